Context: an optimization exercise on an open-source flow, tuned for small area, a short achievable clock period and few clock cycles. The choices shown serve that exercise and are no tape-out recipe.
Where RTL was checked, it was by simulation tests only, not by an equivalence proof against the original.
Order is by start time. A run may have started before the one above it ended, and the first run may already hold edits.
The series may have gaps, and a smaller design here may also do less where the tests do not look.
No functional check of the RTL was part of run 4.

## design/flow/design.v

```verilog
module loop_law (
    input  wire        clk,
    input  wire        rst,
    input  wire        wr_en,
    input  wire [5:0]  addr,
    input  wire [63:0] wdata,
    output reg  [63:0] rdata,
    input  wire        start,
    input  wire [31:0] r,
    input  wire [31:0] y,
    input  wire        trk,
    input  wire [31:0] t,
    input  wire        first,
    output wire        ready,
    output reg         done,
    output reg  [31:0] out,
    output reg         sat
);
    localparam A_CFG = 6'd24, A_UMIN = 6'd25, A_UMAX = 6'd26, A_RMAX = 6'd27;
    localparam A_I = 6'd28, A_DD = 6'd29, A_X = 6'd30, A_S1 = 6'd31, A_S2 = 6'd35;   
    localparam A_EPREV = 6'd39, A_YPREV = 6'd40, A_OUTPREV = 6'd41;
    reg signed [31:0] coef_c  [0:23];
    reg        [4:0]  coef_sh [0:23];
    reg        [1:0]  strct;
    reg        [2:0]  nsec;
    reg        [1:0]  flags;
    reg signed [31:0] umin, umax, rmax;
    reg signed [63:0] st_i, st_dd, st_x;
    reg signed [63:0] st_s1 [0:3];
    reg signed [63:0] st_s2 [0:3];
    reg signed [31:0] eprev, yprev, outprev;
    wire [1:0] a_k = addr[1:0] + 2'd1;
    localparam S_IDLE = 5'd0,
               S_DD0  = 5'd1,  S_DD1  = 5'd2,
               S_V0   = 5'd3,  S_V1   = 5'd4,  S_V2  = 5'd5,  S_V3 = 5'd6,
               S_TI0  = 5'd7,  S_TI1  = 5'd8,  S_TI2 = 5'd9,
               S_LL0  = 5'd10, S_LL1  = 5'd11, S_LL2 = 5'd12, S_LL3 = 5'd13,
               S_TX0  = 5'd14, S_TX1  = 5'd15,
               S_SEC  = 5'd16,
               S_Z0   = 5'd17, S_Z1   = 5'd18,
               S_S10  = 5'd19, S_S11  = 5'd20, S_S12 = 5'd21,
               S_S20  = 5'd22, S_S21  = 5'd23,
               S_TS10 = 5'd24, S_TS11 = 5'd25, S_TS20 = 5'd26, S_TS21 = 5'd27,
               S_CLMP = 5'd28, S_I0   = 5'd29, S_I1   = 5'd30, S_FIN = 5'd31;
    localparam D_NONE = 3'd0, D_DD = 3'd1, D_I = 3'd2, D_X = 3'd3,
               D_S1 = 3'd4, D_S2 = 3'd5, D_V = 3'd6, D_Z = 3'd7;
    reg [4:0] state;
    reg [1:0] q;                  
    reg signed [31:0] e_r, y_r, t_r;
    reg               trk_r;
    reg signed [32:0] ddin;       
    reg signed [31:0] v_r, z_r;   
    reg               di_pos, di_nz, windup;
    reg signed [131:0] acc;
    assign ready = (state == S_IDLE);
    wire signed [32:0] e_wide = flags[1] ? ({y[31], y} - {r[31], r})
                                         : ({r[31], r} - {y[31], y});
    wire e_hi = (e_wide > 33'sd2147483647);
    wire e_lo = (e_wide < -33'sd2147483648);
    wire signed [31:0] e_new = e_hi ? 32'sh7fffffff : e_lo ? 32'sh80000000 : e_wide[31:0];
    reg        op_one;            
    reg [4:0]  op_j;              
    reg        op_st;             
    reg signed [64:0] op_b;       
    reg        op_neg, op_clr, op_zero;
    reg [2:0]  op_dst;
    wire [4:0] sb = 5'd4 + {q, 2'b00} + {3'b000, q};    
    always @* begin
        op_one = 1'b0; op_j = 5'd0; op_st = 1'b0; op_b = 65'sd0;
        op_neg = 1'b0; op_clr = 1'b0; op_zero = 1'b0; op_dst = D_NONE;
        case (state)
            S_DD0:  begin op_clr = 1'b1; op_j = 5'd2; op_st = 1'b1; op_b = st_dd; end
            S_DD1:  begin op_j = 5'd3; op_b = ddin; op_dst = D_DD; end
            S_V0:   begin op_clr = 1'b1; op_j = 5'd0; op_b = e_r; end
            S_V1:   begin op_j = 5'd1; op_b = e_r; end
            S_V2:   begin op_one = 1'b1; op_st = 1'b1; op_b = st_i; end
            S_V3:   begin op_one = 1'b1; op_st = 1'b1; op_b = st_dd; op_dst = D_V; end
            S_TI0:  begin op_clr = 1'b1; op_one = 1'b1; op_b = t_r; end
            S_TI1:  begin op_neg = 1'b1; op_j = 5'd0; op_b = e_r; end
            S_TI2:  begin op_neg = 1'b1; op_one = 1'b1; op_st = 1'b1; op_b = st_dd; op_dst = D_I; end
            S_LL0:  begin op_clr = 1'b1; op_j = 5'd0; op_b = e_r; end
            S_LL1:  begin op_one = 1'b1; op_st = 1'b1; op_b = st_x; op_dst = D_V; end
            S_LL2:  begin op_clr = 1'b1; op_j = 5'd1; op_b = e_r; end
            S_LL3:  begin op_neg = 1'b1; op_j = 5'd2; op_b = v_r; op_dst = D_X; end
            S_TX0:  begin op_clr = 1'b1; op_one = 1'b1; op_b = t_r; end
            S_TX1:  begin op_neg = 1'b1; op_j = 5'd0; op_b = e_r; op_dst = D_X; end
            S_Z0:   begin op_clr = 1'b1; op_j = sb; op_b = v_r; end
            S_Z1:   begin op_one = 1'b1; op_st = 1'b1; op_b = st_s1[q]; op_dst = D_Z; end
            S_S10:  begin op_clr = 1'b1; op_j = sb + 5'd1; op_b = v_r; end
            S_S11:  begin op_neg = 1'b1; op_j = sb + 5'd3; op_b = z_r; end
            S_S12:  begin op_one = 1'b1; op_st = 1'b1; op_b = st_s2[q]; op_dst = D_S1; end
            S_S20:  begin op_clr = 1'b1; op_j = sb + 5'd2; op_b = v_r; end
            S_S21:  begin op_neg = 1'b1; op_j = sb + 5'd4; op_b = z_r; op_dst = D_S2; end
            S_TS10: begin op_clr = 1'b1; op_one = 1'b1; op_b = t_r; end
            S_TS11: begin op_neg = 1'b1; op_j = sb; op_b = t_r; op_dst = D_S1; end
            S_TS20: begin op_clr = 1'b1; op_j = sb + 5'd2; op_b = t_r; end
            S_TS21: begin op_neg = 1'b1; op_j = sb + 5'd4; op_b = t_r; op_dst = D_S2; end
            S_I0:   begin op_clr = 1'b1; op_one = 1'b1; op_st = 1'b1; op_b = st_i; end
            S_I1:   begin op_j = 5'd1; op_b = e_r; op_zero = windup; op_dst = D_I; end
            default: ;
        endcase
    end
    wire signed [32:0] mul_a  = op_one ? 33'sd1 : {coef_c[op_j][31], coef_c[op_j]};
    wire        [4:0]  mul_sh = op_one ? 5'd0 : coef_sh[op_j];
    wire signed [97:0] prod   = mul_a * op_b;
    wire        [5:0]  amt    = op_st ? (6'd31 - {1'b0, mul_sh}) : (6'd63 - {1'b0, mul_sh});
    wire signed [131:0] prod_x = {{34{prod[97]}}, prod};
    wire signed [131:0] term   = op_zero ? 132'sd0 : (prod_x <<< amt);
    wire signed [131:0] acc_in = op_clr ? 132'sd0 : acc;
    wire signed [131:0] acc_nx = op_neg ? (acc_in - term) : (acc_in + term);
    wire signed [131:0] rs_st  = (acc_nx + (132'sd1 <<< 30)) >>> 31;
    wire signed [131:0] rs_sg  = (acc_nx + (132'sd1 <<< 62)) >>> 63;
    wire st_hi = (rs_st > 132'sh7fffffffffffffff);
    wire st_lo = (rs_st < -(132'sh8000000000000000));
    wire sg_hi = (rs_sg > 132'sh7fffffff);
    wire sg_lo = (rs_sg < -(132'sh80000000));
    wire signed [63:0] st_val = st_hi ? 64'sh7fffffffffffffff : st_lo ? 64'sh8000000000000000 : rs_st[63:0];
    wire signed [31:0] sg_val = sg_hi ? 32'sh7fffffff : sg_lo ? 32'sh80000000 : rs_sg[31:0];
    wire st_sat = st_hi | st_lo;
    wire sg_sat = sg_hi | sg_lo;
    wire signed [33:0] v_x    = {{2{v_r[31]}}, v_r};
    wire signed [33:0] umin_x = {{2{umin[31]}}, umin};
    wire signed [33:0] umax_x = {{2{umax[31]}}, umax};
    wire signed [33:0] op_x   = {{2{outprev[31]}}, outprev};
    wire signed [33:0] rm_x   = {{2{rmax[31]}}, rmax};
    wire signed [33:0] w_a    = (v_x < umin_x) ? umin_x : v_x;
    wire signed [33:0] w_b    = (w_a > umax_x) ? umax_x : w_a;
    wire signed [33:0] lo_r   = op_x - rm_x;
    wire signed [33:0] hi_r   = op_x + rm_x;
    wire signed [33:0] w_c    = (w_b < lo_r) ? lo_r : w_b;
    wire signed [33:0] w_d    = (w_c > hi_r) ? hi_r : w_c;
    wire signed [33:0] w      = (rmax != 32'sd0) ? w_d : w_b;
    wire signed [33:0] o_a    = (w < umin_x) ? umin_x : w;
    wire signed [33:0] o_b    = (o_a > umax_x) ? umax_x : o_a;
    wire               clamped = (w != v_x);
    wire [4:0] after_core = (nsec != 3'd0) ? S_SEC : (trk_r ? S_FIN : S_CLMP);
    integer k;
    always @(posedge clk) begin
        if (rst) begin
            state <= S_IDLE;
            q <= 2'd0;
            done <= 1'b0;
            out <= 32'sd0;
            sat <= 1'b0;
            e_r <= 32'sd0; y_r <= 32'sd0; t_r <= 32'sd0; trk_r <= 1'b0;
            ddin <= 33'sd0; v_r <= 32'sd0; z_r <= 32'sd0;
            di_pos <= 1'b0; di_nz <= 1'b0; windup <= 1'b0;
            acc <= 132'sd0;
            for (k = 0; k < 24; k = k + 1) begin
                coef_c[k] <= 32'sd0;
                coef_sh[k] <= 5'd0;
            end
            strct <= 2'd0; nsec <= 3'd0; flags <= 2'd0;
            umin <= 32'sd0; umax <= 32'sd0; rmax <= 32'sd0;
            st_i <= 64'sd0; st_dd <= 64'sd0; st_x <= 64'sd0;
            for (k = 0; k < 4; k = k + 1) begin
                st_s1[k] <= 64'sd0;
                st_s2[k] <= 64'sd0;
            end
            eprev <= 32'sd0; yprev <= 32'sd0; outprev <= 32'sd0;
        end else begin
            done <= 1'b0;
            if (wr_en && state == S_IDLE) begin
                if (addr < 6'd24) begin
                    coef_c[addr[4:0]]  <= wdata[31:0];
                    coef_sh[addr[4:0]] <= wdata[36:32];
                end
                case (addr)
                    A_CFG:     begin strct <= wdata[1:0]; nsec <= wdata[6:4]; flags <= wdata[9:8]; end
                    A_UMIN:    umin <= wdata[31:0];
                    A_UMAX:    umax <= wdata[31:0];
                    A_RMAX:    rmax <= wdata[31:0];
                    A_I:       st_i <= wdata;
                    A_DD:      st_dd <= wdata;
                    A_X:       st_x <= wdata;
                    6'd31, 6'd32, 6'd33, 6'd34: st_s1[a_k] <= wdata;
                    6'd35, 6'd36, 6'd37, 6'd38: st_s2[a_k] <= wdata;
                    A_EPREV:   eprev <= wdata[31:0];
                    A_YPREV:   yprev <= wdata[31:0];
                    A_OUTPREV: outprev <= wdata[31:0];
                    default: ;
                endcase
            end
            if (state != S_IDLE && state != S_SEC && state != S_CLMP && state != S_FIN) begin
                acc <= acc_nx;
                if (op_dst != D_NONE)
                    sat <= sat | ((op_dst == D_V || op_dst == D_Z) ? sg_sat : st_sat);
                case (op_dst)
                    D_DD: st_dd <= st_val;
                    D_I:  st_i  <= st_val;
                    D_X:  st_x  <= st_val;
                    D_S1: st_s1[q] <= st_val;
                    D_S2: st_s2[q] <= st_val;
                    D_V:  v_r <= sg_val;
                    D_Z:  z_r <= sg_val;
                    default: ;
                endcase
            end
            case (state)
                S_IDLE: if (start) begin
                    e_r   <= e_new;
                    y_r   <= y;
                    t_r   <= t;
                    trk_r <= trk;
                    v_r   <= e_new;
                    sat   <= e_hi | e_lo;
                    q     <= 2'd0;
                    windup <= 1'b0;
                    if (flags[0])
                        ddin <= (first ? {y[31], y} : {yprev[31], yprev}) - {y[31], y};
                    else
                        ddin <= {e_new[31], e_new} - (first ? {e_new[31], e_new} : {eprev[31], eprev});
                    if (strct == 2'd1)      state <= S_DD0;
                    else if (strct == 2'd2) state <= trk ? S_TX0 : S_LL0;
                    else                    state <= (nsec != 3'd0) ? S_SEC : (trk ? S_FIN : S_CLMP);
                end
                S_DD0: state <= S_DD1;
                S_DD1: state <= trk_r ? S_TI0 : S_V0;
                S_V0:  state <= S_V1;
                S_V1:  begin
                    di_pos <= (term > 132'sd0);
                    di_nz  <= (term != 132'sd0);
                    state  <= S_V2;
                end
                S_V2:  state <= S_V3;
                S_V3:  state <= after_core;
                S_TI0: state <= S_TI1;
                S_TI1: state <= S_TI2;
                S_TI2: state <= after_core;
                S_LL0: state <= S_LL1;
                S_LL1: state <= S_LL2;
                S_LL2: state <= S_LL3;
                S_LL3: state <= after_core;
                S_TX0: state <= S_TX1;
                S_TX1: state <= after_core;
                S_SEC: state <= trk_r ? S_TS10 : S_Z0;
                S_Z0:  state <= S_Z1;
                S_Z1:  state <= S_S10;
                S_S10: state <= S_S11;
                S_S11: state <= S_S12;
                S_S12: state <= S_S20;
                S_S20: state <= S_S21;
                S_S21: begin
                    v_r <= z_r;
                    q <= q + 2'd1;
                    state <= ({1'b0, q} + 3'd1 == nsec) ? S_CLMP : S_SEC;
                end
                S_TS10: state <= S_TS11;
                S_TS11: state <= S_TS20;
                S_TS20: state <= S_TS21;
                S_TS21: begin
                    q <= q + 2'd1;
                    state <= ({1'b0, q} + 3'd1 == nsec) ? S_FIN : S_SEC;
                end
                S_CLMP: begin
                    out <= o_b[31:0];
                    if (clamped) sat <= 1'b1;
                    windup <= clamped && di_nz && (di_pos == (v_x > w));
                    state <= (strct == 2'd1) ? S_I0 : S_FIN;
                end
                S_I0:  state <= S_I1;
                S_I1:  state <= S_FIN;
                S_FIN: begin
                    if (trk_r) out <= t_r;
                    eprev   <= e_r;
                    yprev   <= y_r;
                    outprev <= trk_r ? t_r : out;
                    done    <= 1'b1;
                    state   <= S_IDLE;
                end
                default: state <= S_IDLE;
            endcase
        end
    end
    always @* begin
        rdata = 64'd0;
        if (addr < 6'd24)
            rdata = {27'd0, coef_sh[addr[4:0]], coef_c[addr[4:0]]};
        else case (addr)
            A_CFG:     rdata = {54'd0, flags, 1'b0, nsec, 2'b00, strct};
            A_UMIN:    rdata = {32'd0, umin};
            A_UMAX:    rdata = {32'd0, umax};
            A_RMAX:    rdata = {32'd0, rmax};
            A_I:       rdata = st_i;
            A_DD:      rdata = st_dd;
            A_X:       rdata = st_x;
            6'd31, 6'd32, 6'd33, 6'd34: rdata = st_s1[a_k];
            6'd35, 6'd36, 6'd37, 6'd38: rdata = st_s2[a_k];
            A_EPREV:   rdata = {32'd0, eprev};
            A_YPREV:   rdata = {32'd0, yprev};
            A_OUTPREV: rdata = {32'd0, outprev};
            default:   rdata = 64'd0;
        endcase
    end
endmodule
```

## design/flow/run.sh

```bash
#!/bin/bash
# synth_recipe.tcl (not shown) runs the flow's synth.tcl, then flattens the netlist and writes it again
# the make line also repeats each setting of config.mk as NAME=value (left out here)
make -C /OpenROAD-flow-scripts/flow DESIGN_CONFIG=/design/flow/config.mk WORK_HOME=/design/flow/orfs CLKGATE_MAP_FILE= SYNTH_SCRIPT=/design/flow/synth_recipe.tcl finish
```

## design/flow/config.mk

```make
export PLATFORM = sky130hd
export DESIGN_NAME = loop_law
export DESIGN_NICKNAME = loop_law
export VERILOG_FILES = /design/flow/design.v
export SDC_FILE = /design/flow/constraint.sdc
export NUM_CORES = 4
export LEC_CHECK = 0
export CAP_MARGIN = 20
export CELL_PAD_IN_SITES_DETAIL_PLACEMENT = 2
export CELL_PAD_IN_SITES_GLOBAL_PLACEMENT = 4
export CORE_MARGIN = 2
export CORE_UTILIZATION = 25
export PLACE_DENSITY = 0.45
export SLEW_MARGIN = 20
```

## design/flow/constraint.sdc

```tcl
create_clock -name core_clock -period 25.0 [get_ports {clk}]
set_input_delay 5.0000 -clock core_clock [delete_from_list [all_inputs] [get_ports {clk}]]
set_output_delay 5.0000 -clock core_clock [all_outputs]
set_load 0.01 [all_outputs]
```

==> run_results.csv, run 1 <==
group,metric,value,unit
clocking,cts_tree,"done",
synthesis,yosys.area.top_type,"edfxtp_1",
worst_setup_path,slowest_stage,"a211oi_1",
final_layout,finish.utilization,0.295,
synthesis,ys_types,107,
timing,timing.hold.ws,0.451,ns
job,max_cap_viol_count,0,
synthesis,ys_ff_latch,2459,
floorplan,fp.dieH,982,microns
synthesis,syn_avg_cell_area,9.10,sq um
worst_setup_path,critical_path.max_fanout,88,
timing,max_freq,41.1,MHz
timing,rsz0062_at_grt,"no",
clocking,clk_pin_slew,0.06,ns
synthesis,seq_area_frac_synth,0.277,
floorplan,num_rows,359,
route,vias,223774,
worst_setup_path,cpMostUsedCell,"fa_1",
synthesis,yosys_warnings,1,
route,ant_nets,0,
clocking,clk_latency,1.08,ns
worst_setup_path,worstPathRequired,25.79,ns
clocking,cts_root_buf,"clkbuf_16",
final_layout,layout_commonest_cell,"nand2_1",
placed_design,globalplace.congestion,0.942,
synthesis,synth-simple-area-share,0.196,
floorplan,core,0.954,sq mm
route,drtIter0Drc,21792,
floorplan,pin_count,271,
global_route,antenna_found_initial,228,
timing,relSlewSlack,0.0671,
synthesis,synth_area,0.239,sq mm
synthesis,synth_top_area_frac,0.213,
synthesis,synthCells,26254,
timing,clock_skew,0.156,ns
placed_design,numPortBuffers,270,
worst_setup_path,critPathMaxStageDelay,0.94,ns
clocking,cts_num_sinks,2459,
timing,drv_slew,0,
worst_setup_path,crit_type,"reg2reg",
final_layout,drive_gt1_frac,0.139,
timing,hold_viol_final,0,
synthesis,yosys_most_used_dff,"edfxtp_1",
worst_setup_path,startpoint_type,"register",
hold_path,hold_class,"reg2reg",
synthesis,synth_compound_area_frac,0.149,
global_route,gr-total-overflow,0,
timing,finalCriticalPeriod,24.35,ns
clocking,cts_buffer_depth,4,
final_layout,area_growth,17.8,%
worst_setup_path,cpLargestDelayFamily,"simple AND/OR/NAND/NOR gates",
global_route,grt_max_degree,158,
synthesis,synth_comb_area_leader,"adder cells",
synthesis,synth_xor_area_frac,0.0218,
timing,tightest_slew,1.40,ns
global_route,grt_pass1_vias,237227,
worst_setup_path,path_buf_inv,11,
route,drtPass1Iterations,19,
synthesis,synth_edf_count,1696,
floorplan,start_util,0.250,
final_layout,nets,30228,
timing,setup_violations,0,
worst_setup_path,cp-end-kind,"register",
final_layout,final_cell_mix,"nand2_1 (4768), fa_1 (2116), buf_4 (1884)",
route,wl_per_cell,39.7,microns
floorplan,die_area,0.964,sq mm
synthesis,yosys.area_share.adder,0.222,
synthesis,synth_area_leaders,"edfxtp_1 (21%), fa_1 (18%), nand2_1 (7.5%)",
clocking,cts_buffers,344,
route,vias_per_cell,5.58,
status,status,"complete, no violations",
synthesis,async_flop_share,0,
route,routed_wirelength,1590,mm
floorplan,die_w,982,microns
global_route,grt_use_total,0.321,
global_route,grt_first_pass_wirelength,2150,mm
worst_setup_path,crit_arrival,25.15,ns
placed_design,hpwl,1200,mm
route,post-route-drc-count,0,
timing,period_share,0.974,
clocking,cts_max_level,5,
synthesis,muxShareOfSynthArea,0.0730,
-- cell type report --
cell class | count | area (sq um)
Sequential cell | 2459 | 66200
Timing Repair Buffer | 2308 | 19800
Multi-Input combinational cell | 20261 | 162000
Tap cell | 12635 | 15800
Inverter | 1716 | 6440
Clock buffer | 442 | 9260
Fill cell | 106060 | 673000
Clock inverter | 177 | 1940
Antenna cell | 94 | 235
-- worst paths after layout --
check | startpoint | cells after the start | slack, ns | endpoint
setup / recovery | state[1] | 70 | 0.65 | st_s2[2][15]
hold / removal | acc[18] | 2 | 0.45 | acc[18]
setup reg to reg | state[1] | 70 | 0.65 | st_s2[2][15]
hold reg to reg | acc[18] | 2 | 0.45 | acc[18]
-- cells by family (layout without fill, tap and decap cells) --
group	Yosys count	count (layout)
DFF	2459	2459
adders and majority gates	2967	2967
AOI/OAI and AO/OA	5339	5339
and+or+nand+nor	10024	10025
xor gates and xnor gates	595	595
other	1	390
muxes	1039	1039
buffers and inverters	3830	4643
-- through the flow --
| step | cell area [sq um] | TNS (ns) | instances | setup slack, ns |
|---|---|---|---|---|
| finish | 281000 | 0 | 40092 | 0.646 |
| global route | 281000 | 0 | 40023 | 0.00647 |
| CTS | 280000 | 0 | 39976 | 0.00249 |
| detailed placement | 269000 | -338.67 | 39352 | -0.698 |
| global placement | 269000 | -187.23 | 39341 | -0.461 |
| floorplan | 240000 | 0 | 26549 | 2.10 |
-- synthesized netlist by cell type, types with 234 or more instances --
cell	n
a211oi_1	377
a21o_1	310
a21oi_1	1641
a22oi_1	282
and2_1	1438
and3_1	341
clkbuf_1	1853
dfxtp_1	763
edfxtp_1	1696
fa_1	2122
ha_1	844
inv_1	1712
mux2i_1	390
mux4_2	554
nand2_1	4780
nand3_1	920
nand4_1	234
nor2_1	1075
nor3_1	471
o21ai_0	742
xnor2_1	364
-- state kept, by name, indices dropped and copies added, names as in the netlist, 32 cells and up, named ones only --
signal   flops
t_r         32
ddin        33
coef_c    1024
st_i        64
st_dd       64
st_s1      256
yprev       32
umax        32
st_x        64
acc        132
v_r         32
e_r         32
coef_sh    160
rmax        32
eprev       32
out         32
outprev     32
y_r         32
st_s2      256
z_r         32
umin        32
-- routing by layer --
| layer | track usage | routed length, microns | up-vias |
|---|---|---|---|
| li1 | - | - | 93314 |
| met1 | 0.466 | 743000 | 121355 |
| met2 | 0.497 | 692000 | 7576 |
| met3 | 0.0460 | 100000 | 1491 |
| met4 | 0.0876 | 54000 | 38 |
| met5 | 0 | 290 | - |
-- tightest hold or removal path, cell delays in order (launching register included) --
cell and delay [ns]:
dfxtp_1 0.30, nand2_1 0.05, a21oi_1 0.05
-- repair_timing --
item                       CTS  global route
resized for setup           16            82
setup buffers                4            20
pin swaps                    3            18
cloned                       1             0
setup endpoints to repair  706           769
hold buffers                 0             0
Testbench counts, summed over its fixed seeds: cycles 251,924.
Power of run 1 is not shown: default switching activity piles up to over one toggle a cycle in this logic, so the estimate is an artifact.
==> inputs of run 2 (changes only) <==
==> design/flow/design.v (replaced) <==
module loop_law (
    input  wire        clk,
    input  wire        rst,
    input  wire        wr_en,
    input  wire [5:0]  addr,
    input  wire [63:0] wdata,
    output reg  [63:0] rdata,
    input  wire        start,
    input  wire [31:0] r,
    input  wire [31:0] y,
    input  wire        trk,
    input  wire [31:0] t,
    input  wire        first,
    output wire        ready,
    output reg         done,
    output reg  [31:0] out,
    output reg         sat
);
    localparam [4:0] MS_IDLE = 5'd0,
                     MS_PID1 = 5'd1,  MS_PID2 = 5'd2,  MS_PID3 = 5'd3,
                     MS_PID4 = 5'd4,  MS_PID5 = 5'd5,  MS_BUB  = 5'd6,
                     MS_IU   = 5'd7,
                     MS_LL1  = 5'd8,  MS_LL2  = 5'd9,  MS_LL3  = 5'd10,
                     MS_SA   = 5'd11, MS_SB   = 5'd12, MS_SC   = 5'd13,
                     MS_SD   = 5'd14, MS_SE   = 5'd15,
                     MS_TA   = 5'd16, MS_TB   = 5'd17, MS_TC   = 5'd18;
    localparam [2:0] X_E = 3'd0, X_DD = 3'd1, X_V = 3'd2, X_Z = 3'd3,
                     X_T = 3'd4, X_DHI = 3'd5, X_DLO = 3'd6;
    localparam [1:0] AC_ACC = 2'd0, AC_ZERO = 2'd1, AC_RND = 2'd2, AC_TSH = 2'd3;
    localparam [2:0] AD_NONE = 3'd0, AD_DD = 3'd1, AD_I = 3'd2, AD_X = 3'd3,
                     AD_S1 = 3'd4, AD_S2 = 3'd5;
    localparam [2:0] DS_ACC = 3'd0, DS_DD = 3'd1, DS_I = 3'd2, DS_X = 3'd3,
                     DS_S1 = 3'd4, DS_S2 = 3'd5, DS_V = 3'd6, DS_Z = 3'd7;
    wire [36:0] coef [0:23];        
    reg [1:0]  strct;
    reg [2:0]  nsec;
    reg [1:0]  flags;
    reg [31:0] umin, umax, rmax;
    reg [63:0] st_i, st_dd, st_x;
    wire [63:0] st_s1 [0:3];
    wire [63:0] st_s2 [0:3];
    reg [31:0] eprev, yprev, outprev;
    reg [4:0]  ms;                  
    reg [1:0]  q;                   
    reg [31:0] e_r, y_r, t_r;
    reg        trk_r, first_r;
    reg [32:0] dd_r;
    reg [31:0] v_r, z_r;
    reg        sat_acc;
    reg [5:0]  addr_r;
    reg        a_val, a_fin;
    reg [1:0]  a_acc;
    reg        a_neg, a_lo, a_addneg;
    reg [2:0]  a_add, a_dst;
    reg [1:0]  a_q;
    reg        a_iu;
    reg [64:0] p_r;
    reg [4:0]  sh_r;
    reg [98:0] acc;
    wire idle = (ms == MS_IDLE);
    assign ready = idle;
    wire [4:0] sb = 5'd4 + {q, 2'b00} + {3'b000, q};
    reg [4:0] m_j;
    reg [2:0] m_x;
    always @* begin
        m_j = 5'd2; m_x = X_DLO;
        case (ms)
            MS_PID1: begin m_j = 5'd2; m_x = X_DLO; end
            MS_PID2: begin m_j = 5'd2; m_x = X_DHI; end
            MS_PID3: begin m_j = 5'd3; m_x = X_DD;  end
            MS_PID4: begin m_j = 5'd0; m_x = X_E;   end
            MS_PID5: begin m_j = 5'd1; m_x = X_E;   end
            MS_IU:   begin m_j = 5'd1; m_x = X_E;   end
            MS_LL1:  begin m_j = 5'd0; m_x = X_E;   end
            MS_LL2:  begin m_j = 5'd1; m_x = X_E;   end
            MS_LL3:  begin m_j = 5'd2; m_x = X_V;   end
            MS_SA:   begin m_j = sb;          m_x = X_V; end
            MS_SB:   begin m_j = sb + 5'd1;   m_x = X_V; end
            MS_SC:   begin m_j = sb + 5'd3;   m_x = X_Z; end
            MS_SD:   begin m_j = sb + 5'd2;   m_x = X_V; end
            MS_SE:   begin m_j = sb + 5'd4;   m_x = X_Z; end
            MS_TA:   begin m_j = sb;          m_x = X_T; end
            MS_TB:   begin m_j = sb + 5'd2;   m_x = X_T; end
            MS_TC:   begin m_j = sb + 5'd4;   m_x = X_T; end
            default: ;
        endcase
    end
    wire [4:0]  cj   = (idle && !a_fin) ? addr_r[4:0] : m_j;
    wire [36:0] cw   = (cj < 5'd24) ? coef[cj] : 37'd0;
    reg [32:0] m_xv;
    always @* begin
        case (m_x)
            X_E:     m_xv = {e_r[31], e_r};
            X_DD:    m_xv = dd_r;
            X_V:     m_xv = {v_r[31], v_r};
            X_Z:     m_xv = {z_r[31], z_r};
            X_T:     m_xv = {t_r[31], t_r};
            X_DHI:   m_xv = {st_dd[63], st_dd[63:32]};
            default: m_xv = {1'b0, st_dd[31:0]};
        endcase
    end
    wire signed [31:0] mul_a = cw[31:0];
    wire signed [32:0] mul_b = m_xv;
    wire signed [64:0] prod  = mul_a * mul_b;
    reg [63:0] ad_v;                
    always @* begin
        if (a_val) begin
            case (a_add)
                AD_DD:   ad_v = st_dd;
                AD_I:    ad_v = st_i;
                AD_X:    ad_v = st_x;
                AD_S1:   ad_v = st_s1[a_q];
                AD_S2:   ad_v = st_s2[a_q];
                default: ad_v = 64'd0;
            endcase
        end else begin
            case (addr_r)
                6'd28: ad_v = st_i;
                6'd29: ad_v = st_dd;
                6'd30: ad_v = st_x;
                6'd31: ad_v = st_s1[0];
                6'd32: ad_v = st_s1[1];
                6'd33: ad_v = st_s1[2];
                6'd34: ad_v = st_s1[3];
                6'd35: ad_v = st_s2[0];
                6'd36: ad_v = st_s2[1];
                6'd37: ad_v = st_s2[2];
                6'd38: ad_v = st_s2[3];
                default: ad_v = 64'd0;
            endcase
        end
    end
    wire [98:0] p_x  = {{34{p_r[64]}}, p_r};
    wire [98:0] t_s0 = p_x << (~sh_r);
    wire [98:0] t_sh = {t_s0[97:0], 1'b0};                  
    wire [98:0] t_l  = a_lo ? {{32{t_sh[98]}}, t_sh[98:32]} : t_sh;
    wire        cin1 = a_neg | (a_lo & t_sh[31]);
    wire [98:0] t_n  = a_neg ? ~t_l : t_l;
    reg [98:0] acc_in;
    always @* begin
        case (a_acc)
            AC_ACC:  acc_in = acc;
            AC_RND:  acc_in = 99'd1 << 31;
            AC_TSH:  acc_in = {{35{t_r[31]}}, t_r, 32'd0};
            default: acc_in = 99'd0;
        endcase
    end
    wire [98:0] ad_x = {{35{ad_v[63]}}, ad_v};
    wire [98:0] ad_n = a_addneg ? ~ad_x : ad_x;
    wire [98:0] cs_s = acc_in ^ t_n ^ ad_n;
    wire [98:0] cs_c = (acc_in & t_n) | (acc_in & ad_n) | (t_n & ad_n);
    wire [98:0] sum  = cs_s + {cs_c[97:0], cin1} + {98'd0, a_addneg};
    wire        ovf    = ~((&sum[98:63]) | ~(|sum[98:63]));
    wire [63:0] st_val = ovf ? {sum[98], {63{~sum[98]}}} : sum[63:0];
    wire [31:0] sg_val = ovf ? {sum[98], {31{~sum[98]}}} : sum[63:32];
    wire signed [33:0] v_x    = {{2{v_r[31]}}, v_r};
    wire signed [33:0] umin_x = {{2{umin[31]}}, umin};
    wire signed [33:0] umax_x = {{2{umax[31]}}, umax};
    wire signed [33:0] lo_c   = {{2{outprev[31]}}, outprev} - {{2{rmax[31]}}, rmax};
    wire signed [33:0] hi_c   = {{2{outprev[31]}}, outprev} + {{2{rmax[31]}}, rmax};
    reg  signed [33:0] lo_q, hi_q;
    reg         rm_nz, mn_lt_lo, mn_gt_lo, mx_lt_lo, mn_gt_hi, mx_gt_hi, mx_lt_hi;
    always @(posedge clk) begin
        lo_q <= lo_c;
        hi_q <= hi_c;
        rm_nz    <= (rmax != 32'd0);
        mn_lt_lo <= (umin_x < lo_c);
        mn_gt_lo <= (umin_x > lo_c);
        mx_lt_lo <= (umax_x < lo_c);
        mn_gt_hi <= (umin_x > hi_c);
        mx_gt_hi <= (umax_x > hi_c);
        mx_lt_hi <= (umax_x < hi_c);
    end
    wire c_a   = v_x < umin_x;
    wire c_b   = v_x > umax_x;
    wire c_c   = v_x < lo_q;
    wire c_d   = v_x > hi_q;
    wire c_elo = (v_x == lo_q);
    wire c_ehi = (v_x == hi_q);
    wire below = c_a ? mn_lt_lo : c_b ? mx_lt_lo : c_c;
    wire above = c_a ? mn_gt_hi : c_b ? mx_gt_hi : c_d;
    wire w_lo  = rm_nz & below;
    wire w_hi  = rm_nz & ~below & above;
    wire w_mn  = ~w_lo & ~w_hi & c_a;
    wire w_mx  = ~w_lo & ~w_hi & ~c_a & c_b;
    wire w_v   = ~w_lo & ~w_hi & ~c_a & ~c_b;
    wire [31:0] lim_lo = mn_gt_lo ? umin : mx_lt_lo ? umax : lo_q[31:0];
    wire [31:0] lim_hi = mn_gt_hi ? umin : mx_lt_hi ? umax : hi_q[31:0];
    wire [31:0] lim_out = w_lo ? lim_lo : w_hi ? lim_hi : w_mn ? umin : w_mx ? umax : v_r;
    wire clamped = ~w_v & ~(w_lo & c_elo) & ~(w_hi & c_ehi);
    wire v_gt_w  = w_mx | (w_lo & ~c_c & ~c_elo) | (w_hi & c_d);
    wire di_pos  = ~p_r[64] & (|p_r[63:0]);
    wire di_nz   = |p_r;
    wire windup  = clamped & di_nz & (di_pos == v_gt_w);
    wire        a_st   = a_val && (a_dst != DS_ACC);
    wire        a_wr   = a_st && !(a_iu && windup);
    wire [63:0] s_bus  = rst ? 64'd0 : wr_en ? wdata : st_val;
    wire [36:0] c_bus  = rst ? 37'd0 : wdata[36:0];
    wire [31:0] w_bus  = rst ? 32'd0 : wdata[31:0];
    wire        hw     = wr_en;
    genvar g;
    generate
        for (g = 0; g < 24; g = g + 1) begin : g_coef
            reg [36:0] q;
            always @(posedge clk)
                if (rst || (hw && addr == g)) q <= c_bus;
            assign coef[g] = q;
        end
        for (g = 0; g < 4; g = g + 1) begin : g_sec
            reg [63:0] s1, s2;
            always @(posedge clk) begin
                if (rst || (hw && addr == 31 + g) || (!hw && a_st && a_dst == DS_S1 && a_q == g))
                    s1 <= s_bus;
                if (rst || (hw && addr == 35 + g) || (!hw && a_st && a_dst == DS_S2 && a_q == g))
                    s2 <= s_bus;
            end
            assign st_s1[g] = s1;
            assign st_s2[g] = s2;
        end
    endgenerate
    always @(posedge clk) begin
        if (rst || (hw && addr == 6'd28) || (!hw && a_wr && a_dst == DS_I))  st_i  <= s_bus;
        if (rst || (hw && addr == 6'd29) || (!hw && a_st && a_dst == DS_DD)) st_dd <= s_bus;
        if (rst || (hw && addr == 6'd30) || (!hw && a_st && a_dst == DS_X))  st_x  <= s_bus;
        if (rst || (hw && addr == 6'd24)) begin
            strct <= w_bus[1:0]; nsec <= w_bus[6:4]; flags <= w_bus[9:8];
        end
        if (rst || (hw && addr == 6'd25)) umin <= w_bus;
        if (rst || (hw && addr == 6'd26)) umax <= w_bus;
        if (rst || (hw && addr == 6'd27)) rmax <= w_bus;
        if (rst || (hw && addr == 6'd39) || a_fin) eprev <= rst ? 32'd0 : hw ? wdata[31:0] : e_r;
        if (rst || (hw && addr == 6'd40) || a_fin) yprev <= rst ? 32'd0 : hw ? wdata[31:0] : y_r;
        if (rst || (hw && addr == 6'd41) || a_fin) outprev <= rst ? 32'd0 : hw ? wdata[31:0] : (trk_r ? t_r : lim_out);
    end
    wire [32:0] e_w = flags[1] ? ({y[31], y} - {r[31], r}) : ({r[31], r} - {y[31], y});
    wire        e_s = (e_w[32] != e_w[31]);
    wire [31:0] e_n = e_s ? {e_w[32], {31{~e_w[32]}}} : e_w[31:0];
    wire acc_ok = idle && start;
    wire last_q = ({1'b0, q} + 3'd1 == nsec);
    wire has_s  = (nsec != 3'd0);
    reg [4:0] ms_n;
    reg       o_v, o_fin;
    reg [1:0] o_acc;
    reg       o_neg, o_lo, o_addneg, o_iu;
    reg [2:0] o_add, o_dst;
    always @* begin
        ms_n = ms;
        o_v = 1'b1; o_acc = AC_ZERO; o_neg = 1'b0; o_lo = 1'b0; o_addneg = 1'b0;
        o_add = AD_NONE; o_dst = DS_ACC; o_iu = 1'b0;
        case (ms)
            MS_IDLE: begin
                o_v = 1'b0;
                if (start) begin
                    if (strct == 2'd1) begin
                        if (a_fin) begin
                            ms_n = MS_PID2; o_v = 1'b1; o_lo = 1'b1;
                        end else
                            ms_n = MS_PID1;
                    end else if (strct == 2'd2)
                        ms_n = MS_LL1;
                    else if (has_s)
                        ms_n = trk ? MS_TA : MS_SA;
                    else begin
                        ms_n = MS_IDLE; o_v = 1'b1; o_add = AD_NONE;
                    end
                end
            end
            MS_PID1: begin ms_n = MS_PID2; o_lo = 1'b1; end
            MS_PID2: begin ms_n = MS_PID3; o_acc = AC_ACC; end
            MS_PID3: begin ms_n = MS_PID4; o_acc = AC_ACC; o_dst = DS_DD; end
            MS_PID4: begin
                if (trk_r) begin
                    ms_n = has_s ? MS_TA : MS_IDLE;
                    o_acc = AC_TSH; o_neg = 1'b1; o_add = AD_DD; o_addneg = 1'b1; o_dst = DS_I;
                end else begin
                    ms_n = MS_PID5;
                    o_acc = AC_RND; o_add = AD_DD;
                end
            end
            MS_PID5: begin ms_n = has_s ? MS_BUB : MS_IU; o_acc = AC_ACC; o_add = AD_I; o_dst = DS_V; end
            MS_BUB:  begin ms_n = MS_SA; o_v = 1'b0; end
            MS_IU:   begin ms_n = MS_IDLE; o_add = AD_I; o_dst = DS_I; o_iu = 1'b1; end
            MS_LL1: begin
                if (trk_r) begin
                    ms_n = has_s ? MS_TA : MS_IDLE;
                    o_acc = AC_TSH; o_neg = 1'b1; o_dst = DS_X;
                end else begin
                    ms_n = MS_LL2;
                    o_acc = AC_RND; o_add = AD_X; o_dst = DS_V;
                end
            end
            MS_LL2: begin ms_n = MS_LL3; end
            MS_LL3: begin ms_n = has_s ? MS_SA : MS_IDLE; o_acc = AC_ACC; o_neg = 1'b1; o_dst = DS_X; end
            MS_SA:  begin ms_n = MS_SB; o_acc = AC_RND; o_add = AD_S1; o_dst = DS_Z; end
            MS_SB:  begin ms_n = MS_SC; o_add = AD_S2; end
            MS_SC:  begin ms_n = MS_SD; o_acc = AC_ACC; o_neg = 1'b1; o_dst = DS_S1; end
            MS_SD:  begin ms_n = MS_SE; end
            MS_SE:  begin
                ms_n = !last_q ? MS_SA : (strct == 2'd1) ? MS_IU : MS_IDLE;
                o_acc = AC_ACC; o_neg = 1'b1; o_dst = DS_S2;
            end
            MS_TA:  begin ms_n = MS_TB; o_acc = AC_TSH; o_neg = 1'b1; o_dst = DS_S1; end
            MS_TB:  begin ms_n = MS_TC; end
            MS_TC:  begin ms_n = last_q ? MS_IDLE : MS_TA; o_acc = AC_ACC; o_neg = 1'b1; o_dst = DS_S2; end
            default: begin ms_n = MS_IDLE; o_v = 1'b0; end
        endcase
        o_fin = o_v && (ms_n == MS_IDLE);
    end
    always @(posedge clk) begin
        addr_r <= addr;
        p_r  <= prod;
        sh_r <= cw[36:32];
        a_acc <= o_acc; a_neg <= o_neg; a_lo <= o_lo; a_addneg <= o_addneg;
        a_add <= o_add; a_dst <= o_dst; a_q <= q; a_iu <= o_iu;
        if (flags[0])
            dd_r <= (first_r ? {y_r[31], y_r} : {yprev[31], yprev}) - {y_r[31], y_r};
        else
            dd_r <= {e_r[31], e_r} - (first_r ? {e_r[31], e_r} : {eprev[31], eprev});
        if (a_val && a_dst == DS_ACC) acc <= sum;
        if (a_val && a_dst == DS_Z) z_r <= sg_val;
        if (a_val && a_dst == DS_V) v_r <= sg_val;
        else if (ms == MS_SE) v_r <= z_r;
        else if (acc_ok) v_r <= e_n;
        if (acc_ok) begin
            e_r <= e_n; y_r <= y; t_r <= t; trk_r <= trk; first_r <= first;
        end
        if (rst) begin
            ms <= MS_IDLE; q <= 2'd0;
            a_val <= 1'b0; a_fin <= 1'b0;
            done <= 1'b0; out <= 32'd0; sat <= 1'b0; sat_acc <= 1'b0;
        end else begin
            ms <= ms_n;
            if (ms == MS_SE || ms == MS_TC) q <= q + 2'd1;
            else if (acc_ok) q <= 2'd0;
            a_val <= o_v;
            a_fin <= o_fin;
            done <= a_fin;
            if (a_fin) begin
                out <= trk_r ? t_r : lim_out;
                sat <= sat_acc | (a_wr & ovf) | (~trk_r & clamped);
            end
            if (acc_ok) sat_acc <= e_s;
            else if (a_wr) sat_acc <= sat_acc | ovf;
        end
    end
    always @* begin
        rdata = 64'd0;
        if (addr_r < 6'd24)
            rdata = {27'd0, cw};
        else if (addr_r >= 6'd28 && addr_r <= 6'd38)
            rdata = ad_v;
        else case (addr_r)
            6'd24: rdata = {54'd0, flags, 1'b0, nsec, 2'b00, strct};
            6'd25: rdata = {32'd0, umin};
            6'd26: rdata = {32'd0, umax};
            6'd27: rdata = {32'd0, rmax};
            6'd39: rdata = {32'd0, eprev};
            6'd40: rdata = {32'd0, yprev};
            6'd41: rdata = {32'd0, outprev};
            default: rdata = 64'd0;
        endcase
    end
endmodule
==> run_results.csv, run 2 <==
group,metric,value,unit
status,status,"complete, no violations",
synthesis,ys_ff_latch,2291,
synthesis,yosys.area.top_type,"edfxtp_1",
synthesis,synthCells,14621,
placed_design,numPortBuffers,270,
route,vias,128668,
synthesis,async_flop_share,0,
route,ant_nets,0,
hold_path,min_to,"out[11]",
worst_setup_path,startpoint_type,"register",
final_layout,drive_gt1_frac,0.108,
synthesis,yosysMostFrequentCell,"edfxtp_1",
synthesis,yosys_warnings,1,
hold_path,worstHoldPathCells,2,
final_layout,instances_no_fill,23763,
timing,max_freq,65.1,MHz
floorplan,start_util,0.251,
global_route,antenna_found_initial,155,
timing,hold_viol_final,0,
global_route,grt_use_total,0.291,
timing,setup_tns,0,ns
floorplan,fp.dieH,807,microns
synthesis,yosys.area_share.adder,0.209,
clocking,cts_root_buf,"clkbuf_16",
worst_setup_path,critPathMaxStageDelay,0.92,ns
synthesis,muxShareOfSynthArea,0.0552,
final_layout,final_cell_mix,"edfxtp_1 (2052), inv_1 (1480), fa_1 (1218)",
worst_setup_path,r2r_slack,9.65,ns
clocking,cts_setup_buffers,0,
synthesis,synth_comb_area_leader,"adder cells",
timing,setup_violations,0,
route,routed_wirelength,972,mm
clocking,cts_num_sinks,2291,
synthesis,synth_edf_count,2052,
route,drtIter0Drc,12960,
synthesis,yosys-top-cells-count,"edfxtp_1 (2052), inv_1 (1481), nand2_1 (1227)",
clocking,clk_pin_slew,0.06,ns
synthesis,synth_xor_area_frac,0.0255,
clocking,cts_hold_buffers,0,
worst_setup_path,crit_arrival,16.20,ns
synthesis,syn_avg_cell_area,11.0,sq um
clocking,cts_buffers,308,
route,drtPass1Iterations,9,
worst_setup_path,cp-end-kind,"register",
route,wl_per_cell,40.9,microns
route,post-route-drc-count,0,
final_layout,reg_top3,"g_coef.q x888, g_sec.s1 x256, g_sec.s2 x256",
final_layout,largest_reg_flops,888,
job,max_cap_viol_count,0,
floorplan,pin_count,271,
worst_setup_path,slowest_stage,"o31ai_1",
synthesis,yosys_most_used_dff,"edfxtp_1",
timing,clock_skew,0.142,ns
floorplan,die_area,0.651,sq mm
global_route,grt_max_degree,65,
timing,rsz0062_at_grt,"no",
final_layout,area_growth,16.3,%
placed_design,globalplace.congestion,0.884,
worst_setup_path,r2r_start,"ms[0]",
timing,tightest_slew,1.32,ns
clocking,cts_buffer_depth,4,
hold_path,hold_class,"reg2reg",
synthesis,synth_area_leaders,"edfxtp_1 (38%), fa_1 (15%), ha_1 (5.8%)",
clocking,ctsResizeCount,0,
synthesis,ys_types,100,
clocking,cts_tree,"done",
worst_setup_path,cpMostUsedCell,"fa_1",
placed_design,hpwl,725,mm
global_route,gr-total-overflow,0,
timing,drv_slew,0,
worst_setup_path,worstPathRequired,25.85,ns
synthesis,synth-simple-area-share,0.0944,
worst_setup_path,crit_type,"reg2reg",
synthesis,synth_compound_area_frac,0.149,
clocking,cts_max_level,5,
route,vias_per_cell,5.41,
hold_path,worstHoldStart,"out[11]",
timing,relSlewSlack,0.114,
timing,period_share,0.614,
worst_setup_path,rr_worst_depth,50,
timing,finalCriticalPeriod,15.35,ns
synthesis,synth_top_area_frac,0.382,
global_route,grt_pass1_vias,139252,
final_layout,top_register,"g_coef.q",
synthesis,seq_area_frac_synth,0.412,
floorplan,num_rows,294,
global_route,grt_first_pass_wirelength,1290,mm
floorplan,core,0.642,sq mm
timing,timing.hold.ws,0.507,ns
worst_setup_path,critical_path.max_fanout,34,
final_layout,layout_commonest_cell,"edfxtp_1",
placed_design,dp.cells,23152,
floorplan,die_w,807,microns
worst_setup_path,r2r-end,"p_r[64]",
synthesis,synth_area,0.161,sq mm
final_layout,nets,17010,
clocking,clk_latency,1.04,ns
## run 2: metal layers
metal,GRT usage,routed length (microns),vias up
met5,0,166,-
met3,0.0334,47400,1005
met2,0.485,459000,4245
met4,0.0866,32700,24
met1,0.397,433000,70205
li1,-,-,53189
## run 2: how the worst max path moves through the flow
stage	start	to	cells past startpoint
global route	ms[0]	p_r[60]	49
floorplan	wr_en	st_i[0]	3
CTS	ms[0]	p_r[60]	49
global placement	ms[0]	p_r[64]	50
finish	ms[0]	p_r[64]	50
detailed placement	ms[0]	p_r[64]	50
## run 2: kinds of logic (layout without fill, tap and decap cells)
group / Yosys count / count (layout)
muxes: 654 / 654
DFF: 2291 / 2291
other: 0 / 46
xor gates and xnor gates: 470 / 470
AOI/OAI and AO/OA: 3476 / 3476
adders and majority gates: 1965 / 1965
buffers and inverters: 2353 / 2865
and+or+nand+nor: 3412 / 3412
## run 2: layout make-up
cell class,count,area (sq um)
fill,68874,454000
timing repair buffer,814,6860
multi-input combinational,9977,87600
sequential,2291,66500
clock inverter,195,1990
tap,8584,10700
antenna,46,115
inverter,1486,5590
clock buffer,370,8120
## run 2: metrics by stage
stage | util | setup slack, ns | instance area (sq um)
floorplan | - | 12.38 | 161000
global placement | 0.276 | 9.81 | 177000
detailed placement | 0.276 | 9.76 | 177000
CTS | 0.292 | 9.75 | 187000
global route | 0.292 | 8.91 | 187000
finish | 0.292 | 9.65 | 187000
## run 2: worst max-delay path: cells and delay by family (launching register included)
kind	cells	cell delay (ns)
buffers and inverters	8	1.70
adder cells (fa/ha/maj)	11	4.58
multiplexers	1	0.21
AO/OA/AOI/OAI	18	5.46
XOR/XNOR	2	0.22
AND/OR/NAND/NOR	10	2.58
flip-flops	1	0.31
Testbench counts for the RTL of run 2, summed over its fixed seeds: cycles 149,520.
Power of run 2 is left out for the same reason.
==> inputs of run 3 (changes only) <==
--- a/design/flow/design.v
+++ b/design/flow/design.v
@@ -5,5 +5,5 @@
     input  wire [5:0]  addr,
     input  wire [63:0] wdata,
-    output reg  [63:0] rdata,
+    output wire [63:0] rdata,
     input  wire        start,
     input  wire [31:0] r,
@@ -17,5 +17,5 @@
     output reg         sat
 );
-    localparam [4:0] MS_IDLE = 5'd0,
+    localparam [4:0] MS_IDLE = 5'd0,  MS_W    = 5'd19,
                      MS_PID1 = 5'd1,  MS_PID2 = 5'd2,  MS_PID3 = 5'd3,
                      MS_PID4 = 5'd4,  MS_PID5 = 5'd5,  MS_BUB  = 5'd6,
@@ -25,6 +25,5 @@
                      MS_SD   = 5'd14, MS_SE   = 5'd15,
                      MS_TA   = 5'd16, MS_TB   = 5'd17, MS_TC   = 5'd18;
-    localparam [2:0] X_E = 3'd0, X_DD = 3'd1, X_V = 3'd2, X_Z = 3'd3,
-                     X_T = 3'd4, X_DHI = 3'd5, X_DLO = 3'd6;
+    localparam X_E = 0, X_DD = 1, X_V = 2, X_Z = 3, X_T = 4, X_DHI = 5, X_DLO = 6;
     localparam [1:0] AC_ACC = 2'd0, AC_ZERO = 2'd1, AC_RND = 2'd2, AC_TSH = 2'd3;
     localparam [2:0] AD_NONE = 3'd0, AD_DD = 3'd1, AD_I = 3'd2, AD_X = 3'd3,
@@ -33,12 +32,12 @@
                      DS_S1 = 3'd4, DS_S2 = 3'd5, DS_V = 3'd6, DS_Z = 3'd7;
     wire [36:0] coef [0:23];        
-    reg [1:0]  strct;
-    reg [2:0]  nsec;
-    reg [1:0]  flags;
-    reg [31:0] umin, umax, rmax;
-    reg [63:0] st_i, st_dd, st_x;
+    reg  [1:0]  strct;
+    reg  [2:0]  nsec;
+    reg  [1:0]  flags;
+    reg  [31:0] umin, umax, rmax;
+    reg  [63:0] st_i, st_dd, st_x;
     wire [63:0] st_s1 [0:3];
     wire [63:0] st_s2 [0:3];
-    reg [31:0] eprev, yprev, outprev;
+    reg  [31:0] eprev, yprev, outprev;
     reg [4:0]  ms;                  
     reg [1:0]  q;                   
@@ -48,9 +47,13 @@
     reg [31:0] v_r, z_r;
     reg        sat_acc;
-    reg [5:0]  addr_r;
+    reg [36:0] cw_r;                
+    reg [6:0]  xs_r;                
+    reg [10:0] as_r;                
+    reg [6:0]  rs_r;                
+    reg        rc_r;                
     reg        a_val, a_fin;
     reg [1:0]  a_acc;
     reg        a_neg, a_lo, a_addneg;
-    reg [2:0]  a_add, a_dst;
+    reg [2:0]  a_dst;
     reg [1:0]  a_q;
     reg        a_iu;
@@ -60,75 +63,80 @@
     wire idle = (ms == MS_IDLE);
     assign ready = idle;
-    wire [4:0] sb = 5'd4 + {q, 2'b00} + {3'b000, q};
-    reg [4:0] m_j;
-    reg [2:0] m_x;
-    always @* begin
-        m_j = 5'd2; m_x = X_DLO;
-        case (ms)
-            MS_PID1: begin m_j = 5'd2; m_x = X_DLO; end
-            MS_PID2: begin m_j = 5'd2; m_x = X_DHI; end
-            MS_PID3: begin m_j = 5'd3; m_x = X_DD;  end
-            MS_PID4: begin m_j = 5'd0; m_x = X_E;   end
-            MS_PID5: begin m_j = 5'd1; m_x = X_E;   end
-            MS_IU:   begin m_j = 5'd1; m_x = X_E;   end
-            MS_LL1:  begin m_j = 5'd0; m_x = X_E;   end
-            MS_LL2:  begin m_j = 5'd1; m_x = X_E;   end
-            MS_LL3:  begin m_j = 5'd2; m_x = X_V;   end
-            MS_SA:   begin m_j = sb;          m_x = X_V; end
-            MS_SB:   begin m_j = sb + 5'd1;   m_x = X_V; end
-            MS_SC:   begin m_j = sb + 5'd3;   m_x = X_Z; end
-            MS_SD:   begin m_j = sb + 5'd2;   m_x = X_V; end
-            MS_SE:   begin m_j = sb + 5'd4;   m_x = X_Z; end
-            MS_TA:   begin m_j = sb;          m_x = X_T; end
-            MS_TB:   begin m_j = sb + 5'd2;   m_x = X_T; end
-            MS_TC:   begin m_j = sb + 5'd4;   m_x = X_T; end
-            default: ;
-        endcase
-    end
-    wire [4:0]  cj   = (idle && !a_fin) ? addr_r[4:0] : m_j;
-    wire [36:0] cw   = (cj < 5'd24) ? coef[cj] : 37'd0;
-    reg [32:0] m_xv;
-    always @* begin
-        case (m_x)
-            X_E:     m_xv = {e_r[31], e_r};
-            X_DD:    m_xv = dd_r;
-            X_V:     m_xv = {v_r[31], v_r};
-            X_Z:     m_xv = {z_r[31], z_r};
-            X_T:     m_xv = {t_r[31], t_r};
-            X_DHI:   m_xv = {st_dd[63], st_dd[63:32]};
-            default: m_xv = {1'b0, st_dd[31:0]};
-        endcase
-    end
-    wire signed [31:0] mul_a = cw[31:0];
-    wire signed [32:0] mul_b = m_xv;
-    wire signed [64:0] prod  = mul_a * mul_b;
-    reg [63:0] ad_v;                
-    always @* begin
-        if (a_val) begin
-            case (a_add)
-                AD_DD:   ad_v = st_dd;
-                AD_I:    ad_v = st_i;
-                AD_X:    ad_v = st_x;
-                AD_S1:   ad_v = st_s1[a_q];
-                AD_S2:   ad_v = st_s2[a_q];
-                default: ad_v = 64'd0;
-            endcase
-        end else begin
-            case (addr_r)
-                6'd28: ad_v = st_i;
-                6'd29: ad_v = st_dd;
-                6'd30: ad_v = st_x;
-                6'd31: ad_v = st_s1[0];
-                6'd32: ad_v = st_s1[1];
-                6'd33: ad_v = st_s1[2];
-                6'd34: ad_v = st_s1[3];
-                6'd35: ad_v = st_s2[0];
-                6'd36: ad_v = st_s2[1];
-                6'd37: ad_v = st_s2[2];
-                6'd38: ad_v = st_s2[3];
-                default: ad_v = 64'd0;
-            endcase
+    wire [32:0] m_xv = ({33{xs_r[X_E]}}   & {e_r[31], e_r})
+                     | ({33{xs_r[X_DD]}}  & dd_r)
+                     | ({33{xs_r[X_V]}}   & {v_r[31], v_r})
+                     | ({33{xs_r[X_Z]}}   & {z_r[31], z_r})
+                     | ({33{xs_r[X_T]}}   & {t_r[31], t_r})
+                     | ({33{xs_r[X_DHI]}} & {st_dd[63], st_dd[63:32]})
+                     | ({33{xs_r[X_DLO]}} & {1'b0, st_dd[31:0]});
+    wire [34:0] bm_x  = {m_xv[32], m_xv, 1'b0};
+    wire [32:0] bm_a1 = {cw_r[31], cw_r[31:0]};
+    wire [32:0] bm_a2 = {cw_r[31:0], 1'b0};
+    wire [65:0] bm_row [0:17];
+    wire [16:0] bm_neg;
+    genvar g;
+    generate
+        for (g = 0; g < 17; g = g + 1) begin : g_bm
+            wire d0 = bm_x[2*g], d1 = bm_x[2*g+1], d2 = bm_x[2*g+2];
+            wire one = d0 ^ d1;
+            wire two = (d2 & ~d1 & ~d0) | (~d2 & d1 & d0);
+            wire neg = d2 & ~(d1 & d0);
+            wire [32:0] mag = ({33{one}} & bm_a1) | ({33{two}} & bm_a2);
+            wire [32:0] v   = mag ^ {33{neg}};
+            wire [33:0] row = {~v[32], v};
+            assign bm_neg[g] = neg;
+            if (g == 0) begin : g_r0
+                assign bm_row[g] = {32'd0, row};
+            end else begin : g_rn
+                assign bm_row[g] = ({32'd0, row} << (2*g)) | ({65'd0, bm_neg[g-1]} << (2*g-2));
+            end
         end
-    end
+    endgenerate
+    assign bm_row[17] = 66'h15555555600000000 | ({65'd0, bm_neg[16]} << 32);
+    wire [65:0] bw0s = bm_row[0] ^ bm_row[1] ^ bm_row[2];
+    wire [65:0] bw0c = {((bm_row[0][64:0] & bm_row[1][64:0]) | (bm_row[0][64:0] & bm_row[2][64:0]) | (bm_row[1][64:0] & bm_row[2][64:0])), 1'b0};
+    wire [65:0] bw1s = bm_row[3] ^ bm_row[4] ^ bm_row[5];
+    wire [65:0] bw1c = {((bm_row[3][64:0] & bm_row[4][64:0]) | (bm_row[3][64:0] & bm_row[5][64:0]) | (bm_row[4][64:0] & bm_row[5][64:0])), 1'b0};
+    wire [65:0] bw2s = bm_row[6] ^ bm_row[7] ^ bm_row[8];
+    wire [65:0] bw2c = {((bm_row[6][64:0] & bm_row[7][64:0]) | (bm_row[6][64:0] & bm_row[8][64:0]) | (bm_row[7][64:0] & bm_row[8][64:0])), 1'b0};
+    wire [65:0] bw3s = bm_row[9] ^ bm_row[10] ^ bm_row[11];
+    wire [65:0] bw3c = {((bm_row[9][64:0] & bm_row[10][64:0]) | (bm_row[9][64:0] & bm_row[11][64:0]) | (bm_row[10][64:0] & bm_row[11][64:0])), 1'b0};
+    wire [65:0] bw4s = bm_row[12] ^ bm_row[13] ^ bm_row[14];
+    wire [65:0] bw4c = {((bm_row[12][64:0] & bm_row[13][64:0]) | (bm_row[12][64:0] & bm_row[14][64:0]) | (bm_row[13][64:0] & bm_row[14][64:0])), 1'b0};
+    wire [65:0] bw5s = bm_row[15] ^ bm_row[16] ^ bm_row[17];
+    wire [65:0] bw5c = {((bm_row[15][64:0] & bm_row[16][64:0]) | (bm_row[15][64:0] & bm_row[17][64:0]) | (bm_row[16][64:0] & bm_row[17][64:0])), 1'b0};
+    wire [65:0] bw6s = bw0s ^ bw0c ^ bw1s;
+    wire [65:0] bw6c = {((bw0s[64:0] & bw0c[64:0]) | (bw0s[64:0] & bw1s[64:0]) | (bw0c[64:0] & bw1s[64:0])), 1'b0};
+    wire [65:0] bw7s = bw1c ^ bw2s ^ bw2c;
+    wire [65:0] bw7c = {((bw1c[64:0] & bw2s[64:0]) | (bw1c[64:0] & bw2c[64:0]) | (bw2s[64:0] & bw2c[64:0])), 1'b0};
+    wire [65:0] bw8s = bw3s ^ bw3c ^ bw4s;
+    wire [65:0] bw8c = {((bw3s[64:0] & bw3c[64:0]) | (bw3s[64:0] & bw4s[64:0]) | (bw3c[64:0] & bw4s[64:0])), 1'b0};
+    wire [65:0] bw9s = bw4c ^ bw5s ^ bw5c;
+    wire [65:0] bw9c = {((bw4c[64:0] & bw5s[64:0]) | (bw4c[64:0] & bw5c[64:0]) | (bw5s[64:0] & bw5c[64:0])), 1'b0};
+    wire [65:0] bw10s = bw6s ^ bw6c ^ bw7s;
+    wire [65:0] bw10c = {((bw6s[64:0] & bw6c[64:0]) | (bw6s[64:0] & bw7s[64:0]) | (bw6c[64:0] & bw7s[64:0])), 1'b0};
+    wire [65:0] bw11s = bw7c ^ bw8s ^ bw8c;
+    wire [65:0] bw11c = {((bw7c[64:0] & bw8s[64:0]) | (bw7c[64:0] & bw8c[64:0]) | (bw8s[64:0] & bw8c[64:0])), 1'b0};
+    wire [65:0] bw12s = bw10s ^ bw10c ^ bw11s;
+    wire [65:0] bw12c = {((bw10s[64:0] & bw10c[64:0]) | (bw10s[64:0] & bw11s[64:0]) | (bw10c[64:0] & bw11s[64:0])), 1'b0};
+    wire [65:0] bw13s = bw11c ^ bw9s ^ bw9c;
+    wire [65:0] bw13c = {((bw11c[64:0] & bw9s[64:0]) | (bw11c[64:0] & bw9c[64:0]) | (bw9s[64:0] & bw9c[64:0])), 1'b0};
+    wire [65:0] bw14s = bw12s ^ bw12c ^ bw13s;
+    wire [65:0] bw14c = {((bw12s[64:0] & bw12c[64:0]) | (bw12s[64:0] & bw13s[64:0]) | (bw12c[64:0] & bw13s[64:0])), 1'b0};
+    wire [65:0] bw15s = bw14s ^ bw14c ^ bw13c;
+    wire [65:0] bw15c = {((bw14s[64:0] & bw14c[64:0]) | (bw14s[64:0] & bw13c[64:0]) | (bw14c[64:0] & bw13c[64:0])), 1'b0};
+    wire [65:0] bm_sum = bw15s + bw15c;
+    wire [64:0] prod = bm_sum[64:0];
+    wire [63:0] ad_v = ({64{as_r[0]}}  & st_i)
+                     | ({64{as_r[1]}}  & st_dd)
+                     | ({64{as_r[2]}}  & st_x)
+                     | ({64{as_r[3]}}  & st_s1[0])
+                     | ({64{as_r[4]}}  & st_s1[1])
+                     | ({64{as_r[5]}}  & st_s1[2])
+                     | ({64{as_r[6]}}  & st_s1[3])
+                     | ({64{as_r[7]}}  & st_s2[0])
+                     | ({64{as_r[8]}}  & st_s2[1])
+                     | ({64{as_r[9]}}  & st_s2[2])
+                     | ({64{as_r[10]}} & st_s2[3]);
     wire [98:0] p_x  = {{34{p_r[64]}}, p_r};
     wire [98:0] t_s0 = p_x << (~sh_r);
@@ -160,15 +168,16 @@
     wire signed [33:0] hi_c   = {{2{outprev[31]}}, outprev} + {{2{rmax[31]}}, rmax};
     reg  signed [33:0] lo_q, hi_q;
-    reg         rm_nz, mn_lt_lo, mn_gt_lo, mx_lt_lo, mn_gt_hi, mx_gt_hi, mx_lt_hi;
+    reg         rm_nz, mn_gt_lo, mx_lt_lo, mn_gt_hi, mx_lt_hi;
+    reg         mn_lt_lo_r, mx_lt_lo_r, mn_gt_hi_r, mx_gt_hi_r;
     always @(posedge clk) begin
         lo_q <= lo_c;
         hi_q <= hi_c;
-        rm_nz    <= (rmax != 32'd0);
-        mn_lt_lo <= (umin_x < lo_c);
-        mn_gt_lo <= (umin_x > lo_c);
-        mx_lt_lo <= (umax_x < lo_c);
-        mn_gt_hi <= (umin_x > hi_c);
-        mx_gt_hi <= (umax_x > hi_c);
-        mx_lt_hi <= (umax_x < hi_c);
+        rm_nz      <= (rmax != 32'd0);
+        mn_lt_lo_r <= (umin_x < lo_c);
+        mn_gt_lo   <= (umin_x > lo_c);
+        mx_lt_lo   <= (umax_x < lo_c);
+        mn_gt_hi   <= (umin_x > hi_c);
+        mx_gt_hi_r <= (umax_x > hi_c);
+        mx_lt_hi   <= (umax_x < hi_c);
     end
     wire c_a   = v_x < umin_x;
@@ -178,6 +187,6 @@
     wire c_elo = (v_x == lo_q);
     wire c_ehi = (v_x == hi_q);
-    wire below = c_a ? mn_lt_lo : c_b ? mx_lt_lo : c_c;
-    wire above = c_a ? mn_gt_hi : c_b ? mx_gt_hi : c_d;
+    wire below = c_a ? mn_lt_lo_r : c_b ? mx_lt_lo : c_c;
+    wire above = c_a ? mn_gt_hi   : c_b ? mx_gt_hi_r : c_d;
     wire w_lo  = rm_nz & below;
     wire w_hi  = rm_nz & ~below & above;
@@ -185,7 +194,8 @@
     wire w_mx  = ~w_lo & ~w_hi & ~c_a & c_b;
     wire w_v   = ~w_lo & ~w_hi & ~c_a & ~c_b;
-    wire [31:0] lim_lo = mn_gt_lo ? umin : mx_lt_lo ? umax : lo_q[31:0];
-    wire [31:0] lim_hi = mn_gt_hi ? umin : mx_lt_hi ? umax : hi_q[31:0];
-    wire [31:0] lim_out = w_lo ? lim_lo : w_hi ? lim_hi : w_mn ? umin : w_mx ? umax : v_r;
+    wire [31:0] lim_lo  = mn_gt_lo ? umin : mx_lt_lo ? umax : lo_q[31:0];
+    wire [31:0] lim_hi  = mn_gt_hi ? umin : mx_lt_hi ? umax : hi_q[31:0];
+    wire [31:0] lim_out = ({32{w_lo}} & lim_lo) | ({32{w_hi}} & lim_hi)
+                        | ({32{w_mn}} & umin)   | ({32{w_mx}} & umax) | ({32{w_v}} & v_r);
     wire clamped = ~w_v & ~(w_lo & c_elo) & ~(w_hi & c_ehi);
     wire v_gt_w  = w_mx | (w_lo & ~c_c & ~c_elo) | (w_hi & c_d);
@@ -195,9 +205,8 @@
     wire        a_st   = a_val && (a_dst != DS_ACC);
     wire        a_wr   = a_st && !(a_iu && windup);
-    wire [63:0] s_bus  = rst ? 64'd0 : wr_en ? wdata : st_val;
+    wire        hw     = wr_en;
+    wire [63:0] s_bus  = rst ? 64'd0 : hw ? wdata : st_val;
     wire [36:0] c_bus  = rst ? 37'd0 : wdata[36:0];
     wire [31:0] w_bus  = rst ? 32'd0 : wdata[31:0];
-    wire        hw     = wr_en;
-    genvar g;
     generate
         for (g = 0; g < 24; g = g + 1) begin : g_coef
@@ -244,4 +253,11 @@
     reg       o_neg, o_lo, o_addneg, o_iu;
     reg [2:0] o_add, o_dst;
+    reg [4:0] first_s;
+    always @* begin
+        if (strct == 2'd1)      first_s = MS_PID1;
+        else if (strct == 2'd2) first_s = MS_LL1;
+        else if (has_s)         first_s = trk_r ? MS_TA : MS_SA;
+        else                    first_s = MS_IDLE;
+    end
     always @* begin
         ms_n = ms;
@@ -252,9 +268,8 @@
                 o_v = 1'b0;
                 if (start) begin
-                    if (strct == 2'd1) begin
-                        if (a_fin) begin
-                            ms_n = MS_PID2; o_v = 1'b1; o_lo = 1'b1;
-                        end else
-                            ms_n = MS_PID1;
+                    if (!a_fin)
+                        ms_n = MS_W;                        
+                    else if (strct == 2'd1) begin
+                        ms_n = MS_PID2; o_v = 1'b1; o_lo = 1'b1;
                     end else if (strct == 2'd2)
                         ms_n = MS_LL1;
@@ -262,8 +277,13 @@
                         ms_n = trk ? MS_TA : MS_SA;
                     else begin
-                        ms_n = MS_IDLE; o_v = 1'b1; o_add = AD_NONE;
+                        ms_n = MS_IDLE; o_v = 1'b1;
                     end
                 end
             end
+            MS_W: begin
+                o_v = 1'b0;
+                ms_n = first_s;
+                if (first_s == MS_IDLE) o_v = 1'b1;
+            end
             MS_PID1: begin ms_n = MS_PID2; o_lo = 1'b1; end
             MS_PID2: begin ms_n = MS_PID3; o_acc = AC_ACC; end
@@ -307,10 +327,74 @@
         o_fin = o_v && (ms_n == MS_IDLE);
     end
+    wire [1:0] q_n = (ms == MS_SE || ms == MS_TC) ? q + 2'd1 : acc_ok ? 2'd0 : q;
+    reg [4:0] j_n;
+    reg [6:0] x_n;
+    reg       busy_n;
+    reg [4:0] sb_n;
+    always @* begin
+        case (q_n)
+            2'd0: sb_n = 5'd4;
+            2'd1: sb_n = 5'd9;
+            2'd2: sb_n = 5'd14;
+            default: sb_n = 5'd19;
+        endcase
+        busy_n = 1'b1;
+        j_n = 5'd2; x_n = 7'd1 << X_DLO;
+        case (ms_n)
+            MS_PID1: begin j_n = 5'd2;        x_n = 7'd1 << X_DLO; end
+            MS_PID2: begin j_n = 5'd2;        x_n = 7'd1 << X_DHI; end
+            MS_PID3: begin j_n = 5'd3;        x_n = 7'd1 << X_DD;  end
+            MS_PID4: begin j_n = 5'd0;        x_n = 7'd1 << X_E;   end
+            MS_PID5: begin j_n = 5'd1;        x_n = 7'd1 << X_E;   end
+            MS_IU:   begin j_n = 5'd1;        x_n = 7'd1 << X_E;   end
+            MS_LL1:  begin j_n = 5'd0;        x_n = 7'd1 << X_E;   end
+            MS_LL2:  begin j_n = 5'd1;        x_n = 7'd1 << X_E;   end
+            MS_LL3:  begin j_n = 5'd2;        x_n = 7'd1 << X_V;   end
+            MS_SA:   begin j_n = sb_n;        x_n = 7'd1 << X_V;   end
+            MS_SB:   begin j_n = sb_n + 5'd1; x_n = 7'd1 << X_V;   end
+            MS_SC:   begin j_n = sb_n + 5'd3; x_n = 7'd1 << X_Z;   end
+            MS_SD:   begin j_n = sb_n + 5'd2; x_n = 7'd1 << X_V;   end
+            MS_SE:   begin j_n = sb_n + 5'd4; x_n = 7'd1 << X_Z;   end
+            MS_TA:   begin j_n = sb_n;        x_n = 7'd1 << X_T;   end
+            MS_TB:   begin j_n = sb_n + 5'd2; x_n = 7'd1 << X_T;   end
+            MS_TC:   begin j_n = sb_n + 5'd4; x_n = 7'd1 << X_T;   end
+            MS_W: begin
+                busy_n = 1'b1;
+                j_n = (strct == 2'd1) ? 5'd2 : (strct == 2'd2) ? 5'd0 : 5'd4;
+            end
+            default: begin
+                busy_n = o_fin;
+                j_n = 5'd2; x_n = 7'd1 << X_DLO;
+            end
+        endcase
+    end
+    wire [4:0]  cj    = busy_n ? j_n : addr[4:0];
+    wire [36:0] cw_n  = (cj < 5'd24) ? coef[cj] : 37'd0;
+    reg [10:0] as_n;
+    always @* begin
+        as_n = 11'd0;
+        if (o_v) begin
+            case (o_add)
+                AD_I:    as_n[0] = 1'b1;
+                AD_DD:   as_n[1] = 1'b1;
+                AD_X:    as_n[2] = 1'b1;
+                AD_S1:   as_n[3 + q] = 1'b1;
+                AD_S2:   as_n[7 + q] = 1'b1;
+                default: ;
+            endcase
+        end else if (addr >= 6'd28 && addr <= 6'd38)
+            as_n[addr - 6'd28] = 1'b1;
+    end
     always @(posedge clk) begin
-        addr_r <= addr;
+        cw_r <= (!busy_n && hw) ? wdata[36:0] : cw_n;
+        xs_r <= x_n;
+        as_r <= as_n;
+        rc_r <= (addr < 6'd24);
+        rs_r <= {addr == 6'd41, addr == 6'd40, addr == 6'd39, addr == 6'd27,
+                 addr == 6'd26, addr == 6'd25, addr == 6'd24};
         p_r  <= prod;
-        sh_r <= cw[36:32];
+        sh_r <= cw_r[36:32];
         a_acc <= o_acc; a_neg <= o_neg; a_lo <= o_lo; a_addneg <= o_addneg;
-        a_add <= o_add; a_dst <= o_dst; a_q <= q; a_iu <= o_iu;
+        a_dst <= o_dst; a_q <= q; a_iu <= o_iu;
         if (flags[0])
             dd_r <= (first_r ? {y_r[31], y_r} : {yprev[31], yprev}) - {y_r[31], y_r};
@@ -331,6 +415,5 @@
         end else begin
             ms <= ms_n;
-            if (ms == MS_SE || ms == MS_TC) q <= q + 2'd1;
-            else if (acc_ok) q <= 2'd0;
+            q <= q_n;
             a_val <= o_v;
             a_fin <= o_fin;
@@ -344,20 +427,12 @@
         end
     end
-    always @* begin
-        rdata = 64'd0;
-        if (addr_r < 6'd24)
-            rdata = {27'd0, cw};
-        else if (addr_r >= 6'd28 && addr_r <= 6'd38)
-            rdata = ad_v;
-        else case (addr_r)
-            6'd24: rdata = {54'd0, flags, 1'b0, nsec, 2'b00, strct};
-            6'd25: rdata = {32'd0, umin};
-            6'd26: rdata = {32'd0, umax};
-            6'd27: rdata = {32'd0, rmax};
-            6'd39: rdata = {32'd0, eprev};
-            6'd40: rdata = {32'd0, yprev};
-            6'd41: rdata = {32'd0, outprev};
-            default: rdata = 64'd0;
-        endcase
-    end
+    assign rdata = ({64{rc_r}} & {27'd0, cw_r})
+                 | ad_v
+                 | ({64{rs_r[0]}} & {54'd0, flags, 1'b0, nsec, 2'b00, strct})
+                 | ({64{rs_r[1]}} & {32'd0, umin})
+                 | ({64{rs_r[2]}} & {32'd0, umax})
+                 | ({64{rs_r[3]}} & {32'd0, rmax})
+                 | ({64{rs_r[4]}} & {32'd0, eprev})
+                 | ({64{rs_r[5]}} & {32'd0, yprev})
+                 | ({64{rs_r[6]}} & {32'd0, outprev});
 endmodule
==> run_results.csv, run 3 <==
group,metric,value,unit
timing,rsz0062_at_grt,"no",
synthesis,synthCells,13176,
clocking,cts_buffers,304,
final_layout,fin_area,0.172,sq mm
global_route,grt_pass1_vias,126200,
worst_setup_path,worstPathRequired,25.60,ns
final_layout,drive_gt1_frac,0.103,
synthesis,async_flop_share,0,
clocking,cts_max_level,5,
clocking,cts_num_sinks,2345,
timing,hold_viol_final,0,
floorplan,pin_count,271,
route,ant_nets,0,
timing,tightest_slew,1.33,ns
hold_path,min_to,"sh_r[4]",
floorplan,num_rows,282,
hold_path,hold_class,"reg2reg",
synthesis,yosys_most_used_dff,"edfxtp_1",
status,status,"complete, no violations",
floorplan,die_area,0.598,sq mm
worst_setup_path,r2r_slack,12.58,ns
route,drtIter0Drc,11528,
worst_setup_path,cp.depth,30,
worst_setup_path,r2r_start,"sh_r[1]",
final_layout,top_register,"g_coef.q",
worst_setup_path,critical_path.max_fanout,42,
worst_setup_path,cpLargestDelayFamily,"compound AO/OA/AOI/OAI gates",
floorplan,start_util,0.251,
synthesis,synth_edf_count,2052,
global_route,grt_use_total,0.289,
timing,clock_skew,0.127,ns
placed_design,place_area,0.162,sq mm
worst_setup_path,cp-end-kind,"register",
clocking,clk_pin_slew,0.06,ns
synthesis,synth_area,0.148,sq mm
synthesis,ys_types,105,
synthesis,yosysMostFrequentCell,"edfxtp_1",
final_layout,reg_top3,"g_coef.q x888, g_sec.s1 x256, g_sec.s2 x256",
timing,setup_ws,12.58,ns
route,drtPass1Iterations,8,
placed_design,hpwl,648,mm
timing,setup_tns,0,ns
placed_design,pre_cts_ws,12.24,ns
synthesis,seq_area_frac_synth,0.456,
global_route,antenna_found_initial,139,
placed_design,numPortBuffers,270,
clocking,ctsResizeCount,0,
route,wl_per_cell,41.7,microns
synthesis,yosys.area.top_type,"edfxtp_1",
clocking,cts_root_buf,"clkbuf_16",
global_route,gr-total-overflow,0,
route,vias_per_cell,5.56,
synthesis,yosys-top-cells-count,"edfxtp_1 (2052), inv_1 (1015), a22oi_1 (837)",
clocking,cts_setup_buffers,0,
route,post-route-drc-count,0,
worst_setup_path,crit_arrival,13.02,ns
synthesis,synth_area_leaders,"edfxtp_1 (42%), fa_1 (7.7%), ha_1 (6.8%)",
route,routed_wirelength,892,mm
floorplan,core,0.590,sq mm
worst_setup_path,r2r-end,"g_sec[0].s2[33]",
timing,period_share,0.497,
global_route,grt_first_pass_wirelength,1190,mm
synthesis,synth_top_area_frac,0.417,
timing,finalCriticalPeriod,12.42,ns
final_layout,largest_reg_flops,888,
timing,timing.hold.ws,0.368,ns
floorplan,die_w,773,microns
worst_setup_path,critPathMaxStageDelay,0.78,ns
job,max_cap_viol_count,0,
synthesis,yosys_warnings,1,
clocking,cts_hold_buffers,0,
floorplan,fp.dieH,773,microns
clocking,cts_tree,"done",
clocking,clk_latency,1.03,ns
hold_path,worstHoldStart,"cw_r[36]",
worst_setup_path,slowest_stage,"nor4_1",
global_route,grt_max_degree,77,
worst_setup_path,startpoint_type,"register",
synthesis,syn_avg_cell_area,11.2,sq um
final_layout,nets,14857,
route,vias,119023,
worst_setup_path,path_buf_inv,6,
final_layout,final_cell_mix,"edfxtp_1 (2052), inv_1 (1014), a22oi_1 (837)",
final_layout,n_fill_cell,62937,
placed_design,globalplace.congestion,0.902,
hold_path,worstHoldPathCells,0,
worst_setup_path,rr_worst_depth,30,
timing,setup_violations,0,
timing,relSlewSlack,0.114,
timing,max_freq,80.5,MHz
final_layout,layout_commonest_cell,"edfxtp_1",
clocking,cts_buffer_depth,4,
synthesis,ys_ff_latch,2345,
timing,drv_slew,0,
worst_setup_path,cpMostUsedCell,"buf_4",
worst_setup_path,crit_type,"reg2reg",
final_layout,area_growth,16.5,%
==> run 3: cell count changes after synthesis, sizes merged, moves of 155 or more <==
cell   previous run  this run
fa             1219       569
a22oi           365       838
xnor2           354       509
xor2            116       482
nand2          1243       735
inv            1485      1018
a21oi           871       644
nor2           1173       512
==> run 3: routing by layer <==
metal,GRT usage,vias up,part of all wire
li1,-,49376,-
met1,0.399,64734,0.45
met2,0.470,3922,0.46
met3,0.0333,969,0.049
met4,0.100,22,0.042
met5,0,-,0.00017
==> run 3: through the flow <==
step | util | std cells
after CTS | 0.292 | 21371
after detailed placement | 0.274 | 20815
final | 0.292 | 21418
after global routing | 0.292 | 21379
after floorplan | - | 13176
after global placement | 0.274 | 20810
==> run 3: kinds of logic (layout without fill, tap and decap cells) <==
group	count (synthesis)	after routing	share of synthesized area
fa+ha+maj	1379	1379	0.146
flops	2345	2345	0.456
other cells	0	47	0
xor+xnor	991	991	0.0587
buf+inv	1927	2312	0.0500
mux	373	373	0.0303
simple gates	2501	2501	0.0833
compound gates	3660	3660	0.176
==> run 3: layout make-up <==
cell class              instances  area (sq um)  share of cell area
clock inverters               164          1850              0.0108
inverters                    1021          3840              0.0223
clock buffers                 392          8240              0.0478
well taps                    7810          9770              0.0568
diodes                         47           118            0.000683
flip-flops and latches       2345         67600               0.393
repair buffers                735          6220              0.0361
multi-input cells            8904         74500               0.433
==> run 3: how the worst max path moves through the flow <==
stage                      endpoint  slack [ns]  startpoint
floorplan            g_sec[0].s1[0]       11.23       wr_en
global placement    g_sec[0].s1[33]       12.44     sh_r[1]
detailed placement  g_sec[0].s2[33]       12.24     sh_r[1]
CTS                 g_sec[0].s2[33]       12.18     sh_r[1]
global route        g_sec[3].s2[36]       11.88     sh_r[1]
finish              g_sec[0].s2[33]       12.58     sh_r[1]
==> run 3: worst reg2reg max path, delay by kind of cell (launching register included) <==
| family | cells | cell delay [ns] |
|---|---|---|
| flops | 1 | 0.74 |
| xor+xnor | 2 | 0.53 |
| mux | 2 | 0.49 |
| compound gates | 8 | 3.61 |
| fa+ha+maj | 2 | 0.93 |
| simple gates | 10 | 3.52 |
| buf+inv | 6 | 2.27 |
Testbench counts for the RTL of run 3, summed over its fixed seeds: cycles 150,000.
Power of run 3 is left out for the same reason.
==> inputs of run 4 (changes only) <==
==> design/flow/design.v (replaced) <==
module loop_law (
    input  wire        clk,
    input  wire        rst,
    input  wire        wr_en,
    input  wire [5:0]  addr,
    input  wire [63:0] wdata,
    output wire [63:0] rdata,
    input  wire        start,
    input  wire [31:0] r,
    input  wire [31:0] y,
    input  wire        trk,
    input  wire [31:0] t,
    input  wire        first,
    output wire        ready,
    output reg         done,
    output reg  [31:0] out,
    output reg         sat
);
    localparam [4:0] MS_IDLE = 5'd0,  MS_W    = 5'd1,
                     MS_P1   = 5'd2,  MS_P2   = 5'd3,  MS_P3   = 5'd4,
                     MS_P4   = 5'd5,  MS_P5   = 5'd6,  MS_G1   = 5'd7,
                     MS_G2   = 5'd8,  MS_IU   = 5'd9,  MS_P4T  = 5'd10,
                     MS_P5T  = 5'd11,
                     MS_L0   = 5'd12, MS_L1   = 5'd13, MS_L2   = 5'd14,
                     MS_LG   = 5'd15, MS_L3   = 5'd16, MS_L1T  = 5'd17,
                     MS_SA   = 5'd18, MS_SB   = 5'd19, MS_SC   = 5'd20,
                     MS_SD   = 5'd21, MS_SE   = 5'd22,
                     MS_TA   = 5'd23, MS_TB   = 5'd24, MS_TC   = 5'd25,
                     MS_NOP  = 5'd26;
    localparam X_E = 0, X_DD = 1, X_V = 2, X_Z = 3, X_T = 4, X_DHI = 5, X_DLO = 6;
    localparam [1:0] AC_ZERO = 2'd0, AC_RND = 2'd1, AC_A = 2'd2, AC_B = 2'd3;
    localparam [2:0] AD_NONE = 3'd0, AD_DD = 3'd1, AD_I = 3'd2, AD_X = 3'd3,
                     AD_S1 = 3'd4, AD_S2 = 3'd5, AD_T = 3'd6;
    localparam [3:0] DS_NONE = 4'd0, DS_ACA = 4'd1, DS_ACB = 4'd2, DS_DD = 4'd3,
                     DS_I = 4'd4, DS_X = 4'd5, DS_S1 = 4'd6, DS_S2 = 4'd7,
                     DS_V = 4'd8, DS_Z = 4'd9;
    localparam [65:0] BM_K = 66'h2aaaaaaac00000000;
    function [47:0] booth_enc(input [31:0] c);
        integer k;
        reg b0, b1, b2;
        begin
            for (k = 0; k < 16; k = k + 1) begin
                b0 = (k == 0) ? 1'b0 : c[2*k-1];
                b1 = c[2*k];
                b2 = c[2*k+1];
                booth_enc[3*k]   = b0 ^ b1;
                booth_enc[3*k+1] = (b2 & ~b1 & ~b0) | (~b2 & b1 & b0);
                booth_enc[3*k+2] = b2 & ~(b1 & b0);
            end
        end
    endfunction
    wire [36:0] coef [0:23];        
    reg  [1:0]  strct;
    reg  [2:0]  nsec;
    reg  [1:0]  flags;
    reg  [31:0] umin, umax, rmax;
    reg  [63:0] st_i, st_dd, st_x;
    wire [63:0] st_s1 [0:3];
    wire [63:0] st_s2 [0:3];
    reg  [31:0] eprev, yprev, outprev;
    reg [4:0]  ms;
    reg [1:0]  q;
    reg [32:0] ew_r;                
    reg [31:0] y_r, t_r, db_r;
    reg        trk_r, first_r, acc_d;
    reg [32:0] dd_r;
    reg [31:0] v_r, z_r;
    reg [47:0] cb_r;                
    reg [4:0]  sh_r;                
    reg [6:0]  xs_r;                
    reg [63:0] rd_q;                
    reg        m2_val, m2_fin, m2_lo, m2_neg, m2_addneg, m2_iu;
    reg [1:0]  m2_acc, m2_q;
    reg [3:0]  m2_dst;
    reg [11:0] m2_as;               
    reg [3:0]  m2_sf;               
    reg [7:0]  m2_sc;               
    reg [65:0] m2_cs0, m2_cs1;      
    reg        a_val, a_fin, a_cin, a_addneg, a_iu;
    reg [1:0]  a_acc, a_q;
    reg [3:0]  a_dst;
    reg [31:0] t_o;                 
    reg        trk_o, es_o;         
    reg [98:0] a_tn;                
    reg [63:0] a_ad;                
    reg [98:0] acc_a, acc_b;
    reg        sat_acc;
    reg        fin_d;               
    wire [32:0] m_xv = ({33{xs_r[X_E]}}   & {e_r[31], e_r})
                     | ({33{xs_r[X_DD]}}  & dd_r)
                     | ({33{xs_r[X_V]}}   & {v_r[31], v_r})
                     | ({33{xs_r[X_Z]}}   & {z_r[31], z_r})
                     | ({33{xs_r[X_T]}}   & {t_r[31], t_r})
                     | ({33{xs_r[X_DHI]}} & {st_dd[63], st_dd[63:32]})
                     | ({33{xs_r[X_DLO]}} & {1'b0, st_dd[31:0]});
    wire [33:0] bm_x1 = {m_xv[32], m_xv};
    wire [33:0] bm_x2 = {m_xv, 1'b0};
    wire [65:0] bm_row [0:16];
    wire [15:0] bm_neg;
    genvar g;
    generate
        for (g = 0; g < 16; g = g + 1) begin : g_bm
            wire one = cb_r[3*g], two = cb_r[3*g+1], neg = cb_r[3*g+2];
            wire [33:0] mag = ({34{one}} & bm_x1) | ({34{two}} & bm_x2);
            wire [33:0] v   = mag ^ {34{neg}};
            wire [34:0] row = {~v[33], v};
            assign bm_neg[g] = neg;
            if (g == 0) begin : g_r0
                assign bm_row[g] = {31'd0, row};
            end else begin : g_rn
                assign bm_row[g] = ({31'd0, row} << (2*g)) | ({65'd0, bm_neg[g-1]} << (2*g-2));
            end
        end
    endgenerate
    assign bm_row[16] = BM_K | ({65'd0, bm_neg[15]} << 30);
    wire [65:0] bw0s = bm_row[0] ^ bm_row[1] ^ bm_row[2];
    wire [65:0] bw0c = {((bm_row[0][64:0] & bm_row[1][64:0]) | (bm_row[0][64:0] & bm_row[2][64:0]) | (bm_row[1][64:0] & bm_row[2][64:0])), 1'b0};
    wire [65:0] bw1s = bm_row[3] ^ bm_row[4] ^ bm_row[5];
    wire [65:0] bw1c = {((bm_row[3][64:0] & bm_row[4][64:0]) | (bm_row[3][64:0] & bm_row[5][64:0]) | (bm_row[4][64:0] & bm_row[5][64:0])), 1'b0};
    wire [65:0] bw2s = bm_row[6] ^ bm_row[7] ^ bm_row[8];
    wire [65:0] bw2c = {((bm_row[6][64:0] & bm_row[7][64:0]) | (bm_row[6][64:0] & bm_row[8][64:0]) | (bm_row[7][64:0] & bm_row[8][64:0])), 1'b0};
    wire [65:0] bw3s = bm_row[9] ^ bm_row[10] ^ bm_row[11];
    wire [65:0] bw3c = {((bm_row[9][64:0] & bm_row[10][64:0]) | (bm_row[9][64:0] & bm_row[11][64:0]) | (bm_row[10][64:0] & bm_row[11][64:0])), 1'b0};
    wire [65:0] bw4s = bm_row[12] ^ bm_row[13] ^ bm_row[14];
    wire [65:0] bw4c = {((bm_row[12][64:0] & bm_row[13][64:0]) | (bm_row[12][64:0] & bm_row[14][64:0]) | (bm_row[13][64:0] & bm_row[14][64:0])), 1'b0};
    wire [65:0] bw5s = bw0s ^ bw0c ^ bw1s;
    wire [65:0] bw5c = {((bw0s[64:0] & bw0c[64:0]) | (bw0s[64:0] & bw1s[64:0]) | (bw0c[64:0] & bw1s[64:0])), 1'b0};
    wire [65:0] bw6s = bw1c ^ bw2s ^ bw2c;
    wire [65:0] bw6c = {((bw1c[64:0] & bw2s[64:0]) | (bw1c[64:0] & bw2c[64:0]) | (bw2s[64:0] & bw2c[64:0])), 1'b0};
    wire [65:0] bw7s = bw3s ^ bw3c ^ bw4s;
    wire [65:0] bw7c = {((bw3s[64:0] & bw3c[64:0]) | (bw3s[64:0] & bw4s[64:0]) | (bw3c[64:0] & bw4s[64:0])), 1'b0};
    wire [65:0] bw8s = bw4c ^ bm_row[15] ^ bm_row[16];
    wire [65:0] bw8c = {((bw4c[64:0] & bm_row[15][64:0]) | (bw4c[64:0] & bm_row[16][64:0]) | (bm_row[15][64:0] & bm_row[16][64:0])), 1'b0};
    wire [65:0] bw9s = bw5s ^ bw5c ^ bw6s;
    wire [65:0] bw9c = {((bw5s[64:0] & bw5c[64:0]) | (bw5s[64:0] & bw6s[64:0]) | (bw5c[64:0] & bw6s[64:0])), 1'b0};
    wire [65:0] bw10s = bw6c ^ bw7s ^ bw7c;
    wire [65:0] bw10c = {((bw6c[64:0] & bw7s[64:0]) | (bw6c[64:0] & bw7c[64:0]) | (bw7s[64:0] & bw7c[64:0])), 1'b0};
    wire [65:0] bw11s = bw9s ^ bw9c ^ bw10s;
    wire [65:0] bw11c = {((bw9s[64:0] & bw9c[64:0]) | (bw9s[64:0] & bw10s[64:0]) | (bw9c[64:0] & bw10s[64:0])), 1'b0};
    wire [65:0] bw12s = bw10c ^ bw8s ^ bw8c;
    wire [65:0] bw12c = {((bw10c[64:0] & bw8s[64:0]) | (bw10c[64:0] & bw8c[64:0]) | (bw8s[64:0] & bw8c[64:0])), 1'b0};
    wire [65:0] bw13s = bw11s ^ bw11c ^ bw12s;
    wire [65:0] bw13c = {((bw11s[64:0] & bw11c[64:0]) | (bw11s[64:0] & bw12s[64:0]) | (bw11c[64:0] & bw12s[64:0])), 1'b0};
    wire [65:0] bw14s = bw13s ^ bw13c ^ bw12c;
    wire [65:0] bw14c = {((bw13s[64:0] & bw13c[64:0]) | (bw13s[64:0] & bw12c[64:0]) | (bw13c[64:0] & bw12c[64:0])), 1'b0};
    wire [65:0] bm_cs0 = bw14s;
    wire [65:0] bm_cs1 = bw14c;
    wire [65:0] prod = m2_cs0 + m2_cs1;
    wire [98:0] p_x  = {{33{prod[65]}}, prod};
    wire [98:0] t_f  = ({99{m2_sf[0]}} & p_x)        | ({99{m2_sf[1]}} & (p_x << 1))
                     | ({99{m2_sf[2]}} & (p_x << 2)) | ({99{m2_sf[3]}} & (p_x << 3));
    wire [98:0] t_c  = ({99{m2_sc[0]}} & t_f)         | ({99{m2_sc[1]}} & (t_f << 4))
                     | ({99{m2_sc[2]}} & (t_f << 8))  | ({99{m2_sc[3]}} & (t_f << 12))
                     | ({99{m2_sc[4]}} & (t_f << 16)) | ({99{m2_sc[5]}} & (t_f << 20))
                     | ({99{m2_sc[6]}} & (t_f << 24)) | ({99{m2_sc[7]}} & (t_f << 28));
    wire [98:0] t_sh = {t_c[97:0], 1'b0};
    wire [98:0] t_l  = m2_lo ? {{32{t_sh[98]}}, t_sh[98:32]} : t_sh;
    wire [98:0] t_n  = m2_neg ? ~t_l : t_l;
    wire        t_ci = m2_neg | (m2_lo & t_sh[31]);
    wire [10:0] rd_s = (addr >= 6'd28 && addr <= 6'd38) ? (11'd1 << (addr - 6'd28)) : 11'd0;
    wire [11:0] ad_s = quiet ? {1'b0, rd_s} : m2_as;
    wire [63:0] ad_v = ({64{ad_s[0]}}  & st_i)
                     | ({64{ad_s[1]}}  & st_dd)
                     | ({64{ad_s[2]}}  & st_x)
                     | ({64{ad_s[3]}}  & st_s1[0])
                     | ({64{ad_s[4]}}  & st_s1[1])
                     | ({64{ad_s[5]}}  & st_s1[2])
                     | ({64{ad_s[6]}}  & st_s1[3])
                     | ({64{ad_s[7]}}  & st_s2[0])
                     | ({64{ad_s[8]}}  & st_s2[1])
                     | ({64{ad_s[9]}}  & st_s2[2])
                     | ({64{ad_s[10]}} & st_s2[3])
                     | ({64{ad_s[11]}} & {(m2_fin ? t_o : t_r), 32'd0});
    reg [98:0] acc_in;
    always @* begin
        case (a_acc)
            AC_A:    acc_in = acc_a;
            AC_B:    acc_in = acc_b;
            AC_RND:  acc_in = 99'd1 << 31;
            default: acc_in = 99'd0;
        endcase
    end
    wire [98:0] ad_x = {{35{a_ad[63]}}, a_ad};
    wire [98:0] cs_s = acc_in ^ a_tn ^ ad_x;
    wire [98:0] cs_c = (acc_in & a_tn) | (acc_in & ad_x) | (a_tn & ad_x);
    wire [98:0] cs_y = {cs_c[97:0], a_cin};
    wire [98:0] sum  = cs_s + cs_y + {98'd0, a_addneg};
    wire [35:0] hp   = cs_s[98:63] ^ cs_y[98:63];
    wire [34:0] hz   = hp[35:1] ^ (cs_s[97:63] | cs_y[97:63]);
    wire [34:0] hm   = ~hp[35:1] ^ (cs_s[97:63] & cs_y[97:63]);
    wire        allz = ~(|hz);
    wire        allm = ~(|hm);
    wire        ovf  = ~(sum[63] ? allm : allz);
    wire [63:0] st_val = ovf ? {sum[98], {63{~sum[98]}}} : sum[63:0];
    wire [31:0] sg_val = ovf ? {sum[98], {31{~sum[98]}}} : sum[63:32];
    wire signed [33:0] v_x    = {{2{v_r[31]}}, v_r};
    wire signed [33:0] umin_x = {{2{umin[31]}}, umin};
    wire signed [33:0] umax_x = {{2{umax[31]}}, umax};
    wire signed [33:0] lo_c   = {{2{outprev[31]}}, outprev} - {{2{rmax[31]}}, rmax};
    wire signed [33:0] hi_c   = {{2{outprev[31]}}, outprev} + {{2{rmax[31]}}, rmax};
    wire               rm_c   = (rmax != 32'd0);
    wire               ab_c   = lo_c > umax_x;      
    wire               be_c   = rm_c && (ab_c || (hi_c < umin_x));
    wire signed [33:0] bb_c   = ab_c ? lo_c : hi_c;
    reg  signed [33:0] lb_q, hb_q;
    reg         b_above, b_empty;
    always @(posedge clk) begin
        lb_q  <= be_c ? bb_c : (rm_c && lo_c > umin_x) ? lo_c : umin_x;
        hb_q  <= be_c ? bb_c : (rm_c && hi_c < umax_x) ? hi_c : umax_x;
        b_above <= ab_c;
        b_empty <= be_c;
    end
    wire c_lt  = v_x < lb_q;
    wire c_gt  = v_x > hb_q;
    wire [31:0] lim_out = b_empty ? (b_above ? umax : umin)
                        : c_lt ? lb_q[31:0] : c_gt ? hb_q[31:0] : v_r;
    wire clamped = c_lt | c_gt;
    wire v_gt_w  = c_gt;
    wire di_nz   = |a_tn;
    wire di_pos  = ~a_tn[98] & di_nz;
    wire windup  = clamped & di_nz & (di_pos == v_gt_w);
    wire        a_st   = a_val && (a_dst >= DS_DD) && (a_dst <= DS_S2);
    wire        a_wr   = a_st && !(a_iu && windup);
    wire        a_sw   = a_val && (a_dst >= DS_DD) && !(a_iu && windup);    
    wire        hw     = wr_en;
    wire [63:0] s_bus  = rst ? 64'd0 : hw ? wdata : st_val;
    wire [36:0] c_bus  = rst ? 37'd0 : wdata[36:0];
    wire [31:0] w_bus  = rst ? 32'd0 : wdata[31:0];
    generate
        for (g = 0; g < 24; g = g + 1) begin : g_coef
            reg [36:0] q;
            always @(posedge clk)
                if (rst || (hw && addr == g)) q <= c_bus;
            assign coef[g] = q;
        end
        for (g = 0; g < 4; g = g + 1) begin : g_sec
            reg [63:0] s1, s2;
            always @(posedge clk) begin
                if (rst || (hw && addr == 31 + g) || (!hw && a_st && a_dst == DS_S1 && a_q == g))
                    s1 <= s_bus;
                if (rst || (hw && addr == 35 + g) || (!hw && a_st && a_dst == DS_S2 && a_q == g))
                    s2 <= s_bus;
            end
            assign st_s1[g] = s1;
            assign st_s2[g] = s2;
        end
    endgenerate
    wire [31:0] e_p = flags[1] ? y : r;
    wire [31:0] e_q = flags[1] ? r : y;
    wire [32:0] e_w = {e_p[31], e_p} - {e_q[31], e_q};
    wire        es_r = (ew_r[32] != ew_r[31]);
    wire [31:0] e_r  = es_r ? {ew_r[32], {31{~ew_r[32]}}} : ew_r[31:0];
    wire [31:0] dd_a = flags[0] ? db_r : e_r;
    wire [31:0] dd_b = flags[0] ? y_r : db_r;
    wire [2:0] nsec_m1 = nsec - 3'd1;
    wire last_q = ({1'b0, q} == nsec_m1);
    wire has_s  = (nsec != 3'd0);
    wire bq     = (strct != 2'd1) && (strct != 2'd2);
    wire quiet  = (ms == MS_IDLE) && !m2_val && !a_val;    
    reg [4:0] first_s;
    always @* begin
        if (strct == 2'd1)      first_s = MS_P1;
        else if (strct == 2'd2) first_s = has_s ? MS_L1 : MS_L0;
        else if (has_s)         first_s = MS_SA;
        else                    first_s = MS_NOP;
    end
    reg [4:0] nb;
    reg       o_v;
    reg [1:0] o_acc;
    reg       o_lo, o_neg, o_addneg, o_iu;
    reg [2:0] o_add;
    reg [3:0] o_dst;
    always @* begin
        nb = MS_IDLE;
        o_v = 1'b1; o_acc = AC_ZERO; o_lo = 1'b0; o_neg = 1'b0; o_addneg = 1'b0;
        o_iu = 1'b0; o_add = AD_NONE; o_dst = DS_NONE;
        case (ms)
            MS_IDLE: o_v = 1'b0;
            MS_W:    begin o_v = 1'b0; nb = (first_s == MS_SA && trk_r) ? MS_TA : first_s; end
            MS_P1:   begin nb = MS_P2; o_lo = 1'b1; o_dst = DS_ACA; end
            MS_P2:   begin nb = MS_P3; o_acc = AC_A; o_dst = DS_ACA; end
            MS_P3:   begin nb = trk_r ? MS_P4T : MS_P4; o_acc = AC_A; o_dst = DS_DD; end
            MS_P4:   begin nb = MS_P5; o_acc = AC_RND; o_add = AD_I; o_dst = DS_ACB; end
            MS_P5:   begin nb = has_s ? MS_G1 : MS_IU; o_acc = AC_B; o_add = AD_DD; o_dst = DS_V; end
            MS_G1:   begin nb = MS_G2; o_v = 1'b0; end
            MS_G2:   begin nb = MS_SA; o_v = 1'b0; end
            MS_IU:   begin nb = MS_IDLE; o_add = AD_I; o_dst = DS_I; o_iu = 1'b1; end
            MS_P4T:  begin nb = MS_P5T; o_add = AD_T; o_neg = 1'b1; o_dst = DS_ACB; end
            MS_P5T:  begin nb = has_s ? MS_TA : MS_IDLE; o_acc = AC_B; o_add = AD_DD; o_addneg = 1'b1; o_dst = DS_I; end
            MS_L0:   begin nb = trk_r ? MS_L1T : MS_L1; o_v = 1'b0; end
            MS_L1:   begin
                if (trk_r) begin
                    nb = has_s ? MS_TA : MS_IDLE; o_add = AD_T; o_neg = 1'b1; o_dst = DS_X;
                end else begin
                    nb = MS_L2; o_acc = AC_RND; o_add = AD_X; o_dst = DS_V;
                end
            end
            MS_L1T:  begin nb = MS_IDLE; o_add = AD_T; o_neg = 1'b1; o_dst = DS_X; end
            MS_L2:   begin nb = MS_LG; o_dst = DS_ACA; end
            MS_LG:   begin nb = MS_L3; o_v = 1'b0; end
            MS_L3:   begin nb = has_s ? MS_SA : MS_IDLE; o_acc = AC_A; o_neg = 1'b1; o_dst = DS_X; end
            MS_SA:   begin nb = MS_SB; o_acc = AC_RND; o_add = AD_S1; o_dst = DS_Z; end
            MS_SB:   begin nb = MS_SC; o_add = AD_S2; o_dst = DS_ACA; end
            MS_SC:   begin nb = MS_SD; o_dst = DS_ACB; end
            MS_SD:   begin nb = MS_SE; o_acc = AC_A; o_neg = 1'b1; o_dst = DS_S1; end
            MS_SE:   begin
                nb = !last_q ? MS_SA : (strct == 2'd1) ? MS_IU : MS_IDLE;
                o_acc = AC_B; o_neg = 1'b1; o_dst = DS_S2;
            end
            MS_TA:   begin nb = MS_TB; o_add = AD_T; o_neg = 1'b1; o_dst = DS_S1; end
            MS_TB:   begin nb = MS_TC; o_dst = DS_ACA; end
            MS_TC:   begin nb = last_q ? MS_IDLE : MS_TA; o_acc = AC_A; o_neg = 1'b1; o_dst = DS_S2; end
            MS_NOP:  begin nb = MS_IDLE; end
            default: begin nb = MS_IDLE; o_v = 1'b0; end
        endcase
    end
    wire o_fin = o_v && (nb == MS_IDLE);
    wire rdy = (nb == MS_IDLE);
    wire acc_ok = rdy && start;
    function is_last(input [4:0] s, input tk, input lq);
        case (s)
            MS_IDLE, MS_IU, MS_L1T, MS_NOP: is_last = 1'b1;
            MS_P5T, MS_L3:                 is_last = !has_s;
            MS_L1:                         is_last = tk && !has_s;
            MS_SE:                         is_last = lq && (strct != 2'd1);
            MS_TC:                         is_last = lq;
            default:                       is_last = 1'b0;
        endcase
    endfunction
    reg ready_r;
    assign ready = ready_r;
    wire [4:0] first_t = (first_s == MS_SA && trk) ? MS_TA : first_s;
    wire [4:0] ms_n = acc_ok ? (quiet ? MS_W : first_t) : nb;
    wire [1:0] q_n  = ((ms == MS_SE || ms == MS_TC) && !last_q) ? q + 2'd1
                    : (ms == MS_SE || ms == MS_TC) ? 2'd0 : q;
    wire [3:0] qn1h = 4'd1 << q_n;
    wire nb_o0 = (nb == MS_SA) || (nb == MS_TA);
    wire nb_o1 = (nb == MS_SB);
    wire nb_o2 = (nb == MS_SC) || (nb == MS_TB);
    wire nb_o3 = (nb == MS_SD);
    wire nb_o4 = (nb == MS_SE) || (nb == MS_TC);
    wire nb_i  = (nb == MS_IDLE);
    reg  [23:0] jsel;
    integer jk;
    always @* begin
        jsel = 24'd0;
        jsel[0] = (nb == MS_P4) || (nb == MS_P4T) || (nb == MS_L1) || (nb == MS_L1T)
               || (nb_i && strct == 2'd2);
        jsel[1] = (nb == MS_P5) || (nb == MS_IU) || (nb == MS_L2);
        jsel[2] = (nb == MS_P1) || (nb == MS_P2) || (nb == MS_L3) || (nb_i && strct == 2'd1);
        jsel[3] = (nb == MS_P3);
        for (jk = 0; jk < 4; jk = jk + 1) begin
            jsel[4 + 5*jk] = qn1h[jk] & (nb_o0 | (jk == 0 && nb_i && strct != 2'd1 && strct != 2'd2));
            jsel[5 + 5*jk] = qn1h[jk] & nb_o1;
            jsel[6 + 5*jk] = qn1h[jk] & nb_o2;
            jsel[7 + 5*jk] = qn1h[jk] & nb_o3;
            jsel[8 + 5*jk] = qn1h[jk] & nb_o4;
        end
    end
    wire       xe0 = bq && (q_n == 2'd0);      
    reg  [6:0] x_n;
    always @* begin
        case (ms_n)
            MS_P1:                 x_n = 7'd1 << X_DLO;
            MS_P2:                 x_n = 7'd1 << X_DHI;
            MS_P3:                 x_n = 7'd1 << X_DD;
            MS_P4, MS_P4T, MS_P5, MS_IU, MS_L1, MS_L1T, MS_L2:
                                   x_n = 7'd1 << X_E;
            MS_L3:                 x_n = 7'd1 << X_V;
            MS_SA, MS_SB, MS_SC:   x_n = xe0 ? 7'd1 << X_E : 7'd1 << X_V;
            MS_SD, MS_SE:          x_n = 7'd1 << X_Z;
            MS_TA, MS_TB, MS_TC:   x_n = 7'd1 << X_T;
            default:               x_n = 7'd0;
        endcase
    end
    wire [23:0] rsel = 24'd1 << addr[4:0];
    wire        rd_c = (addr < 6'd24);
    wire [23:0] csel = quiet ? (rd_c ? rsel : 24'd0) : jsel;
    reg  [36:0] cw_n;
    integer ck;
    always @* begin
        cw_n = 37'd0;
        for (ck = 0; ck < 24; ck = ck + 1)
            cw_n = cw_n | ({37{csel[ck]}} & coef[ck]);
    end
    reg [11:0] as_n;
    always @* begin
        as_n = 12'd0;
        if (o_v) begin
            case (o_add)
                AD_I:    as_n[0] = 1'b1;
                AD_DD:   as_n[1] = 1'b1;
                AD_X:    as_n[2] = 1'b1;
                AD_S1:   as_n[3 + q] = 1'b1;
                AD_S2:   as_n[7 + q] = 1'b1;
                AD_T:    as_n[11] = 1'b1;
                default: ;
            endcase
        end
    end
    always @(posedge clk) begin
        if (rst || (hw && addr == 6'd28) || (!hw && a_wr && a_dst == DS_I))  st_i  <= s_bus;
        if (rst || (hw && addr == 6'd29) || (!hw && a_st && a_dst == DS_DD)) st_dd <= s_bus;
        if (rst || (hw && addr == 6'd30) || (!hw && a_st && a_dst == DS_X))  st_x  <= s_bus;
        if (rst || (hw && addr == 6'd24)) begin
            strct <= w_bus[1:0]; nsec <= w_bus[6:4]; flags <= w_bus[9:8];
        end
        if (rst || (hw && addr == 6'd25)) umin <= w_bus;
        if (rst || (hw && addr == 6'd26)) umax <= w_bus;
        if (rst || (hw && addr == 6'd27)) rmax <= w_bus;
        if (rst || (hw && addr == 6'd39) || acc_d) eprev <= rst ? 32'd0 : hw ? wdata[31:0] : e_r;
        if (rst || (hw && addr == 6'd40) || acc_d) yprev <= rst ? 32'd0 : hw ? wdata[31:0] : y_r;
        if (rst || (hw && addr == 6'd41) || a_fin)
            outprev <= rst ? 32'd0 : hw ? wdata[31:0] : (trk_o ? t_o : lim_out);
        rd_q <= rst ? 64'd0 : hw ? (wdata & rd_mask) : rd_n;
        if (acc_ok) begin
            ew_r <= e_w; y_r <= y; t_r <= t; trk_r <= trk; first_r <= first;
            db_r <= flags[0] ? yprev : eprev;
        end
        acc_d <= acc_ok && !rst;
        dd_r <= first_r ? 33'd0 : {dd_a[31], dd_a} - {dd_b[31], dd_b};
        cb_r <= booth_enc(cw_n[31:0]);
        sh_r <= cw_n[36:32];
        xs_r <= x_n;
        m2_fin <= o_fin; m2_lo <= o_lo; m2_neg <= o_neg; m2_addneg <= o_addneg;
        m2_iu <= o_iu; m2_acc <= o_acc; m2_q <= q;
        if (o_fin) begin
            t_o <= t_r; trk_o <= trk_r; es_o <= es_r;
        end
        m2_dst <= o_v ? o_dst : DS_NONE;
        m2_as <= as_n;
        m2_sf <= 4'd1 << (~sh_r[1:0]);
        m2_sc <= 8'd1 << (~sh_r[4:2]);
        m2_cs0 <= bm_cs0;
        m2_cs1 <= bm_cs1;
        a_fin <= m2_val & m2_fin; a_cin <= t_ci; a_addneg <= m2_addneg; a_iu <= m2_iu;
        a_acc <= m2_acc; a_q <= m2_q; a_dst <= m2_dst;
        a_tn <= t_n;
        a_ad <= m2_addneg ? ~ad_v : ad_v;
        if (a_val && a_dst == DS_ACA) acc_a <= sum;
        if (a_val && a_dst == DS_ACB) acc_b <= sum;
        if (a_val && a_dst == DS_Z) z_r <= sg_val;
        if (a_val && a_dst == DS_V) v_r <= sg_val;
        else if (ms == MS_SE) v_r <= z_r;
        ready_r <= rst || is_last(ms_n, acc_ok ? trk : trk_r, {1'b0, q_n} == nsec_m1);
        if (rst) begin
            ms <= MS_IDLE; q <= 2'd0;
            m2_val <= 1'b0; a_val <= 1'b0;
            done <= 1'b0; out <= 32'd0; sat <= 1'b0; sat_acc <= 1'b0; fin_d <= 1'b0;
        end else begin
            ms <= ms_n;
            q <= q_n;
            m2_val <= o_v;
            a_val <= m2_val;
            fin_d <= a_fin;
            done <= fin_d;
            if (a_fin) begin
                out <= trk_o ? t_o : lim_out;
                sat <= sat_acc | es_o | (a_sw & ovf) | (~trk_o & clamped);
                sat_acc <= 1'b0;
            end else if (a_sw)
                sat_acc <= sat_acc | ovf;
        end
    end
    reg [63:0] rd_small, rd_mask;
    always @* begin
        case (addr)
            6'd24: rd_small = {54'd0, flags, 1'b0, nsec, 2'b00, strct};
            6'd25: rd_small = {32'd0, umin};
            6'd26: rd_small = {32'd0, umax};
            6'd27: rd_small = {32'd0, rmax};
            6'd39: rd_small = {32'd0, eprev};
            6'd40: rd_small = {32'd0, yprev};
            6'd41: rd_small = {32'd0, outprev};
            default: rd_small = 64'd0;
        endcase
        if (addr < 6'd24)       rd_mask = {27'd0, 37'h1f_ffff_ffff};
        else if (addr == 6'd24) rd_mask = 64'h373;
        else if (addr >= 6'd28 && addr <= 6'd38) rd_mask = {64{1'b1}};
        else if (addr <= 6'd41) rd_mask = {32'd0, 32'hffff_ffff};
        else                    rd_mask = 64'd0;
    end
    wire [63:0] rd_n = {27'd0, cw_n} | ad_v | rd_small;
    assign rdata = rd_q;
endmodule
==> design/flow/config.mk (replaced) <==
export PLATFORM = sky130hd
export DESIGN_NAME = loop_law
export DESIGN_NICKNAME = loop_law
export VERILOG_FILES = /design/flow/design.v
export SDC_FILE = /design/flow/constraint.sdc
export NUM_CORES = 4
export LEC_CHECK = 0
export CAP_MARGIN = 20
export CELL_PAD_IN_SITES_DETAIL_PLACEMENT = 1
export CELL_PAD_IN_SITES_GLOBAL_PLACEMENT = 1
export CORE_MARGIN = 2
export CORE_UTILIZATION = 45
export PLACE_DENSITY = 0.6
export SLEW_MARGIN = 20
==> run_results.csv, run 4 <==
group,metric,value,unit
status,status,"complete, no violations",
timing,period_share,0.378,
clocking,cts_buffer_depth,4,
timing,setup_violations,0,
synthesis,seq_area_frac_synth,0.481,
clocking,ctsResizeCount,0,
worst_setup_path,critical_path.max_fanout,38,
floorplan,start_util,0.452,
synthesis,synth_area_leaders,"edfxtp_1 (41%), dfxtp_1 (7.4%), fa_1 (7.2%)",
global_route,grt_first_pass_wirelength,1060,mm
worst_setup_path,crit_chain,"clkdlybuf4s50_1 > inv_1 > ha_1 > o211ai_1 > a32o_1 > and3_1 > nand3_1 > o21ai_4 > buf_4 > buf_4 > a22o_1 > a221oi_1 > and3_1 > and4_1 > a221oi_1",
route,drtPass1Iterations,10,
worst_setup_path,slowest_stage,"clkdlybuf4s50_1",
placed_design,globalplace.congestion,0.994,
synthesis,synth_edf_count,2217,
route,ant_nets,0,
final_layout,fin_area,0.183,sq mm
timing,drv_slew,0,
floorplan,num_rows,221,
route,routed_wirelength,769,mm
clocking,cts_root_buf,"clkbuf_16",
floorplan,pin_count,271,
global_route,grt_use_total,0.408,
placed_design,hpwl,541,mm
worst_setup_path,startpoint_type,"input port",
global_route,antenna_found_initial,60,
clocking,cts_buffers,319,
synthesis,syn_avg_cell_area,11.4,sq um
route,wl_per_cell,39.6,microns
floorplan,fp.dieH,607,microns
timing,clock_skew,0.170,ns
timing,relSlewSlack,0.117,
clocking,cts_tree,"done",
job,max_cap_viol_count,0,
clocking,cts_hold_buffers,0,
route,vias,131967,
worst_setup_path,cp-end-kind,"register",
final_layout,drive_gt1_frac,0.0991,
placed_design,numPortBuffers,270,
worst_setup_path,critPathMaxStageDelay,0.89,ns
clocking,cts_num_sinks,2823,
timing,tightest_slew,1.32,ns
synthesis,synth_top_area_frac,0.407,
worst_setup_path,worstPathRequired,25.84,ns
global_route,gr-total-overflow,0,
final_layout,top_register,"g_coef.q",
placed_design,place_area,0.172,sq mm
synthesis,yosys.area.top_type,"edfxtp_1",
synthesis,yosys_most_used_dff,"edfxtp_1",
final_layout,nets,15760,
synthesis,synthCells,14374,
final_layout,reg_top3,"g_coef.q x888, g_sec.s1 x256, g_sec.s2 x256",
worst_setup_path,crit_type,"in2reg",
clocking,cts_max_level,5,
hold_path,hold_class,"reg2reg",
synthesis,yosysMostFrequentCell,"edfxtp_1",
final_layout,n_fill_cell,37526,
route,vias_per_cell,6.80,
final_layout,area_growth,12.0,%
worst_setup_path,cpLargestDelayFamily,"buffers and inverters",
timing,max_freq,106,MHz
global_route,grt_max_degree,128,
route,drtIter0Drc,18559,
clocking,clk_latency,1.01,ns
final_layout,layout_commonest_cell,"edfxtp_1",
synthesis,yosys_warnings,1,
final_layout,largest_reg_flops,888,
global_route,grt_pass1_vias,131805,
timing,rsz0062_at_grt,"no",
timing,setup_tns,0,ns
timing,finalCriticalPeriod,9.46,ns
worst_setup_path,path_buf_inv,4,
floorplan,die_area,0.368,sq mm
synthesis,ys_ff_latch,2823,
worst_setup_path,crit_arrival,10.30,ns
timing,hold_viol_final,0,
synthesis,ys_types,131,
synthesis,yosys-top-cells-count,"edfxtp_1 (2217), inv_1 (1186), a22oi_1 (928)",
final_layout,final_cell_mix,"edfxtp_1 (2217), inv_1 (1182), a22oi_1 (928)",
synthesis,async_flop_share,0,
clocking,cts_setup_buffers,0,
route,post-route-drc-count,0,
clocking,clk_pin_slew,0.07,ns
floorplan,core,0.362,sq mm
synthesis,synth_area,0.164,sq mm
floorplan,die_w,607,microns
[run 4: changes by cell type in the layout (fill, tap and decap cells not counted), sizes merged, moves of 101 or more]
cell	delta
ha	-123
inv	+174
mux2	+137
dfxtp	+313
o21ai	-137
buf	-101
edfxtp	+165
nand2	+136
[run 4: worst paths after layout]
kind | end | start | cells after the start | slack [ns]
worst max-delay path | rd_q[7] | addr[3] | 15 | 15.54
worst min-delay path | a_q[0] | m2_q[0] | 0 | 0.33
worst max register to register | lb_q[31] | rmax[4] | 26 | 16.23
worst min register to register | a_q[0] | m2_q[0] | 0 | 0.33
[run 4: logic make-up after synthesis]
family,synth area share
buffers and inverters,0.0526
AO/OA/AOI/OAI,0.179
multiplexers,0.0285
flip-flops,0.481
XOR/XNOR,0.0527
AND/OR/NAND/NOR,0.0825
adder cells (fa/ha/maj),0.124
[run 4: cell type report]
cell class	count	area, sq um	area share
multi-input combinational	9348	77700	0.424
inverter	1190	4470	0.0244
sequential	2823	78800	0.430
timing repair buffer	639	5550	0.0303
tap	4794	6000	0.0327
clock inverter	171	1930	0.0105
clock buffer	418	8840	0.0482
antenna	15	37.5	0.000205
[run 4: metal layers]
layer  GRT usage  up-vias  part of all wire
li1            -    53613                 -
met1       0.531    68076              0.38
met2       0.614     8444              0.43
met3       0.104     1792              0.11
met4       0.239       42             0.071
met5           0        -           0.00036
[run 4: metrics by stage]
stage                     cells  hold slack [ns]  setup WS, ns  utilization
final                     19398            0.330         15.54        0.506
after global routing      19385            0.333         15.49        0.506
after CTS                 19374            0.306         15.76        0.505
after detailed placement  18785            0.319         14.79        0.476
after global placement    18784            0.315         15.07        0.475
after floorplan           14374            0.310         13.98            -
Power of run 4 is left out for the same reason.

what the ideal ports hide:
No port has a modelled driver above. Below, the same layouts with a new extraction and two added sets of constraints.
Step 1 (the two cells are an assumption about what drives the block):
set clk [get_ports {clk}]
set_driving_cell -lib_cell sky130_fd_sc_hd__clkbuf_16 $clk
set_driving_cell -lib_cell sky130_fd_sc_hd__buf_2 [delete_from_list [all_inputs] $clk]
Step 2 moves the port delays by t, midway between the first and last clock arrival at a register: inputs arrive t later, outputs are due t later. That takes back most of the time a late clock gives input paths.
a / b / c = no drivers / after step 1 / after step 2; a / b = the first two.
| run | t, ns | setup WS [ns] | latest minus earliest clock arrival (ns) |
|---|---|---|---|
| run 1 | 1.156 | 0.646 / 0.646 / 0.646 | 0.156 / 0.156 |
| run 2 | 1.119 | 9.645 / 9.645 / 9.645 | 0.144 / 0.145 |
| run 3 | 1.104 | 12.578 / 12.578 / 12.578 | 0.133 / 0.134 |
| run 4 | 1.047 | 15.542 / 15.543 / 14.496 | 0.183 / 0.184 |
After both steps setup and hold are still met in every run listed. The setup slack of run 4, which loses most, moves by +0.001 ns with the drivers and by -1.046 ns with both steps.
